From an optimization exercise on the open Yosys and OpenROAD flow, aimed at small area, a short achievable clock period and few clock cycles per item; shortcuts taken in it are not production practice.
At most, simulation tests tie the RTL to the original design; equivalence was not proved.
Runs are listed by start time; runs that overlapped did not see each other's results, and the first one shown may already differ from the original design.
The series may have gaps, and a smaller design here may also do less where the tests do not look.
Only the layout flow was run in runs 5, 8 and 9; the RTL was not checked for function there.
Power figures rest on the tool's default switching activity, not on a simulated workload.

==> design/flow/design.v <==
module rake_choose (
    input  wire         clk,
    input  wire         rst,
    input  wire         start,
    input  wire [2:0]   shape_w1,       
    input  wire [2:0]   shape_h1,       
    input  wire [2:0]   policy,
    input  wire [7:0]   cw_kw,          
    input  wire [7:0]   cw_kt,
    input  wire [7:0]   cw_kd,
    input  wire [7:0]   cw_ks,
    input  wire [9:0]   cw_kh,
    input  wire [7:0]   temp_base,      
    input  wire [7:0]   temp_limit,     
    input  wire [30:0]  bucket_size,    
    input  wire         force_place,
    input  wire         carry,
    input  wire [63:0]  exclude,
    input  wire [7:0]   ent_valid,
    input  wire [47:0]  ent_member,     
    input  wire [31:0]  ent_weight,     
    input  wire [47:0]  ent_router,     
    output reg  [5:0]   mem_addr,
    input  wire [82:0]  mem_data,
    output reg          done,
    output reg  [1:0]   status,         
    output reg  [5:0]   anchor,
    output reg  [31:0]  cost,
    output reg          hit,
    output reg  [6:0]   eligible
);
    localparam [1:0] ST_OK = 2'd0, ST_NO_ROOM = 2'd1, ST_WEAR_BUDGET = 2'd2;
    localparam PASS_TOKENS = 6144;
    localparam [3:0] S_IDLE   = 4'd0,
                     S_WRD    = 4'd1,
                     S_WDATA  = 4'd2,
                     S_ANCHOR = 4'd3,
                     S_MRD    = 4'd4,
                     S_MDATA  = 4'd5,
                     S_DIV    = 4'd6,
                     S_MACC   = 4'd7,
                     S_DIST   = 4'd8,
                     S_COST   = 4'd9,
                     S_NEXT   = 4'd10,
                     S_FINISH = 4'd11;
    reg [3:0] state;
    reg [7:0] kw, kt, kd, ks;
    reg [9:0] kh;
    always @(*) begin
        case (policy)
            3'd1:    begin kw = 8'd16; kt = 8'd2;  kd = 8'd2;  ks = 8'd16; kh = 10'd256;  end
            3'd2:    begin kw = 8'd1;  kt = 8'd1;  kd = 8'd32; ks = 8'd16; kh = 10'd1023; end
            3'd3:    begin kw = 8'd2;  kt = 8'd16; kd = 8'd4;  ks = 8'd16; kh = 10'd1023; end
            3'd4:    begin kw = 8'd0;  kt = 8'd0;  kd = 8'd0;  ks = 8'd0;  kh = 10'd0;    end
            3'd5:    begin kw = cw_kw; kt = cw_kt; kd = cw_kd; ks = cw_ks; kh = cw_kh;    end
            default: begin kw = 8'd4;  kt = 8'd2;  kd = 8'd8;  ks = 8'd16; kh = 10'd1023; end
        endcase
    end
    wire [30:0] size_s = (bucket_size < PASS_TOKENS) ? PASS_TOKENS[30:0] :
                         (bucket_size > 31'h4000_0000) ? 31'h4000_0000 : bucket_size;
    wire [31:0] d_wear      = mem_data[31:0];
    wire [31:0] d_tokens    = mem_data[63:32];
    wire [7:0]  d_temp      = mem_data[71:64];
    wire        d_in_part   = mem_data[72];
    wire        d_retired   = mem_data[73];
    wire        d_avail     = mem_data[74];
    wire        d_ws_holds  = mem_data[75];
    wire        d_ws_match  = mem_data[76];
    wire [5:0]  d_ws_anchor = mem_data[82:77];
    reg  [5:0]  pan_idx;        
    reg  [31:0] wmin;
    reg         wmin_seen;
    reg  [5:0]  cur_anchor;
    reg  [2:0]  dx, dy;
    reg  [2:0]  ent_idx;
    reg  [8:0]  acc_wear;       
    reg  [7:0]  acc_temp;       
    reg  [6:0]  acc_holds;      
    reg         acc_hit;        
    reg         acc_ok5;        
    reg  [10:0] acc_dist;
    reg  [7:0]  m_life;
    reg  [8:0]  m_temp;
    reg         m_holds;
    reg         m_hitm;
    reg         m_ok5;
    reg  [37:0] div_rem;
    reg  [7:0]  div_q;
    reg  [2:0]  div_cnt;
    reg         any4;
    reg         have_best;
    reg  [5:0]  best_anchor;
    reg  [31:0] best_cost;
    reg         best_hit;
    reg  [6:0]  n_cand;
    wire [3:0] shape_w = {1'b0, shape_w1} + 4'd1;
    wire [3:0] shape_h = {1'b0, shape_h1} + 4'd1;
    wire [2:0] a_row   = cur_anchor[5:3];
    wire [2:0] a_col   = cur_anchor[2:0];
    wire       fits    = ({1'b0, a_col} + shape_w <= 4'd8) && ({1'b0, a_row} + shape_h <= 4'd8);
    wire [5:0] mem_pan = {a_row + dy, a_col + dx};
    wire signed [7:0] s_temp  = d_temp;
    wire signed [7:0] s_limit = temp_limit;
    wire signed [7:0] s_base  = temp_base;
    wire member_ok14 = d_in_part && !exclude[mem_pan] && d_avail && (s_temp < s_limit);
    wire [31:0] wear_diff = (d_wear >= wmin) ? (d_wear - wmin) : 32'd0;
    wire [21:0] life_raw  = wear_diff[31:10];
    wire [7:0]  life      = (life_raw > 22'd255) ? 8'd255 : life_raw[7:0];
    wire signed [8:0] temp_diff = s_temp - s_base;
    wire [8:0]  temp_term = temp_diff[8] ? 9'd0 : temp_diff;
    wire signed [31:0] s_tokens = d_tokens;
    wire [30:0] tok_clamped = s_tokens[31] ? 31'd0 :
                              (d_tokens[30:0] > size_s) ? size_s : d_tokens[30:0];
    wire [30:0] bucket_gap  = size_s - tok_clamped;
    wire [37:0] bucket_num  = ({7'd0, bucket_gap} << 8) - {7'd0, bucket_gap};
    wire [37:0] div_sub = {7'd0, size_s} << div_cnt;
    wire [5:0] e_member = ent_member[ent_idx*6 +: 6];
    wire [3:0] e_weight = ent_weight[ent_idx*4 +: 4];
    wire [5:0] e_router = ent_router[ent_idx*6 +: 6];
    wire [6:0] n_members = shape_w * shape_h;
    wire [5:0] e_dx = e_member % shape_w;
    wire [5:0] e_dy = e_member / shape_w;
    wire [5:0] e_pan = ({1'b0, e_member} < n_members) ?
                       {a_row + e_dy[2:0], a_col + e_dx[2:0]} : cur_anchor;
    wire [2:0] row_d = (e_pan[5:3] > e_router[5:3]) ? e_pan[5:3] - e_router[5:3] : e_router[5:3] - e_pan[5:3];
    wire [2:0] col_d = (e_pan[2:0] > e_router[2:0]) ? e_pan[2:0] - e_router[2:0] : e_router[2:0] - e_pan[2:0];
    wire [3:0] hops  = {1'b0, row_d} + {1'b0, col_d};
    wire        a_hit  = acc_hit && !carry;
    wire [6:0]  a_loss = a_hit ? 7'd0 : acc_holds;
    wire [31:0] cand_cost = kw * acc_wear + kt * acc_temp + kd * acc_dist + ks * a_loss
                          - (a_hit ? {22'd0, kh} : 32'd0);
    always @(*) begin
        case (state)
            S_WRD, S_WDATA:                  mem_addr = pan_idx;
            S_MRD, S_MDATA, S_DIV, S_MACC:   mem_addr = mem_pan;
            S_IDLE:                          mem_addr = 6'd0;
            default:                         mem_addr = cur_anchor;
        endcase
    end
    always @(posedge clk) begin
        if (rst) begin
            state    <= S_IDLE;
            done     <= 1'b0;
            status   <= ST_OK;
            anchor   <= 6'd0;
            cost     <= 32'd0;
            hit      <= 1'b0;
            eligible <= 7'd0;
        end else begin
            done <= 1'b0;
            case (state)
                S_IDLE: begin
                    if (start) begin
                        pan_idx   <= 6'd0;
                        wmin      <= 32'd0;
                        wmin_seen <= 1'b0;
                        any4      <= 1'b0;
                        have_best <= 1'b0;
                        n_cand    <= 7'd0;
                        state     <= S_WRD;
                    end
                end
                S_WRD: begin
                    state <= S_WDATA;
                end
                S_WDATA: begin
                    if (d_in_part && !d_retired && (!wmin_seen || d_wear < wmin)) begin
                        wmin      <= d_wear;
                        wmin_seen <= 1'b1;
                    end
                    if (pan_idx == 6'd63) begin
                        cur_anchor <= 6'd0;
                        state      <= S_ANCHOR;
                    end else begin
                        pan_idx <= pan_idx + 6'd1;
                        state   <= S_WRD;
                    end
                end
                S_ANCHOR: begin
                    if (fits) begin
                        dx        <= 3'd0;
                        dy        <= 3'd0;
                        acc_wear  <= 9'd0;
                        acc_temp  <= 8'd0;
                        acc_holds <= 7'd0;
                        acc_hit   <= 1'b1;
                        acc_ok5   <= 1'b1;
                        acc_dist  <= 11'd0;
                        state     <= S_MRD;
                    end else begin
                        state <= S_NEXT;
                    end
                end
                S_MRD: begin
                    state <= S_MDATA;
                end
                S_MDATA: begin
                    if (!member_ok14) begin
                        state <= S_NEXT;
                    end else begin
                        m_life  <= life;
                        m_temp  <= temp_term;
                        m_holds <= d_ws_holds;
                        m_hitm  <= d_ws_holds && d_ws_match && (d_ws_anchor == cur_anchor);
                        m_ok5   <= !s_tokens[31] && (d_tokens >= PASS_TOKENS);
                        div_rem <= bucket_num;
                        div_q   <= 8'd0;
                        div_cnt <= 3'd7;
                        state   <= S_DIV;
                    end
                end
                S_DIV: begin
                    if (div_rem >= div_sub) begin
                        div_rem <= div_rem - div_sub;
                        div_q   <= div_q | (8'd1 << div_cnt);
                    end
                    if (div_cnt == 3'd0)
                        state <= S_MACC;
                    else
                        div_cnt <= div_cnt - 3'd1;
                end
                S_MACC: begin
                    if ({1'b0, m_life} + {1'b0, div_q} > acc_wear)
                        acc_wear <= {1'b0, m_life} + {1'b0, div_q};
                    if (m_temp[7:0] > acc_temp)
                        acc_temp <= m_temp[7:0];
                    acc_holds <= acc_holds + {6'd0, m_holds};
                    acc_hit   <= acc_hit && m_hitm;
                    acc_ok5   <= acc_ok5 && m_ok5;
                    if ({1'b0, dx} == shape_w - 4'd1) begin
                        dx <= 3'd0;
                        if ({1'b0, dy} == shape_h - 4'd1) begin
                            ent_idx <= 3'd0;
                            state   <= S_DIST;
                        end else begin
                            dy    <= dy + 3'd1;
                            state <= S_MRD;
                        end
                    end else begin
                        dx    <= dx + 3'd1;
                        state <= S_MRD;
                    end
                end
                S_DIST: begin
                    if (ent_valid[ent_idx])
                        acc_dist <= acc_dist + e_weight * hops;
                    if (ent_idx == 3'd7)
                        state <= S_COST;
                    else
                        ent_idx <= ent_idx + 3'd1;
                end
                S_COST: begin
                    any4 <= 1'b1;
                    if (acc_ok5 || force_place) begin
                        n_cand <= n_cand + 7'd1;
                        if (!have_best || ($signed(cand_cost) < $signed(best_cost))) begin
                            have_best   <= 1'b1;
                            best_anchor <= cur_anchor;
                            best_cost   <= cand_cost;
                            best_hit    <= a_hit;
                        end
                    end
                    state <= S_NEXT;
                end
                S_NEXT: begin
                    if (cur_anchor == 6'd63)
                        state <= S_FINISH;
                    else begin
                        cur_anchor <= cur_anchor + 6'd1;
                        state      <= S_ANCHOR;
                    end
                end
                S_FINISH: begin
                    done <= 1'b1;
                    if (have_best) begin
                        status   <= ST_OK;
                        anchor   <= best_anchor;
                        cost     <= best_cost;
                        hit      <= best_hit;
                        eligible <= n_cand;
                    end else begin
                        status   <= any4 ? ST_WEAR_BUDGET : ST_NO_ROOM;
                        anchor   <= 6'd0;
                        cost     <= 32'd0;
                        hit      <= 1'b0;
                        eligible <= 7'd0;
                    end
                    state <= S_IDLE;
                end
                default: state <= S_IDLE;
            endcase
        end
    end
endmodule
==> design/flow/run.sh <==
#!/bin/bash
# synth_recipe.tcl (not shown) runs the flow's synth.tcl, then flattens the netlist and writes it again
# the make line also repeats each setting of config.mk as NAME=value (left out here)
make -C /OpenROAD-flow-scripts/flow DESIGN_CONFIG=/design/flow/config.mk WORK_HOME=/design/flow/orfs CLKGATE_MAP_FILE= SYNTH_SCRIPT=/design/flow/synth_recipe.tcl finish
==> design/flow/config.mk <==
export PLATFORM = sky130hd
export DESIGN_NAME = rake_choose
export DESIGN_NICKNAME = rake_choose
export VERILOG_FILES = /design/flow/design.v
export SDC_FILE = /design/flow/constraint.sdc
export NUM_CORES = 4
export LEC_CHECK = 0
export CAP_MARGIN = 20
export CORE_MARGIN = 2
export CORE_UTILIZATION = 40
export PLACE_DENSITY = 0.6
export SLEW_MARGIN = 20
==> design/flow/constraint.sdc <==
create_clock -name core_clock -period 20.0 [get_ports {clk}]
set_input_delay 4.0000 -clock core_clock [delete_from_list [all_inputs] [get_ports {clk}]]
set_output_delay 4.0000 -clock core_clock [all_outputs]
set_load 0.01 [all_outputs]
==> results of run 1 <==
area by class of cell:
| type | count | area, um2 | share of cell area [%] |
|---|---|---|---|
| multi-input cells | 3012 | 25800 | 61.7 |
| repair buffers | 478 | 4690 | 11.2 |
| clock buffers | 39 | 900 | 2.15 |
| flip-flops and latches | 240 | 6780 | 16.2 |
| inverters | 533 | 2000 | 4.78 |
| well taps | 1155 | 1450 | 3.45 |
| clock inverters | 18 | 239 | 0.571 |
| diodes | 2 | 5.00 | 0.0120 |
per-layer routing:
metal | vias up | share of wire (%)
met4 | 0 | 2.5
met5 | - | 0
met3 | 131 | 5.3
met2 | 823 | 46
li1 | 14200 | -
met1 | 14300 | 47
per-stage QoR:
stage                     hold WS (ns)  area [um2]  std cells  utilization (%)
final                            0.439       41900       5477             48.1
after global routing             0.460       41900       5477             48.1
after CTS                        0.436       41900       5475             48.1
after detailed placement         0.449       40700       5418             46.8
after global placement           0.441       40700       5418             46.8
after floorplan                  0.436       35200       3946                -
report_power, final:
group / switching, mW / internal (mW)
sequential: 0.00704 / 0.619
combinational: 2.06 / 1.74
clock: 0.251 / 0.383
kinds of logic after synthesis:
family,after synthesis
XOR/XNOR,190
AO/OA/AOI/OAI,738
multiplexers,151
AND/OR/NAND/NOR,1199
buffers and inverters,694
flip-flops,240
adder cells (fa/ha/maj),734
synthesized netlist by cell type (25+ instances only):
| master | n | share of area, % |
|---|---|---|
| a21o_1 | 94 | 2.0 |
| a21oi_1 | 217 | 3.1 |
| a22o_1 | 38 | 0.95 |
| a31oi_1 | 25 | 0.44 |
| and2_1 | 115 | 2.0 |
| and3_1 | 80 | 1.4 |
| clkbuf_1 | 135 | 1.4 |
| dfxtp_1 | 43 | 2.4 |
| edfxtp_1 | 197 | 17 |
| fa_1 | 284 | 16 |
| ha_1 | 450 | 16 |
| inv_1 | 531 | 5.7 |
| mux2i_1 | 77 | 2.2 |
| mux4_2 | 55 | 3.5 |
| nand2_1 | 370 | 3.9 |
| nand2b_1 | 40 | 0.71 |
| nand3_1 | 79 | 1.1 |
| nand4_1 | 33 | 0.59 |
| nor2_1 | 272 | 2.9 |
| nor2b_1 | 46 | 0.82 |
| nor3_1 | 52 | 0.74 |
| o21a_1 | 45 | 0.96 |
| o21ai_0 | 153 | 2.2 |
| or2_2 | 48 | 0.85 |
| xnor2_1 | 108 | 2.7 |
| xor2_1 | 82 | 2.0 |
sequential cells by signal (all words and copies together), names as in the netlist, 2 cells and up:
| register | cells |
|---|---|
| acc_dist | 11 |
| anchor | 6 |
| pan_idx | 6 |
| wmin | 32 |
| acc_wear | 9 |
| dx | 3 |
| div_cnt | 3 |
| status | 2 |
| acc_holds | 7 |
| acc_temp | 8 |
| div_rem | 38 |
| cost | 22 |
| div_q | 8 |
| dy | 3 |
| cur_anchor | 6 |
| n_cand | 7 |
| best_cost | 22 |
| eligible | 7 |
| best_anchor | 6 |
| m_life | 8 |
| state | 4 |
| m_temp | 8 |
| ent_idx | 3 |
final timing paths:
kind / to / depth (start not counted) / slack (ns) / start
hold reg to reg: anchor[1] / 1 / 0.44 / best_anchor[1]
hold / removal: anchor[1] / 1 / 0.44 / best_anchor[1]
setup / recovery: acc_dist[10] / 67 / 1.40 / shape_w1[0]
setup reg to reg: acc_dist[10] / 63 / 4.53 / ent_idx[0]
==> impl_metrics.json, run 1 <==
{
  "ant_nets": 0,
  "hold_viol": 0,
  "grt_remaining_overflow": 0,
  "clk_latency_ns": 0.63,
  "io_buffers": 440,
  "synth_compound_area_share_pct": 13.4,
  "crit_top_cell": "ha_1",
  "die_w_um": 301,
  "cts_sinks": 240,
  "coreArea_mm2": 0.0870,
  "critPathMaxFanout": 15,
  "vias": 29400,
  "fin_crit_ns": 18.60,
  "ys.flop_type": "edfxtp_1",
  "synth-edff-count": 197,
  "yosys.area_share.simple_pct": 16.5,
  "routedWlPerCell_um": 20.1,
  "cts.path.max_buffers": 3,
  "grt_use_total_pct": 24.1,
  "syn_area_per_cell_um2": 8.91,
  "synth_mux_area_share_pct": 6.32,
  "cp.required_ns": 20.35,
  "power_mw": 5.06,
  "yosysWarningCount": 1,
  "ctsHoldBuffers": 0,
  "slowest_stage": "or4b_2",
  "critPathKind": "primary input to register",
  "nets": 5416,
  "max-vdd-ir-drop_mv": 0.331,
  "drc": 0,
  "totalNegativeSetupSlack_ns": 0,
  "cpPeakStageDelay_ns": 0.63,
  "cts_tree": "built",
  "met1_usage_pct": 34.7,
  "grt_max_degree": 58,
  "critPathCaptureType": "register",
  "cts_buffers": 31,
  "slew_violations": 0,
  "rows": 108,
  "area_growth_pct": 19.1,
  "drt_wl_total_um": 110000,
  "cts.clk_slew.worst_paths_ns": 0.06,
  "final_common_cell": "inv_1",
  "die_area_mm2": 0.0903,
  "synth_seq_cells": 240,
  "async_reset_ff_share_pct": 0,
  "synth_cell_types": 83,
  "fin_ws_ns": 1.40,
  "post_cts_buffers": 0,
  "use_met3_pct": 2.99,
  "synth_cells": 3946,
  "met2_usage_pct": 38.7,
  "crit_buf_inv": 6,
  "rsz0062_at_grt": "no",
  "setup_viol": 0,
  "finalClockSkew_ns": 0.0323,
  "synth-xor-area-share_pct": 4.73,
  "grt_pass1_wl_um": 170000,
  "synth_comb_area_leader": "adder cells",
  "drtIter0Drc": 2063,
  "syn-num-nets": 5066,
  "routed_via_density": 5.38,
  "pre_cts_ws_ns": 0.888,
  "grt_pass1_vias": 29200,
  "tightestPinTransition_ns": 1.09,
  "nFillCells": 8398,
  "die_y_um": 301,
  "cts-root-buf": "clkbuf_16",
  "antenna_found_initial": 5,
  "dp_hpwl_um": 92200,
  "gp_congestion": 0.929,
  "hold_class": "register to register",
  "leakage_nw": 19.3,
  "firstDrtPassIters": 6,
  "seq_area_frac_synth_pct": 19.3,
  "h-tree-depth": 1,
  "grt.busiest_layer": "met2",
  "pin_count": 441,
  "final_cell_mix": "inv_1, ha_1, clkdlybuf4s50_1",
  "cp_top_family": "compound AO/OA/AOI/OAI gates",
  "drive_above_1_share_pct": 5.49,
  "ctsResizeCount": 0,
  "syn_area_mm2": 0.0352,
  "status": "finished clean",
  "startpoint_type": "primary input",
  "cap_violations": 0,
  "start_util_pct": 40.4,
  "max_slew_margin_pct": 27.1,
  "fmax_ghz": 0.0538,
  "yosys.area_share.adder_pct": 32.2,
  "crit_arrival_ns": 18.95,
  "p_per_area_mw_per_mm2": 121,
  "timing.final.crit_share_pct": 93.0
}
Testbench counts, summed over its fixed seeds: cycles 443,076, decisions 384.
==> run 2, diff against run 1 <==
==> design/flow/design.v (replaced) <==
module rake_choose (
    input  wire         clk,
    input  wire         rst,
    input  wire         start,
    input  wire [2:0]   shape_w1,       
    input  wire [2:0]   shape_h1,       
    input  wire [2:0]   policy,
    input  wire [7:0]   cw_kw,          
    input  wire [7:0]   cw_kt,
    input  wire [7:0]   cw_kd,
    input  wire [7:0]   cw_ks,
    input  wire [9:0]   cw_kh,
    input  wire [7:0]   temp_base,      
    input  wire [7:0]   temp_limit,     
    input  wire [30:0]  bucket_size,    
    input  wire         force_place,
    input  wire         carry,
    input  wire [63:0]  exclude,
    input  wire [7:0]   ent_valid,
    input  wire [47:0]  ent_member,     
    input  wire [31:0]  ent_weight,     
    input  wire [47:0]  ent_router,     
    output reg  [5:0]   mem_addr,
    input  wire [82:0]  mem_data,
    output reg          done,
    output reg  [1:0]   status,         
    output wire [5:0]   anchor,
    output wire [31:0]  cost,
    output wire         hit,
    output reg  [6:0]   eligible
);
    localparam [1:0] ST_OK = 2'd0, ST_NO_ROOM = 2'd1, ST_WEAR_BUDGET = 2'd2;
    localparam PASS_TOKENS = 6144;
    localparam [1:0] S_IDLE = 2'd0, S_P1 = 2'd1, S_P1E = 2'd2, S_P2 = 2'd3;
    reg [1:0] state;
    reg [7:0] kw, kt, kd, ks;
    reg [9:0] kh;
    always @(*) begin
        case (policy)
            3'd1:    begin kw = 8'd16; kt = 8'd2;  kd = 8'd2;  ks = 8'd16; kh = 10'd256;  end
            3'd2:    begin kw = 8'd1;  kt = 8'd1;  kd = 8'd32; ks = 8'd16; kh = 10'd1023; end
            3'd3:    begin kw = 8'd2;  kt = 8'd16; kd = 8'd4;  ks = 8'd16; kh = 10'd1023; end
            3'd4:    begin kw = 8'd0;  kt = 8'd0;  kd = 8'd0;  ks = 8'd0;  kh = 10'd0;    end
            3'd5:    begin kw = cw_kw; kt = cw_kt; kd = cw_kd; ks = cw_ks; kh = cw_kh;    end
            default: begin kw = 8'd4;  kt = 8'd2;  kd = 8'd8;  ks = 8'd16; kh = 10'd1023; end
        endcase
    end
    wire [31:0] d_wear      = mem_data[31:0];
    wire [31:0] d_tokens    = mem_data[63:32];
    wire [7:0]  d_temp      = mem_data[71:64];
    wire        d_in_part   = mem_data[72];
    wire        d_retired   = mem_data[73];
    wire        d_avail     = mem_data[74];
    wire        d_ws_holds  = mem_data[75];
    wire        d_ws_match  = mem_data[76];
    wire [5:0]  d_ws_anchor = mem_data[82:77];
    reg  [5:0]  pc;             
    reg         rp;             
    reg  [31:0] wmin;
    reg         wmin_seen;
    reg         c_r;            
    reg         c_vld;
    reg  [3:0]  hrun;           
    reg  [31:0] vcnt;           
    reg  [63:0] mask;           
    reg         any4;
    reg  [30:0] size_s;
    wire signed [7:0] s_temp  = d_temp;
    wire signed [7:0] s_limit = temp_limit;
    wire signed [7:0] s_base  = temp_base;
    wire ok14 = d_in_part && !exclude[pc] && d_avail && (s_temp < s_limit);
    wire ok5  = !d_tokens[31] && (d_tokens[30:0] >= PASS_TOKENS);
    wire c_now = ok14 && (rp || force_place || ok5);
    wire [5:0] rp_pan  = pc + 6'd1;
    wire [3:0] hrun_n  = !c_r ? 4'd0 : (rp_pan[2:0] == 3'd7) ? 4'd1 : hrun + 4'd1;
    wire       hok     = hrun_n > {1'b0, shape_w1};
    wire [3:0] vhead   = vcnt[3:0];
    wire [3:0] vrun_n  = !hok ? 4'd0 : (rp_pan[5:3] == 3'd7) ? 4'd1 : vhead + 4'd1;
    wire       vok     = vrun_n > {1'b0, shape_h1};
    reg  [5:0]  pos;            
    reg         busy;
    reg  [5:0]  ca;             
    reg  [2:0]  dx, dy;
    reg         xlast, ylast;
    reg  [5:0]  mi;             
    reg  [1:0]  sc;             
    reg  [30:0] dr;
    reg  [7:0]  dl;
    reg  [7:0]  life_r;
    reg  [8:0]  acc_wear;
    reg  [7:0]  acc_temp;
    reg  [6:0]  acc_holds;
    reg         acc_hit;
    reg  [10:0] acc_dist;
    reg         wacc, wfirst, wlast;
    reg  [3:0]  ha0, wa0, ha1, wa1;
    reg  [8:0]  c_wear;
    reg  [7:0]  c_temp;
    reg  [10:0] c_dist;
    reg  [6:0]  c_loss;
    reg         c_hit;
    reg  [5:0]  c_anc;
    reg         cbusy;
    reg  [1:0]  cc;
    reg  [7:0]  ksl;            
    reg  [3:0]  khs;            
    reg  [20:0] cacc;
    reg         fval;
    reg  [5:0]  f_anc;
    reg         f_hit;
    reg         have_best;
    reg  [20:0] best_cost;
    reg  [5:0]  best_anchor;
    reg         best_hit;
    assign anchor = best_anchor;
    assign cost   = {{11{best_cost[20]}}, best_cost};
    assign hit    = best_hit;
    wire [2:0] a_row = ca[5:3];
    wire [2:0] a_col = ca[2:0];
    wire [2:0] m_row = a_row + dy;
    wire [2:0] m_col = a_col + dx;
    wire       lastm = xlast && ylast;
    wire [32:0] s_minus_t = {2'b00, size_s} - {d_tokens[31], d_tokens};
    wire [30:0] g_val = d_tokens[31] ? size_s : s_minus_t[32] ? 31'd0 : s_minus_t[30:0];
    wire [32:0] wdiff = {1'b0, d_wear} - {1'b0, wmin};
    wire [7:0]  life  = wdiff[32] ? 8'd0 : (wdiff[31:18] != 14'd0) ? 8'd255 : wdiff[17:10];
    wire signed [8:0] temp_diff = s_temp - s_base;
    wire [7:0]  tterm = temp_diff[8] ? 8'd0 : temp_diff[7:0];
    wire        hitm  = d_ws_holds && d_ws_match && (d_ws_anchor == ca);
    wire [30:0] n_hi = dr - {8'd0, dr[30:8]} - {30'd0, (dr[7:0] != 8'd0)};
    wire [7:0]  n_lo = 8'd0 - dr[7:0];
    function [38:0] dstep;
        input [38:0] rl;
        input [30:0] s;
        reg   [31:0] r2;
        reg   [31:0] df;
        begin
            r2 = {rl[38:8], rl[7]};
            df = r2 - {1'b0, s};
            if (!df[31])
                dstep = {df[30:0], rl[6:0], 1'b1};
            else
                dstep = {r2[30:0], rl[6:0], 1'b0};
        end
    endfunction
    wire [38:0] dv1_0 = {n_hi, n_lo};
    wire [38:0] dv1_1 = dstep(dv1_0, size_s);
    wire [38:0] dv1_2 = dstep(dv1_1, size_s);
    wire [38:0] dv2_0 = {dr, dl};
    wire [38:0] dv2_1 = dstep(dv2_0, size_s);
    wire [38:0] dv2_2 = dstep(dv2_1, size_s);
    wire [38:0] dv2_3 = dstep(dv2_2, size_s);
    wire [8:0]  wsum     = {1'b0, life_r} + {1'b0, dl};
    wire [8:0]  new_wear = (wfirst || wsum > acc_wear) ? wsum : acc_wear;
    wire [6:0] n_members = ({4'd0, shape_w1} + 7'd1) * ({4'd0, shape_h1} + 7'd1);
    wire [5:0] e0_member = ent_member[sc*12 +: 6];
    wire [3:0] e0_weight = ent_weight[sc*8 +: 4];
    wire [5:0] e0_router = ent_router[sc*12 +: 6];
    wire       e0_valid  = ent_valid[sc*2];
    wire [5:0] e1_member = ent_member[sc*12 + 6 +: 6];
    wire [3:0] e1_weight = ent_weight[sc*8 + 4 +: 4];
    wire [5:0] e1_router = ent_router[sc*12 + 6 +: 6];
    wire       e1_valid  = ent_valid[sc*2 + 1];
    wire e0_match = busy && e0_valid &&
                    ((e0_member == mi) || ((mi == 6'd0) && ({1'b0, e0_member} >= n_members)));
    wire e1_match = busy && e1_valid &&
                    ((e1_member == mi) || ((mi == 6'd0) && ({1'b0, e1_member} >= n_members)));
    wire [2:0] e0_rd = (m_row > e0_router[5:3]) ? m_row - e0_router[5:3] : e0_router[5:3] - m_row;
    wire [2:0] e0_cd = (m_col > e0_router[2:0]) ? m_col - e0_router[2:0] : e0_router[2:0] - m_col;
    wire [2:0] e1_rd = (m_row > e1_router[5:3]) ? m_row - e1_router[5:3] : e1_router[5:3] - m_row;
    wire [2:0] e1_cd = (m_col > e1_router[2:0]) ? m_col - e1_router[2:0] : e1_router[2:0] - m_col;
    wire [3:0] e0_hops = {1'b0, e0_rd} + {1'b0, e0_cd};
    wire [3:0] e1_hops = {1'b0, e1_rd} + {1'b0, e1_cd};
    wire [8:0]  dsum  = ha0 * wa0 + ha1 * wa1;
    wire [10:0] dist_n = acc_dist + {2'b00, dsum};
    wire [20:0] pp_w = (ksl[7] ? {11'd0, c_wear, 1'b0} : 21'd0) + (ksl[6] ? {12'd0, c_wear} : 21'd0);
    wire [20:0] pp_t = (ksl[5] ? {12'd0, c_temp, 1'b0} : 21'd0) + (ksl[4] ? {13'd0, c_temp} : 21'd0);
    wire [20:0] pp_d = (ksl[3] ? {9'd0,  c_dist, 1'b0} : 21'd0) + (ksl[2] ? {10'd0, c_dist} : 21'd0);
    wire [20:0] pp_s = (ksl[1] ? {13'd0, c_loss, 1'b0} : 21'd0) + (ksl[0] ? {14'd0, c_loss} : 21'd0);
    wire [20:0] pp_h = c_hit ? {17'd0, khs} : 21'd0;
    wire [20:0] cacc_n = ((cc == 2'd3) ? 21'd0 : {cacc[18:0], 2'b00}) + pp_w + pp_t + pp_d + pp_s - pp_h;
    wire        copy_now = wacc && wlast;
    wire [1:0]  nsl = copy_now ? 2'd3 : cc - 2'd1;
    reg  [7:0]  ksl_n;
    reg  [3:0]  khs_n;
    always @(*) begin
        case (nsl)
            2'd3: begin ksl_n = {kw[7:6], kt[7:6], kd[7:6], ks[7:6]}; khs_n = kh[9:6]; end
            2'd2: begin ksl_n = {kw[5:4], kt[5:4], kd[5:4], ks[5:4]}; khs_n = {2'b00, kh[5:4]}; end
            2'd1: begin ksl_n = {kw[3:2], kt[3:2], kd[3:2], ks[3:2]}; khs_n = {2'b00, kh[3:2]}; end
            default: begin ksl_n = {kw[1:0], kt[1:0], kd[1:0], ks[1:0]}; khs_n = {2'b00, kh[1:0]}; end
        endcase
    end
    wire mask_any = |mask;
    wire take     = (state == S_P2) && mask[63] && (!busy || (sc == 2'd3 && lastm));
    always @(*) begin
        case (state)
            S_P1:    mem_addr = pc - 6'd1;
            S_P2: begin
                if (take)
                    mem_addr = pos;
                else if (sc == 2'd3)
                    mem_addr = xlast ? {m_row + 3'd1, a_col} : {m_row, m_col + 3'd1};
                else
                    mem_addr = {m_row, m_col};
            end
            default: mem_addr = 6'd63;
        endcase
    end
    wire p2_idle = !mask_any && !busy && !wacc && !cbusy;
    always @(posedge clk) begin
        ksl <= ksl_n;
        khs <= khs_n;
        if (rst) begin
            state <= S_IDLE;
            done  <= 1'b0;
            busy  <= 1'b0;
            wacc  <= 1'b0;
            cbusy <= 1'b0;
            fval  <= 1'b0;
        end else begin
            done <= 1'b0;
            case (state)
                S_IDLE: begin
                    if (start) begin
                        pc          <= 6'd63;
                        rp          <= 1'b0;
                        wmin_seen   <= 1'b0;
                        c_vld       <= 1'b0;
                        any4        <= 1'b0;
                        eligible    <= 7'd0;
                        have_best   <= 1'b0;
                        best_cost   <= 21'd0;
                        best_anchor <= 6'd0;
                        best_hit    <= 1'b0;
                        busy        <= 1'b0;
                        wacc        <= 1'b0;
                        cbusy       <= 1'b0;
                        fval        <= 1'b0;
                        size_s      <= (bucket_size < PASS_TOKENS) ? PASS_TOKENS[30:0] :
                                       (bucket_size > 31'h4000_0000) ? 31'h4000_0000 : bucket_size;
                        state       <= S_P1;
                    end
                end
                S_P1, S_P1E: begin
                    if (state == S_P1) begin
                        if (d_in_part && !d_retired && (!wmin_seen || d_wear < wmin)) begin
                            wmin      <= d_wear;
                            wmin_seen <= 1'b1;
                        end
                        c_r   <= c_now;
                        c_vld <= 1'b1;
                        pc    <= pc - 6'd1;
                        if (pc == 6'd0)
                            state <= S_P1E;
                    end
                    if (c_vld) begin
                        hrun <= hrun_n;
                        vcnt <= {vrun_n, vcnt[31:4]};
                        mask <= {mask[62:0], vok};
                        if (vok) begin
                            if (rp) any4 <= 1'b1;
                            else    eligible <= eligible + 7'd1;
                        end
                    end
                    if (state == S_P1E) begin
                        c_vld    <= 1'b0;
                        pos      <= 6'd63;
                        acc_dist <= 11'd0;
                        ha0      <= 4'd0;
                        ha1      <= 4'd0;
                        if (!rp && (eligible != 7'd0 || vok)) begin
                            state <= S_P2;
                        end else if (!rp && !force_place) begin
                            rp    <= 1'b1;
                            pc    <= 6'd63;
                            state <= S_P1;
                        end else begin
                            status <= (rp && (any4 || vok)) ? ST_WEAR_BUDGET : ST_NO_ROOM;
                            done   <= 1'b1;
                            state  <= S_IDLE;
                        end
                    end
                end
                S_P2: begin
                    if (!mask[63] || take) begin
                        mask <= {mask[62:0], 1'b0};
                        pos  <= pos - 6'd1;
                    end
                    if (take) begin
                        busy  <= 1'b1;
                        ca    <= pos;
                        dx    <= 3'd0;
                        dy    <= 3'd0;
                        mi    <= 6'd0;
                        xlast <= (shape_w1 == 3'd0);
                        ylast <= (shape_h1 == 3'd0);
                        sc    <= 2'd0;
                    end else if (busy) begin
                        sc <= sc + 2'd1;
                        if (sc == 2'd3) begin
                            if (lastm) begin
                                busy <= 1'b0;
                            end else begin
                                mi <= mi + 6'd1;
                                if (xlast) begin
                                    dx    <= 3'd0;
                                    xlast <= (shape_w1 == 3'd0);
                                    dy    <= dy + 3'd1;
                                    ylast <= (dy + 3'd1 == shape_h1);
                                end else begin
                                    dx    <= dx + 3'd1;
                                    xlast <= (dx + 3'd1 == shape_w1);
                                end
                            end
                        end
                    end
                    if (busy) begin
                        case (sc)
                            2'd0: begin
                                dr <= g_val;
                            end
                            2'd1: begin
                                {dr, dl} <= dv1_2;
                                life_r <= life;
                                if (mi == 6'd0) begin
                                    acc_temp  <= tterm;
                                    acc_holds <= {6'd0, d_ws_holds};
                                    acc_hit   <= hitm;
                                end else begin
                                    if (tterm > acc_temp) acc_temp <= tterm;
                                    acc_holds <= acc_holds + {6'd0, d_ws_holds};
                                    acc_hit   <= acc_hit && hitm;
                                end
                            end
                            2'd2: begin
                                {dr, dl} <= dv2_3;
                            end
                            default: begin
                                {dr, dl} <= dv2_3;
                            end
                        endcase
                    end
                    wacc   <= busy && (sc == 2'd3);
                    wfirst <= (mi == 6'd0);
                    wlast  <= lastm;
                    if (busy && sc == 2'd3 && lastm)
                        c_anc <= ca;
                    if (wacc) begin
                        acc_wear <= new_wear;
                    end
                    ha0 <= e0_match ? e0_hops : 4'd0;
                    wa0 <= e0_weight;
                    ha1 <= e1_match ? e1_hops : 4'd0;
                    wa1 <= e1_weight;
                    acc_dist <= copy_now ? 11'd0 : dist_n;
                    if (cbusy) begin
                        cacc <= cacc_n;
                        cc   <= cc - 2'd1;
                        if (cc == 2'd3) f_anc <= c_anc;
                        if (cc == 2'd0) begin
                            cbusy <= 1'b0;
                            f_hit <= c_hit;
                        end
                    end
                    fval <= cbusy && (cc == 2'd0);
                    if (copy_now) begin
                        c_wear <= new_wear;
                        c_temp <= acc_temp;
                        c_dist <= dist_n;
                        c_hit  <= acc_hit && !carry;
                        c_loss <= (acc_hit && !carry) ? 7'd0 : acc_holds;
                        cbusy  <= 1'b1;
                        cc     <= 2'd3;
                    end
                    if (fval) begin
                        if (!have_best || ($signed(cacc) <= $signed(best_cost))) begin
                            have_best   <= 1'b1;
                            best_cost   <= cacc;
                            best_anchor <= f_anc;
                            best_hit    <= f_hit;
                        end
                        if (p2_idle) begin
                            status <= ST_OK;
                            done   <= 1'b1;
                            state  <= S_IDLE;
                        end
                    end
                end
                default: state <= S_IDLE;
            endcase
        end
    end
endmodule
==> run 2 against run 1 <==
Sequential share of layout area up 9.7 points. Combinational power down 47%. Register-to-register slack better by 3.6 ns. Clock skew about the same. Still clean on timing, DRC and antenna. Hold slack worse by 0.024 ns. Sequential power up 88%. Critical path depth down 27. Design area up 18%. Routed wire length up 22%. Clock-buffer cell count up 14. Final cell count up 13%. Global-route usage up 0.43 points. Largest cell class unchanged.
==> impl_metrics.json, run 2 <==
{
  "status": "finished clean",
  "largest-register": "mask",
  "nFillCells": 9872,
  "die_y_um": 327,
  "final_common_cell": "ha_1",
  "ctsResizeCount": 0,
  "startpoint_type": "register",
  "ctsHoldBuffers": 0,
  "slew_violations": 0,
  "pin_count": 441,
  "ys.flop_type": "edfxtp_1",
  "slowest_stage": "o211ai_1",
  "grt_pass1_wl_um": 204000,
  "setup_viol": 0,
  "routed_via_density": 5.62,
  "coreArea_mm2": 0.103,
  "cts_buffers": 51,
  "fin_ws_ns": 8.15,
  "critPathMaxFanout": 20,
  "crit_top_cell": "ha_1",
  "start_util_pct": 40.3,
  "wl_met1_um": 61800,
  "post_cts_buffers": 0,
  "cts_tree": "built",
  "synth_common_cells": "ha_1, inv_1, edfxtp_1",
  "pre_cts_ws_ns": 8.34,
  "syn_area_mm2": 0.0416,
  "totalNegativeSetupSlack_ns": 0,
  "finalClockSkew_ns": 0.0324,
  "r2r_start": "dr[0]",
  "ant_nets": 0,
  "routedWlPerCell_um": 21.6,
  "vias": 34900,
  "drive_above_1_share_pct": 6.15,
  "tightestPinTransition_ns": 1.10,
  "fin_cells": 6209,
  "cts-root-buf": "clkbuf_16",
  "yosysTopAreaCellShare_pct": 29.8,
  "async_reset_ff_share_pct": 0,
  "max-vdd-ir-drop_mv": 0.0755,
  "synth_cell_types": 100,
  "met3_length_um": 8570,
  "critPathCaptureType": "register",
  "hold_viol": 0,
  "drt_wl_total_um": 134000,
  "gp_congestion": 0.953,
  "rsz0062_at_grt": "no",
  "p_per_area_mw_per_mm2": 85.1,
  "leakage_nw": 20.7,
  "antenna_cells": 0,
  "cts_sinks": 432,
  "io_buffers": 440,
  "rows": 118,
  "cp.required_ns": 20.38,
  "drtIter0Drc": 3064,
  "power_mw": 4.20,
  "area_growth_pct": 18.6,
  "largestRegisters": "mask (64), vcnt (32), wmin (32)",
  "hold_class": "register to register",
  "timing.final.crit_share_pct": 59.3,
  "die_area_mm2": 0.107,
  "crit_start": "dr[0]",
  "nets": 5791,
  "met2_length_um": 60000,
  "fmax_ghz": 0.0844,
  "post-place-cells": 6113,
  "yosysMostFrequentCell": "ha_1",
  "syn_area_per_cell_um2": 9.51,
  "grt_max_degree": 65,
  "grt_remaining_overflow": 0,
  "critPathKind": "register to register",
  "seq_area_frac_synth_pct": 30.7,
  "yosysWarningCount": 1,
  "drc": 0,
  "fin_crit_ns": 11.85,
  "grt_pass1_vias": 33800,
  "antenna_found_initial": 7,
  "max_slew_margin_pct": 26.1,
  "grt_use_total_pct": 24.5,
  "clk_latency_ns": 0.64,
  "dp_hpwl_um": 111000,
  "h-tree-depth": 2,
  "die_w_um": 327,
  "crit_buf_inv": 5,
  "final_cell_mix": "ha_1, inv_1, clkdlybuf4s50_1",
  "cpPeakStageDelay_ns": 0.58,
  "synth-edff-count": 413,
  "cp_top_family": "compound AO/OA/AOI/OAI gates",
  "cap_violations": 0,
  "worstHoldStart": "vcnt[17]",
  "largest_reg_flops": 64,
  "synthTopCellsByArea": "edfxtp_1, ha_1, fa_1",
  "synth.largest_area_cell": "edfxtp_1",
  "crit_arrival_ns": 12.23,
  "cts.clk_slew.worst_paths_ns": 0.06,
  "cts.path.max_buffers": 3,
  "firstDrtPassIters": 6,
  "synth_cells": 4373,
  "top_layer": "met5",
  "syn-num-nets": 5377,
  "synth_seq_cells": 432
}
[run 2: cells by family after synthesis]
family,synth area share (%)
adder cells (fa/ha/maj),20.6
AND/OR/NAND/NOR,14.2
XOR/XNOR,6.29
buffers and inverters,5.74
AO/OA/AOI/OAI,17.1
flip-flops,30.7
multiplexers,5.36
[run 2: area by class of cell]
type                            instances  area, um2  share of cell area, %
Sequential cell                       432      12800                   25.9
Clock buffer                           53       1310                   2.65
Tap cell                             1380       1730                   3.50
Clock inverter                         42        452                  0.916
Multi-Input combinational cell       3326      26500                   53.7
Timing Repair Buffer                  481       4720                   9.57
Inverter                              495       1860                   3.77
[run 2: final timing paths]
| kind | end | slack (ns) | cells after the start |
|---|---|---|---|
| hold / removal | vcnt[13] | 0.42 | 0 |
| setup / recovery | dr[5] | 8.15 | 40 |
| hold reg to reg | vcnt[13] | 0.42 | 0 |
| setup reg to reg | dr[5] | 8.15 | 40 |
[run 2: per-stage QoR]
step                instance area (um2)  hold slack, ns  util (%)
floorplan                         41600           0.400         -
global placement                  47500           0.403      46.0
detailed placement                47500           0.405      46.0
CTS                               49300           0.417      47.7
global route                      49300           0.422      47.7
finish                            49300           0.416      47.7
[run 2: worst reg2reg max path: cells and delay by family (launching register included)]
kind	cells	cell delay, ns
AO/OA/AOI/OAI	18	5.35
AND/OR/NAND/NOR	10	2.36
adder cells (fa/ha/maj)	6	2.00
buffers and inverters	5	1.01
flip-flops	1	0.48
multiplexers	1	0.41
[run 2: report_power, final]
| group | switching (mW) | internal, mW |
|---|---|---|
| clock network | 0.420 | 0.570 |
| registers | 0.0478 | 1.13 |
| logic | 1.19 | 0.842 |
| total | 1.65 | 2.54 |
[run 2: routing by layer]
metal / vias up / global-route usage (%)
met5: - / 0
li1: 16700 / -
met2: 1153 / 38.8
met4: 12 / 6.31
met1: 16800 / 35.1
met3: 224 / 3.72
Testbench counts for the RTL of run 2, summed over its fixed seeds: cycles 79,350, decisions 384.
==> run 3, diff against run 2 <==
--- a/design/flow/design.v
+++ b/design/flow/design.v
@@ -106,7 +106,5 @@
     reg  [3:0]  khs;            
     reg  [20:0] cacc;
-    reg         fval;
-    reg  [5:0]  f_anc;
-    reg         f_hit;
+    reg  [5:0]  w_anc;
     reg         have_best;
     reg  [20:0] best_cost;
@@ -144,11 +142,9 @@
         end
     endfunction
-    wire [38:0] dv1_0 = {n_hi, n_lo};
-    wire [38:0] dv1_1 = dstep(dv1_0, size_s);
-    wire [38:0] dv1_2 = dstep(dv1_1, size_s);
-    wire [38:0] dv2_0 = {dr, dl};
-    wire [38:0] dv2_1 = dstep(dv2_0, size_s);
-    wire [38:0] dv2_2 = dstep(dv2_1, size_s);
-    wire [38:0] dv2_3 = dstep(dv2_2, size_s);
+    wire [38:0] dv_1 = dstep({dr, dl}, size_s);
+    wire [38:0] dv_1m = (sc == 2'd1) ? {n_hi, n_lo} : dv_1;
+    wire [38:0] dv_2 = dstep(dv_1m, size_s);
+    wire [38:0] dv_3 = dstep(dv_2, size_s);
+    wire [38:0] dv_n = (sc == 2'd0) ? {g_val, dl} : dv_3;
     wire [8:0]  wsum     = {1'b0, life_r} + {1'b0, dl};
     wire [8:0]  new_wear = (wfirst || wsum > acc_wear) ? wsum : acc_wear;
@@ -174,10 +170,11 @@
     wire [8:0]  dsum  = ha0 * wa0 + ha1 * wa1;
     wire [10:0] dist_n = acc_dist + {2'b00, dsum};
-    wire [20:0] pp_w = (ksl[7] ? {11'd0, c_wear, 1'b0} : 21'd0) + (ksl[6] ? {12'd0, c_wear} : 21'd0);
-    wire [20:0] pp_t = (ksl[5] ? {12'd0, c_temp, 1'b0} : 21'd0) + (ksl[4] ? {13'd0, c_temp} : 21'd0);
-    wire [20:0] pp_d = (ksl[3] ? {9'd0,  c_dist, 1'b0} : 21'd0) + (ksl[2] ? {10'd0, c_dist} : 21'd0);
-    wire [20:0] pp_s = (ksl[1] ? {13'd0, c_loss, 1'b0} : 21'd0) + (ksl[0] ? {14'd0, c_loss} : 21'd0);
-    wire [20:0] pp_h = c_hit ? {17'd0, khs} : 21'd0;
-    wire [20:0] cacc_n = ((cc == 2'd3) ? 21'd0 : {cacc[18:0], 2'b00}) + pp_w + pp_t + pp_d + pp_s - pp_h;
+    wire [10:0] pp_w = {1'b0, ksl[7] ? c_wear : 9'd0, 1'b0} + {2'b00, ksl[6] ? c_wear : 9'd0};
+    wire [9:0]  pp_t = {1'b0, ksl[5] ? c_temp : 8'd0, 1'b0} + {2'b00, ksl[4] ? c_temp : 8'd0};
+    wire [12:0] pp_d = {1'b0, ksl[3] ? c_dist : 11'd0, 1'b0} + {2'b00, ksl[2] ? c_dist : 11'd0};
+    wire [8:0]  pp_s = {1'b0, ksl[1] ? c_loss : 7'd0, 1'b0} + {2'b00, ksl[0] ? c_loss : 7'd0};
+    wire [13:0] pp   = {3'd0, pp_w} + {4'd0, pp_t} + {1'd0, pp_d} + {5'd0, pp_s};
+    wire [20:0] cacc_n = ((cc == 2'd3) ? 21'd0 : {cacc[18:0], 2'b00}) + {7'd0, pp}
+                       - (c_hit ? {17'd0, khs} : 21'd0);
     wire        copy_now = wacc && wlast;
     wire [1:0]  nsl = copy_now ? 2'd3 : cc - 2'd1;
@@ -208,8 +205,9 @@
         endcase
     end
-    wire p2_idle = !mask_any && !busy && !wacc && !cbusy;
+    wire p2_idle = !mask_any && !busy && !wacc;
     always @(posedge clk) begin
         ksl <= ksl_n;
         khs <= khs_n;
+        {dr, dl} <= dv_n;
         if (rst) begin
             state <= S_IDLE;
@@ -218,5 +216,4 @@
             wacc  <= 1'b0;
             cbusy <= 1'b0;
-            fval  <= 1'b0;
         end else begin
             done <= 1'b0;
@@ -237,5 +234,4 @@
                         wacc        <= 1'b0;
                         cbusy       <= 1'b0;
-                        fval        <= 1'b0;
                         size_s      <= (bucket_size < PASS_TOKENS) ? PASS_TOKENS[30:0] :
                                        (bucket_size > 31'h4000_0000) ? 31'h4000_0000 : bucket_size;
@@ -245,5 +241,5 @@
                 S_P1, S_P1E: begin
                     if (state == S_P1) begin
-                        if (d_in_part && !d_retired && (!wmin_seen || d_wear < wmin)) begin
+                        if (d_in_part && !d_retired && (!wmin_seen || wdiff[32])) begin
                             wmin      <= d_wear;
                             wmin_seen <= 1'b1;
@@ -318,9 +314,5 @@
                     if (busy) begin
                         case (sc)
-                            2'd0: begin
-                                dr <= g_val;
-                            end
                             2'd1: begin
-                                {dr, dl} <= dv1_2;
                                 life_r <= life;
                                 if (mi == 6'd0) begin
@@ -334,10 +326,5 @@
                                 end
                             end
-                            2'd2: begin
-                                {dr, dl} <= dv2_3;
-                            end
-                            default: begin
-                                {dr, dl} <= dv2_3;
-                            end
+                            default: ;
                         endcase
                     end
@@ -346,5 +333,5 @@
                     wlast  <= lastm;
                     if (busy && sc == 2'd3 && lastm)
-                        c_anc <= ca;
+                        w_anc <= ca;
                     if (wacc) begin
                         acc_wear <= new_wear;
@@ -358,11 +345,19 @@
                         cacc <= cacc_n;
                         cc   <= cc - 2'd1;
-                        if (cc == 2'd3) f_anc <= c_anc;
                         if (cc == 2'd0) begin
                             cbusy <= 1'b0;
-                            f_hit <= c_hit;
+                            if (!have_best || ($signed(cacc_n) <= $signed(best_cost))) begin
+                                have_best   <= 1'b1;
+                                best_cost   <= cacc_n;
+                                best_anchor <= c_anc;
+                                best_hit    <= c_hit;
+                            end
+                            if (p2_idle) begin
+                                status <= ST_OK;
+                                done   <= 1'b1;
+                                state  <= S_IDLE;
+                            end
                         end
                     end
-                    fval <= cbusy && (cc == 2'd0);
                     if (copy_now) begin
                         c_wear <= new_wear;
@@ -371,20 +366,8 @@
                         c_hit  <= acc_hit && !carry;
                         c_loss <= (acc_hit && !carry) ? 7'd0 : acc_holds;
+                        c_anc  <= w_anc;
                         cbusy  <= 1'b1;
                         cc     <= 2'd3;
                     end
-                    if (fval) begin
-                        if (!have_best || ($signed(cacc) <= $signed(best_cost))) begin
-                            have_best   <= 1'b1;
-                            best_cost   <= cacc;
-                            best_anchor <= f_anc;
-                            best_hit    <= f_hit;
-                        end
-                        if (p2_idle) begin
-                            status <= ST_OK;
-                            done   <= 1'b1;
-                            state  <= S_IDLE;
-                        end
-                    end
                 end
                 default: state <= S_IDLE;
==> run 3 against run 2 <==
Setup slack better by 0.53 ns. Register-to-register slack improved by 0.53 ns. Critical path depth down 4. Non-clock buffer count shrank 13. Via count fell by 14%. Sequential share of layout area up 1.6 points. Synthesized cell count shrank 12%. Core utilization is 0.56 points higher. Final cell count is 11% lower. Maximum frequency up 4.7%. Sequential cell count decreased by 4. Highest routed layer unchanged.
==> impl_metrics.json, run 3 <==
{
  "critPathMaxFanout": 30,
  "pin_count": 441,
  "final_common_cell": "inv_1",
  "critPathCaptureType": "register",
  "post_cts_buffers": 0,
  "cts.clk_slew.worst_paths_ns": 0.06,
  "async_reset_ff_share_pct": 0,
  "routed_via_density": 5.45,
  "largest_reg_flops": 64,
  "timing.final.crit_share_pct": 56.6,
  "grt_pass1_wl_um": 172000,
  "finalClockSkew_ns": 0.0840,
  "synth-xor-area-share_pct": 5.92,
  "crit_top_cell": "a21oi_1",
  "cts_buffers": 51,
  "die_w_um": 310,
  "crit_arrival_ns": 11.82,
  "seq_area_frac_synth_pct": 32.9,
  "fin_area_mm2": 0.0450,
  "synth.largest_area_cell": "edfxtp_1",
  "rsz0062_at_grt": "no",
  "holdPathStages": 0,
  "synth_comb_area_leader": "adder cells",
  "area_growth_pct": 19.9,
  "syn-num-nets": 4784,
  "cp.required_ns": 20.50,
  "grt_max_degree": 66,
  "slew_violations": 0,
  "synth_mux_area_share_pct": 5.39,
  "nets": 5174,
  "hold_class": "register to register",
  "drt_wl_total_um": 114000,
  "yosysMostFrequentCell": "inv_1",
  "syn_area_mm2": 0.0376,
  "synth_cell_types": 87,
  "rows": 112,
  "routedWlPerCell_um": 20.6,
  "cts-root-buf": "clkbuf_16",
  "final_cell_mix": "inv_1, ha_1, clkdlybuf4s50_1",
  "die_y_um": 310,
  "tightestPinTransition_ns": 1.09,
  "ctsResizeCount": 0,
  "fin_crit_ns": 11.32,
  "hold_viol": 0,
  "synth-edff-count": 379,
  "vias": 30200,
  "antenna_found_initial": 13,
  "drtIter0Drc": 2313,
  "start_util_pct": 40.3,
  "firstDrtPassIters": 5,
  "cts_tree": "built",
  "yosys.area_share.adder_pct": 20.6,
  "syn_area_per_cell_um2": 9.76,
  "synth_compound_area_share_pct": 15.6,
  "coreArea_mm2": 0.0932,
  "totalNegativeSetupSlack_ns": 0,
  "max_slew_margin_pct": 27.5,
  "synth_cells": 3846,
  "yosys.area_share.simple_pct": 13.4,
  "synthTopCellsByArea": "edfxtp_1, ha_1, fa_1",
  "yosysWarningCount": 1,
  "drive_above_1_share_pct": 5.96,
  "ctsHoldBuffers": 0,
  "fmax_ghz": 0.0884,
  "ant_nets": 0,
  "synth_common_cells": "inv_1, ha_1, edfxtp_1",
  "cts.path.max_buffers": 3,
  "die_area_mm2": 0.0963,
  "status": "finished clean",
  "setup_viol": 0,
  "cts_sinks": 428,
  "cap_violations": 0,
  "gp_congestion": 0.943,
  "yosysTopAreaCellShare_pct": 30.3,
  "nFillCells": 8722,
  "startpoint_type": "register",
  "drc": 0,
  "grt_use_total_pct": 23.3,
  "h-tree-depth": 2,
  "ys.flop_type": "edfxtp_1",
  "dp_hpwl_um": 93700,
  "hold_slack_ns": 0.416,
  "io_buffers": 440,
  "largestRegisters": "mask (64), vcnt (32), wmin (32)",
  "grt_pass1_vias": 29800,
  "place_area_mm2": 0.0432,
  "clk_latency_ns": 0.66,
  "critPathKind": "register to register",
  "synth_seq_cells": 428,
  "largest-register": "mask",
  "cpPeakStageDelay_ns": 0.85,
  "slowest_stage": "a21o_1",
  "rr_worst_depth": 36,
  "grt_remaining_overflow": 0
}
==> run 3: cell count changes in the layout (fill, tap and decap cells not counted), moves of 21 or more <==
cell	before	now
o21ai_0	179	158
xor2_1	102	81
a21oi_1	307	260
xnor2_1	197	173
nor2_1	267	189
a21o_1	134	98
edfxtp_1	413	379
inv_1	493	455
dfxtp_1	19	49
nand2_1	297	253
ha_1	506	442
==> run 3: worst max-delay path, delay by kind of cell, from the launching register on <==
kind | cells | cell delay (ns)
AO/OA/AOI/OAI | 22 | 7.00
adder cells (fa/ha/maj) | 3 | 0.80
buffers and inverters | 3 | 0.72
flip-flops | 1 | 0.42
multiplexers | 2 | 0.56
AND/OR/NAND/NOR | 6 | 1.58
==> run 3: stage by stage <==
step	cells	setup slack (ns)	util, %
2_1_floorplan	3846	10.20	-
3_3_place_gp	5437	9.13	46.4
3_5_place_dp	5437	9.05	46.4
4_1_cts	5532	8.95	48.3
5_1_grt	5534	7.90	48.3
6_report	5539	8.68	48.3
==> run 3: path summary, 6_finish.rpt <==
kind                  end  slack, ns  startpoint
setup / recovery   dr[28]       8.68  size_s[22]
hold / removal    vcnt[9]       0.42    vcnt[13]
setup reg to reg   dr[28]       8.68  size_s[22]
hold reg to reg   vcnt[9]       0.42    vcnt[13]
==> run 3: logic make-up (layout without fill, tap and decap cells) <==
logic type,after synthesis,after routing
multiplexers,127,127
buffers and inverters,588,1020
AND/OR/NAND/NOR,999,999
XOR/XNOR,254,254
AO/OA/AOI/OAI,898,898
adder cells (fa/ha/maj),552,552
flip-flops,428,428
other,0,7
==> run 3: cell type report <==
| cell class | count | area, um2 | area share, % |
|---|---|---|---|
| clock inverter | 37 | 473 | 1.05 |
| tap | 1254 | 1570 | 3.49 |
| antenna | 7 | 17.5 | 0.0389 |
| inverter | 457 | 1720 | 3.81 |
| clock buffer | 58 | 1310 | 2.92 |
| timing repair buffer | 468 | 4610 | 10.3 |
| sequential | 428 | 12400 | 27.5 |
| multi-input combinational | 2830 | 22900 | 51.0 |
==> run 3: layer usage <==
metal / vias up / track usage (%) / share of wire (%)
li1: 14600 / - / -
met1: 14400 / 29.9 / 43
met2: 963 / 38.4 / 47
met3: 219 / 4.75 / 6.7
met4: 8 / 9.38 / 4.0
met5: - / 0 / 0.043
Testbench counts for the RTL of run 3, summed over its fixed seeds: cycles 78,984, decisions 384.
Power of run 3 is not shown: the default activity estimate is doubtful for this run.
==> run 4, diff against run 3 <==
--- a/design/flow/config.mk
+++ b/design/flow/config.mk
@@ -8,5 +8,5 @@
 export CAP_MARGIN = 20
 export CORE_MARGIN = 2
-export CORE_UTILIZATION = 40
-export PLACE_DENSITY = 0.6
+export CORE_UTILIZATION = 65
+export PLACE_DENSITY = 0.75
 export SLEW_MARGIN = 20
==> run 4 against run 3 <==
Final cell count decreased by 9.0%. Via count increased by 2.3%. Clock skew decreased by 0.064 ns. Synthesized cell count unchanged. Area after synthesis unchanged. Critical endpoint is now dr[18]. Clock-buffer cell count decreased by 4. Design area decreased by 1.9%.
==> impl_metrics.json, run 4 <==
{
  "coreArea_mm2": 0.0574,
  "largestRegisters": "mask (64), vcnt (32), wmin (32)",
  "grt_remaining_overflow": 0,
  "synth_cell_types": 87,
  "post-place-cells": 4945,
  "syn_area_per_cell_um2": 9.76,
  "nFillCells": 3969,
  "grt_max_degree": 67,
  "area_growth_pct": 17.6,
  "vias": 30900,
  "status": "finished clean",
  "gp_congestion": 0.990,
  "synth_cells": 3846,
  "synth-edff-count": 379,
  "fin_area_mm2": 0.0442,
  "tightestPinTransition_ns": 1.03,
  "hold_viol": 0,
  "pin_count": 441,
  "fin_cells": 5039,
  "critPathMaxFanout": 30,
  "final_common_cell": "inv_1",
  "die_y_um": 244,
  "drive_above_1_share_pct": 5.60,
  "final_cell_mix": "inv_1, ha_1, clkdlybuf4s50_1",
  "cts.path.max_buffers": 3,
  "drt_wl_total_um": 106000,
  "crit_top_cell": "nor2_1",
  "synth_seq_cells": 428,
  "crit_arrival_ns": 11.32,
  "synthTopCellsByArea": "edfxtp_1, ha_1, fa_1",
  "rows": 88,
  "die_area_mm2": 0.0597,
  "routed_via_density": 6.13,
  "syn-num-nets": 4784,
  "hold_class": "register to register",
  "slowest_stage": "a21o_1",
  "die_w_um": 244,
  "hold_slack_ns": 0.417,
  "ant_nets": 0,
  "ctsHoldBuffers": 0,
  "rr_worst_depth": 43,
  "r2r_start": "dr[0]",
  "synth_common_cells": "inv_1, ha_1, edfxtp_1",
  "startpoint_type": "register",
  "yosysTopAreaCellShare_pct": 30.3,
  "yosysMostFrequentCell": "inv_1",
  "io_buffers": 440,
  "synth.largest_area_cell": "edfxtp_1",
  "cpPeakStageDelay_ns": 0.78,
  "multi_input_area_mm2": 0.0229,
  "setup_viol": 0,
  "dp_hpwl_um": 85600,
  "crit_end": "dr[18]",
  "critPathCaptureType": "register",
  "ys.flop_type": "edfxtp_1",
  "place_area_mm2": 0.0426,
  "cp.required_ns": 20.47,
  "critPathKind": "register to register",
  "cts.clk_slew.worst_paths_ns": 0.07,
  "grt_use_total_pct": 35.2,
  "start_util_pct": 65.5,
  "reg2reg_slack_ns": 9.15,
  "finalClockSkew_ns": 0.0196,
  "routedWlPerCell_um": 21.0,
  "fin_crit_ns": 10.85,
  "largest_reg_flops": 64,
  "timing.final.crit_share_pct": 54.3,
  "cts_tree": "built",
  "cts_buffers": 46,
  "cap_violations": 0,
  "cts_sinks": 428,
  "rsz0062_at_grt": "no",
  "clk_latency_ns": 0.60,
  "h-tree-depth": 2,
  "seq_area_frac_synth_pct": 32.9,
  "totalNegativeSetupSlack_ns": 0,
  "post_cts_buffers": 0,
  "async_reset_ff_share_pct": 0,
  "slew_violations": 0,
  "yosysWarningCount": 1,
  "register_area_mm2": 0.0124,
  "antenna_found_initial": 12,
  "cts-root-buf": "clkbuf_16",
  "drc": 0,
  "nets": 5166,
  "max_slew_margin_pct": 30.5,
  "ctsResizeCount": 0,
  "syn_area_mm2": 0.0376,
  "largest-register": "mask",
  "worstReg2RegEnd": "dr[18]",
  "firstDrtPassIters": 8,
  "grt_pass1_wl_um": 164000,
  "grt_pass1_vias": 30500,
  "crit_start": "dr[0]",
  "fmax_ghz": 0.0921,
  "drtIter0Drc": 2599
}
[run 4: cell type report]
cell class              count  area share [%]
clock inverters            31           0.830
clock buffers              54            2.72
well taps                 765            2.17
diodes                      9          0.0510
repair buffers            465            10.4
inverters                 457            3.88
flip-flops and latches    428            28.0
multi-input cells        2830            52.0
[run 4: worst max-delay path, delay by kind of cell (launching register included)]
family	cells	cell delay (ns)
AO/OA/AOI/OAI	21	5.72
buffers and inverters	3	0.60
AND/OR/NAND/NOR	12	1.64
multiplexers	1	0.40
flip-flops	1	0.35
adder cells (fa/ha/maj)	6	1.96
[run 4: how the worst min path moves through the flow]
stage	startpoint	to	slack (ns)	depth (start not counted)
CTS	vcnt[19]	vcnt[15]	0.42	0
detailed placement	vcnt[25]	vcnt[21]	0.40	0
global placement	vcnt[4]	vcnt[0]	0.40	0
floorplan	w_anc[0]	c_anc[0]	0.40	0
global route	vcnt[19]	vcnt[15]	0.42	0
finish	vcnt[19]	vcnt[15]	0.42	0
[run 4: kinds of logic after synthesis]
group / synth area share, %
XOR/XNOR: 5.92
buffers and inverters: 6.15
adder cells (fa/ha/maj): 20.6
AND/OR/NAND/NOR: 13.4
multiplexers: 5.39
AO/OA/AOI/OAI: 15.6
flip-flops: 32.9
[run 4: metrics by stage]
stage          util [%]  setup slack, ns
5_1_grt            77.0             8.51
3_3_place_gp       74.2             9.63
2_1_floorplan         -            10.20
4_1_cts            76.9             9.40
6_report           77.0             9.15
3_5_place_dp       74.2             9.42
[run 4: layer usage]
layer,up-vias,wire (um),global-route usage (%)
met2,1321,51600,60.3
met1,14700,42400,45.1
met3,216,8190,5.48
met5,-,27,0
met4,6,3840,12.9
li1,14600,-,-
Power of run 4 is not shown: the default activity estimate is doubtful for this run.
==> run 5, diff against run 4 <==
--- a/design/flow/design.v
+++ b/design/flow/design.v
@@ -66,4 +66,5 @@
     reg         any4;
     reg  [30:0] size_s;
+    reg  [31:0] size_s3;        
     wire signed [7:0] s_temp  = d_temp;
     wire signed [7:0] s_limit = temp_limit;
@@ -107,4 +108,7 @@
     reg  [20:0] cacc;
     reg  [5:0]  w_anc;
+    reg         fval;
+    reg  [5:0]  f_anc;
+    reg         f_hit;
     reg         have_best;
     reg  [20:0] best_cost;
@@ -128,23 +132,28 @@
     wire [30:0] n_hi = dr - {8'd0, dr[30:8]} - {30'd0, (dr[7:0] != 8'd0)};
     wire [7:0]  n_lo = 8'd0 - dr[7:0];
-    function [38:0] dstep;
+    function [38:0] dstep4;
         input [38:0] rl;
         input [30:0] s;
-        reg   [31:0] r2;
-        reg   [31:0] df;
+        input [31:0] s3;
+        reg   [31:0] r4;
+        reg   [32:0] d1, d2, d3;
         begin
-            r2 = {rl[38:8], rl[7]};
-            df = r2 - {1'b0, s};
-            if (!df[31])
-                dstep = {df[30:0], rl[6:0], 1'b1};
+            r4 = {rl[37:8], rl[7:6]};
+            d1 = {1'b0, r4} - {2'b00, s};
+            d2 = {1'b0, r4} - {1'b0, s, 1'b0};
+            d3 = {1'b0, r4} - {1'b0, s3};
+            if (!d3[32])
+                dstep4 = {d3[30:0], rl[5:0], 2'd3};
+            else if (!d2[32])
+                dstep4 = {d2[30:0], rl[5:0], 2'd2};
+            else if (!d1[32])
+                dstep4 = {d1[30:0], rl[5:0], 2'd1};
             else
-                dstep = {r2[30:0], rl[6:0], 1'b0};
+                dstep4 = {r4[30:0], rl[5:0], 2'd0};
         end
     endfunction
-    wire [38:0] dv_1 = dstep({dr, dl}, size_s);
-    wire [38:0] dv_1m = (sc == 2'd1) ? {n_hi, n_lo} : dv_1;
-    wire [38:0] dv_2 = dstep(dv_1m, size_s);
-    wire [38:0] dv_3 = dstep(dv_2, size_s);
-    wire [38:0] dv_n = (sc == 2'd0) ? {g_val, dl} : dv_3;
+    wire [38:0] dv_1 = dstep4({dr, dl}, size_s, size_s3);
+    wire [38:0] dv_2 = dstep4(dv_1, size_s, size_s3);
+    wire [38:0] dv_n = (sc == 2'd0) ? {g_val, dl} : (sc == 2'd1) ? {n_hi, n_lo} : dv_2;
     wire [8:0]  wsum     = {1'b0, life_r} + {1'b0, dl};
     wire [8:0]  new_wear = (wfirst || wsum > acc_wear) ? wsum : acc_wear;
@@ -205,5 +214,5 @@
         endcase
     end
-    wire p2_idle = !mask_any && !busy && !wacc;
+    wire p2_idle = !mask_any && !busy && !wacc && !cbusy;
     always @(posedge clk) begin
         ksl <= ksl_n;
@@ -216,4 +225,5 @@
             wacc  <= 1'b0;
             cbusy <= 1'b0;
+            fval  <= 1'b0;
         end else begin
             done <= 1'b0;
@@ -234,4 +244,5 @@
                         wacc        <= 1'b0;
                         cbusy       <= 1'b0;
+                        fval        <= 1'b0;
                         size_s      <= (bucket_size < PASS_TOKENS) ? PASS_TOKENS[30:0] :
                                        (bucket_size > 31'h4000_0000) ? 31'h4000_0000 : bucket_size;
@@ -240,4 +251,5 @@
                 end
                 S_P1, S_P1E: begin
+                    size_s3 <= {1'b0, size_s} + {size_s, 1'b0};
                     if (state == S_P1) begin
                         if (d_in_part && !d_retired && (!wmin_seen || wdiff[32])) begin
@@ -347,15 +359,20 @@
                         if (cc == 2'd0) begin
                             cbusy <= 1'b0;
-                            if (!have_best || ($signed(cacc_n) <= $signed(best_cost))) begin
-                                have_best   <= 1'b1;
-                                best_cost   <= cacc_n;
-                                best_anchor <= c_anc;
-                                best_hit    <= c_hit;
-                            end
-                            if (p2_idle) begin
-                                status <= ST_OK;
-                                done   <= 1'b1;
-                                state  <= S_IDLE;
-                            end
+                            f_anc <= c_anc;
+                            f_hit <= c_hit;
+                        end
+                    end
+                    fval <= cbusy && (cc == 2'd0);
+                    if (fval) begin
+                        if (!have_best || ($signed(cacc) <= $signed(best_cost))) begin
+                            have_best   <= 1'b1;
+                            best_cost   <= cacc;
+                            best_anchor <= f_anc;
+                            best_hit    <= f_hit;
+                        end
+                        if (p2_idle) begin
+                            status <= ST_OK;
+                            done   <= 1'b1;
+                            state  <= S_IDLE;
                         end
                     end
--- a/design/flow/config.mk
+++ b/design/flow/config.mk
@@ -8,5 +8,5 @@
 export CAP_MARGIN = 20
 export CORE_MARGIN = 2
-export CORE_UTILIZATION = 65
-export PLACE_DENSITY = 0.75
+export CORE_UTILIZATION = 40
+export PLACE_DENSITY = 0.6
 export SLEW_MARGIN = 20
==> run 5 against run 4 <==
Critical endpoint is now dr[21]. Critical path depth shrank 17. Area after synthesis increased by 19%. Die area rose by 92%. Sequential share of layout area is 2.2 points lower.
==> impl_metrics.json, run 5 <==
{
  "status": "finished clean",
  "synth_compound_area_share_pct": 17.9,
  "hold_slack_ns": 0.414,
  "yosysTopAreaCellShare_pct": 28.2,
  "routedWlPerCell_um": 22.1,
  "grt_remaining_overflow": 0,
  "ctsHoldBuffers": 0,
  "ctsResizeCount": 0,
  "slew_violations": 0,
  "drc": 0,
  "critPathKind": "register to register",
  "routed_via_density": 5.63,
  "cts-root-buf": "clkbuf_16",
  "final_cell_mix": "ha_1, inv_1, clkdlybuf4s50_1",
  "area_growth_pct": 18.0,
  "syn-num-nets": 5816,
  "gp_congestion": 1.01,
  "rsz0062_at_grt": "no",
  "synth_mux_area_share_pct": 4.45,
  "hold_viol": 0,
  "coreArea_mm2": 0.111,
  "nFillCells": 10500,
  "cts_tree": "built",
  "start_util_pct": 40.4,
  "post_cts_buffers": 0,
  "synth_comb_area_leader": "adder cells",
  "synth.largest_area_cell": "edfxtp_1",
  "ant_nets": 0,
  "yosysMostFrequentCell": "ha_1",
  "cts_sinks": 470,
  "die_area_mm2": 0.115,
  "seq_area_frac_synth_pct": 30.4,
  "grt_use_total_pct": 25.1,
  "synthTopCellsByArea": "edfxtp_1, ha_1, fa_1",
  "h-tree-depth": 2,
  "setup_viol": 0,
  "tightestPinTransition_ns": 1.27,
  "synth_common_cells": "ha_1, inv_1, edfxtp_1",
  "yosysWarningCount": 1,
  "synth_seq_cells": 470,
  "drive_above_1_share_pct": 5.37,
  "final_common_cell": "ha_1",
  "firstDrtPassIters": 8,
  "multi_input_area_mm2": 0.0287,
  "cts.clk_slew.worst_paths_ns": 0.07,
  "yosys.area_share.adder_pct": 21.0,
  "async_reset_ff_share_pct": 0,
  "timing.final.crit_share_pct": 44.4,
  "pin_count": 441,
  "die_w_um": 339,
  "grt_pass1_wl_um": 223000,
  "fmax_ghz": 0.113,
  "finalClockSkew_ns": 0.0585,
  "cts.path.max_buffers": 3,
  "startpoint_type": "register",
  "synth_cell_types": 91,
  "cap_violations": 0,
  "ys.flop_type": "edfxtp_1",
  "hold_class": "register to register",
  "dp_hpwl_um": 120000,
  "cts_buffers": 57,
  "die_y_um": 339,
  "grt_pass1_vias": 37400,
  "totalNegativeSetupSlack_ns": 0,
  "cp.required_ns": 20.52,
  "critPathCaptureType": "register",
  "grt_max_degree": 65,
  "max_slew_margin_pct": 15.0,
  "synth-xor-area-share_pct": 6.74,
  "synth_cells": 4747,
  "nets": 6238,
  "syn_area_mm2": 0.0448,
  "fin_crit_ns": 8.89,
  "synth-edff-count": 420,
  "clk_latency_ns": 0.71,
  "drtIter0Drc": 3654,
  "register_area_mm2": 0.0136,
  "rows": 122,
  "antenna_found_initial": 23,
  "crit_arrival_ns": 9.41,
  "io_buffers": 440,
  "vias": 37800,
  "largest-register": "mask",
  "largest_reg_flops": 64,
  "syn_area_per_cell_um2": 9.44,
  "critPathMaxFanout": 23,
  "yosys.area_share.simple_pct": 14.0,
  "drt_wl_total_um": 148000
}
==> run 5: cell count changes in the layout (fill, tap and decap cells not counted), moves of 40 or more <==
cell      previous run  this run
edfxtp_1           379       420
nand2_1            253       322
a21oi_1            260       348
a21o_1              98       161
inv_1              455       532
ha_1               442       569
xnor2_1            173       213
nor2_1             189       291
xor2_1              81       132
==> run 5: stage by stage <==
| stage | util, % | setup slack (ns) | cell area (um2) | instances |
|---|---|---|---|---|
| floorplan | - | 5.29 | 44800 | 4747 |
| global placement | 45.9 | 11.29 | 50900 | 6598 |
| detailed placement | 45.9 | 11.24 | 50900 | 6598 |
| CTS | 47.7 | 11.36 | 52900 | 6706 |
| global route | 47.7 | 10.71 | 52900 | 6706 |
| finish | 47.7 | 11.11 | 52900 | 6709 |
==> run 5: routing by layer <==
metal	vias up	GRT usage, %	share of wire, %
li1	18000	-	-
met1	18100	34.0	44
met2	1385	40.7	45
met3	274	4.64	7.7
met4	36	7.60	3.2
met5	-	0	0.16
==> run 5: critical path, cell delays in order, from the launching register on <==
cell       delay, ns
edfxtp_1        0.71
inv_1           0.28
ha_1            0.34
nor2b_1         0.14
o31ai_1         0.43
a21oi_1         0.23
a2bb2oi_2       0.32
o21ai_2         0.20
a211oi_2        0.23
buf_4           0.17
or2_2           0.52
nand3_1         0.14
o211ai_1        0.12
o21ai_0         0.32
ha_1            0.45
nor2b_1         0.16
o31a_1          0.30
o21ai_0         0.48
o21ai_1         0.32
a41oi_1         0.41
o21ai_1         0.23
a311oi_1        0.43
or3_1           0.16
buf_4           0.28
nand2_1         0.41
nor2_1          0.70
a211oi_1        0.17
==> run 5: path summary, 6_finish.rpt <==
kind | cells after the start | slack (ns) | from | endpoint
max reg2reg | 26 | 11.11 | size_s[1] | dr[21]
max | 26 | 11.11 | size_s[1] | dr[21]
min reg2reg | 0 | 0.41 | w_anc[4] | c_anc[4]
min | 0 | 0.41 | w_anc[4] | c_anc[4]
==> run 5: final cells by class <==
type	instances	share of cell area, %
diodes	3	0.0142
clock buffers	66	2.76
clock inverters	42	0.902
inverters	534	3.79
multi-input cells	3625	54.3
flip-flops and latches	470	25.8
well taps	1488	3.52
repair buffers	481	8.91
==> run 5: cells by family after synthesis <==
family / count (synthesis)
AO/OA/AOI/OAI: 1209
XOR/XNOR: 345
adder cells (fa/ha/maj): 683
buffers and inverters: 652
flip-flops: 470
multiplexers: 126
AND/OR/NAND/NOR: 1262
Power of run 5 is not shown: the default activity estimate is doubtful for this run.
==> run 6, diff against run 5 <==
--- a/design/flow/design.v
+++ b/design/flow/design.v
@@ -96,10 +96,8 @@
     reg         wacc, wfirst, wlast;
     reg  [3:0]  ha0, wa0, ha1, wa1;
-    reg  [8:0]  c_wear;
-    reg  [7:0]  c_temp;
+    reg  [7:0]  cap_tt;         
+    reg         cap_hd, cap_hm;
     reg  [10:0] c_dist;
-    reg  [6:0]  c_loss;
-    reg         c_hit;
-    reg  [5:0]  c_anc;
+    wire [6:0]  c_loss = acc_hit ? 7'd0 : acc_holds;
     reg         cbusy;
     reg  [1:0]  cc;
@@ -158,4 +156,5 @@
     wire [8:0]  wsum     = {1'b0, life_r} + {1'b0, dl};
     wire [8:0]  new_wear = (wfirst || wsum > acc_wear) ? wsum : acc_wear;
+    wire [7:0]  new_temp = (wfirst || cap_tt > acc_temp) ? cap_tt : acc_temp;
     wire [6:0] n_members = ({4'd0, shape_w1} + 7'd1) * ({4'd0, shape_h1} + 7'd1);
     wire [5:0] e0_member = ent_member[sc*12 +: 6];
@@ -179,11 +178,11 @@
     wire [8:0]  dsum  = ha0 * wa0 + ha1 * wa1;
     wire [10:0] dist_n = acc_dist + {2'b00, dsum};
-    wire [10:0] pp_w = {1'b0, ksl[7] ? c_wear : 9'd0, 1'b0} + {2'b00, ksl[6] ? c_wear : 9'd0};
-    wire [9:0]  pp_t = {1'b0, ksl[5] ? c_temp : 8'd0, 1'b0} + {2'b00, ksl[4] ? c_temp : 8'd0};
+    wire [10:0] pp_w = {1'b0, ksl[7] ? acc_wear : 9'd0, 1'b0} + {2'b00, ksl[6] ? acc_wear : 9'd0};
+    wire [9:0]  pp_t = {1'b0, ksl[5] ? acc_temp : 8'd0, 1'b0} + {2'b00, ksl[4] ? acc_temp : 8'd0};
     wire [12:0] pp_d = {1'b0, ksl[3] ? c_dist : 11'd0, 1'b0} + {2'b00, ksl[2] ? c_dist : 11'd0};
     wire [8:0]  pp_s = {1'b0, ksl[1] ? c_loss : 7'd0, 1'b0} + {2'b00, ksl[0] ? c_loss : 7'd0};
     wire [13:0] pp   = {3'd0, pp_w} + {4'd0, pp_t} + {1'd0, pp_d} + {5'd0, pp_s};
     wire [20:0] cacc_n = ((cc == 2'd3) ? 21'd0 : {cacc[18:0], 2'b00}) + {7'd0, pp}
-                       - (c_hit ? {17'd0, khs} : 21'd0);
+                       - (acc_hit ? {17'd0, khs} : 21'd0);
     wire        copy_now = wacc && wlast;
     wire [1:0]  nsl = copy_now ? 2'd3 : cc - 2'd1;
@@ -328,13 +327,7 @@
                             2'd1: begin
                                 life_r <= life;
-                                if (mi == 6'd0) begin
-                                    acc_temp  <= tterm;
-                                    acc_holds <= {6'd0, d_ws_holds};
-                                    acc_hit   <= hitm;
-                                end else begin
-                                    if (tterm > acc_temp) acc_temp <= tterm;
-                                    acc_holds <= acc_holds + {6'd0, d_ws_holds};
-                                    acc_hit   <= acc_hit && hitm;
-                                end
+                                cap_tt <= tterm;
+                                cap_hd <= d_ws_holds;
+                                cap_hm <= hitm && !carry;
                             end
                             default: ;
@@ -347,5 +340,8 @@
                         w_anc <= ca;
                     if (wacc) begin
-                        acc_wear <= new_wear;
+                        acc_wear  <= new_wear;
+                        acc_temp  <= new_temp;
+                        acc_holds <= (wfirst ? 7'd0 : acc_holds) + {6'd0, cap_hd};
+                        acc_hit   <= (wfirst || acc_hit) && cap_hm;
                     end
                     ha0 <= e0_match ? e0_hops : 4'd0;
@@ -357,8 +353,8 @@
                         cacc <= cacc_n;
                         cc   <= cc - 2'd1;
+                        if (cc == 2'd3) f_anc <= w_anc;
                         if (cc == 2'd0) begin
                             cbusy <= 1'b0;
-                            f_anc <= c_anc;
-                            f_hit <= c_hit;
+                            f_hit <= acc_hit;
                         end
                     end
@@ -378,10 +374,5 @@
                     end
                     if (copy_now) begin
-                        c_wear <= new_wear;
-                        c_temp <= acc_temp;
                         c_dist <= dist_n;
-                        c_hit  <= acc_hit && !carry;
-                        c_loss <= (acc_hit && !carry) ? 7'd0 : acc_holds;
-                        c_anc  <= w_anc;
                         cbusy  <= 1'b1;
                         cc     <= 2'd3;
--- a/design/flow/config.mk
+++ b/design/flow/config.mk
@@ -8,5 +8,5 @@
 export CAP_MARGIN = 20
 export CORE_MARGIN = 2
-export CORE_UTILIZATION = 40
-export PLACE_DENSITY = 0.6
+export CORE_UTILIZATION = 65
+export PLACE_DENSITY = 0.75
 export SLEW_MARGIN = 20
==> run 6 against run 5 <==
Critical path depth unchanged. Register-to-register slack better by 0.86 ns. Final cell count down 11%. Global-route usage up 12 points. Setup slack better by 0.86 ns. Design area down 4.0%. Clock skew down 0.024 ns. Sequential cell count down 21.
==> impl_metrics.json, run 6 <==
{
  "grt_pass1_vias": 36400,
  "slew_violations": 0,
  "synth_cells": 4645,
  "grt_max_degree": 65,
  "ctsResizeCount": 0,
  "clk_latency_ns": 0.61,
  "fin_crit_ns": 8.03,
  "synth-edff-count": 399,
  "cts_sinks": 449,
  "ant_nets": 0,
  "drive_above_1_share_pct": 4.84,
  "routedWlPerCell_um": 22.1,
  "tightestPinTransition_ns": 1.10,
  "cts.path.max_buffers": 3,
  "antenna_found_initial": 8,
  "firstDrtPassIters": 6,
  "final_common_cell": "ha_1",
  "largest-register": "mask",
  "grt_pass1_wl_um": 202000,
  "synthTopCellsByArea": "edfxtp_1, ha_1, fa_1",
  "grt_remaining_overflow": 0,
  "fmax_ghz": 0.125,
  "critPathKind": "register to register",
  "cts_buffers": 48,
  "h-tree-depth": 2,
  "cts.clk_slew.worst_paths_ns": 0.06,
  "vias": 37800,
  "cap_violations": 0,
  "timing.final.crit_share_pct": 40.1,
  "cts_tree": "built",
  "nets": 6111,
  "final_cell_mix": "ha_1, inv_1, clkdlybuf4s50_1",
  "yosysWarningCount": 1,
  "ctsHoldBuffers": 0,
  "area_growth_pct": 15.6,
  "cp.required_ns": 20.49,
  "grt_use_total_pct": 37.2,
  "syn_area_mm2": 0.0439,
  "syn-num-nets": 5712,
  "synth_cell_types": 102,
  "dp_hpwl_um": 107000,
  "routed_via_density": 6.34,
  "startpoint_type": "register",
  "hold_class": "register to register",
  "die_w_um": 264,
  "critPathMaxFanout": 25,
  "drt_wl_total_um": 132000,
  "finalClockSkew_ns": 0.0346,
  "die_y_um": 264,
  "cts-root-buf": "clkbuf_16",
  "yosysMostFrequentCell": "ha_1",
  "critPathCaptureType": "register",
  "seq_area_frac_synth_pct": 29.6,
  "die_area_mm2": 0.0696,
  "max_slew_margin_pct": 26.5,
  "synth_common_cells": "ha_1, inv_1, edfxtp_1",
  "gp_congestion": 1.03,
  "post_cts_buffers": 0,
  "status": "finished clean",
  "syn_area_per_cell_um2": 9.45,
  "yosysTopAreaCellShare_pct": 27.3,
  "io_buffers": 440,
  "pin_count": 441,
  "rsz0062_at_grt": "no",
  "async_reset_ff_share_pct": 0,
  "coreArea_mm2": 0.0670,
  "ys.flop_type": "edfxtp_1",
  "drtIter0Drc": 4392,
  "start_util_pct": 65.4,
  "crit_arrival_ns": 8.52,
  "largest_reg_flops": 64,
  "drc": 0,
  "hold_viol": 0,
  "totalNegativeSetupSlack_ns": 0,
  "setup_viol": 0,
  "synth_seq_cells": 449,
  "synth.largest_area_cell": "edfxtp_1",
  "rows": 95
}
run 6: cell types whose count changed after synthesis, sizes merged, moves of 11 or more:
cell / delta
nand2: -30
a21oi: -27
buf: +12
edfxtp: -21
o21ai: +23
nor2: -35
mux2: -16
inv: -20
nand4: +11
o21a: +17
run 6: critical path, cell delays in order, from the launching register on:
cell and delay (ns):
edfxtp_1 0.36, buf_4 0.21, inv_1 0.30, ha_1 0.29, nor2b_1 0.14, o2111a_1 0.25, o41a_1 0.38, o211ai_1 0.35
nand3_1 0.20, nand3_1 0.26, and2_1 0.29, buf_4 0.34, nor2_1 0.08, o21ai_0 0.45, nand2_1 0.28, ha_1 0.43
a21o_1 0.20, a31o_2 0.24, a221oi_2 0.34, o211ai_1 0.22, nand2_1 0.15, o21a_1 0.27, o31ai_4 0.12, a221o_1 0.61
nor2_2 0.52, nand2_1 0.27, o211a_1 0.31
run 6: kinds of logic (layout without fill, tap and decap cells):
group                    Yosys count  count (layout)  synth area share [%]
buffers and inverters            639            1078                  5.70
AO/OA/AOI/OAI                   1209            1209                  18.5
flip-flops                       449             449                  29.6
other                              0               5                     0
XOR/XNOR                         335             335                  6.69
adder cells (fa/ha/maj)          681             681                  21.3
multiplexers                     104             104                  4.01
AND/OR/NAND/NOR                 1228            1228                  14.2
run 6: final timing paths:
kind / startpoint / end / slack, ns / cells past startpoint
worst max-delay path: size_s[1] / dr[29] / 11.97 / 26
worst min-delay path: vcnt[5] / vcnt[1] / 0.41 / 0
worst max register to register: size_s[1] / dr[29] / 11.97 / 26
worst min register to register: vcnt[5] / vcnt[1] / 0.41 / 0
run 6: cell type report:
cell class / instances / area (um2)
diodes: 5 / 12.5
clock buffers: 63 / 1390
clock inverters: 27 / 218
fillers: 4901 / 16300
inverters: 516 / 1940
multi-input cells: 3557 / 28400
flip-flops and latches: 449 / 13000
well taps: 873 / 1090
repair buffers: 472 / 4640
run 6: stage by stage:
stage	util [%]	setup slack (ns)	std cells	cell area (um2)	hold slack [ns]
2_1_floorplan	-	5.04	4645	43900	0.400
3_3_place_gp	73.2	11.51	5867	49100	0.400
3_5_place_dp	73.2	11.55	5867	49100	0.407
4_1_cts	75.6	12.13	5957	50700	0.419
5_1_grt	75.7	11.63	5960	50700	0.428
6_report	75.7	11.97	5962	50700	0.414
run 6: layer usage:
layer  wire (um)  up-vias  global-route usage [%]
met3       14700      245                    7.99
met2       58300     2025                    58.4
met1       54600    17800                    52.3
met4        4120        4                    10.0
met5          26        -                       0
li1            -    17700                       -
Testbench counts for the RTL of run 6, summed over its fixed seeds: cycles 79,350, decisions 384.
Power of run 6 is not shown: the default activity estimate is doubtful for this run.
==> run 7, diff against run 6 <==
--- a/design/flow/config.mk
+++ b/design/flow/config.mk
@@ -8,5 +8,5 @@
 export CAP_MARGIN = 20
 export CORE_MARGIN = 2
-export CORE_UTILIZATION = 65
-export PLACE_DENSITY = 0.75
+export CORE_UTILIZATION = 78
+export PLACE_DENSITY = 0.88
 export SLEW_MARGIN = 20
==> run 7 against run 6 <==
The run now fails in global routing (5_1_grt). Area after synthesis unchanged. Synthesized cell count did not move.
==> impl_metrics.json, run 7 <==
{
  "gp_congestion": 1.04,
  "syn_area_per_cell_um2": 9.45,
  "syn_area_mm2": 0.0439,
  "synth-edff-count": 399,
  "grt_max_degree": 65,
  "status": "aborted with a tool error",
  "synth_cells": 4645,
  "synth-xor-area-share_pct": 6.69,
  "yosysTopAreaCellShare_pct": 27.3,
  "dp_hpwl_um": 120000,
  "cts_sinks": 449,
  "grt_pass1_wl_um": 282000,
  "synth_compound_area_share_pct": 18.5,
  "syn-num-nets": 5712,
  "grt_remaining_overflow": 1,
  "seq_area_frac_synth_pct": 29.6,
  "stop_error": "[ERROR GRT-0116] Global routing finished with congestion. Check the congestion regions in the DRC Viewer.",
  "yosysMostFrequentCell": "ha_1",
  "grt_use_total_pct": 66.0,
  "yosysWarningCount": 1,
  "start_util_pct": 79.3,
  "synth_common_cells": "ha_1, inv_1, edfxtp_1",
  "rows": 86,
  "cts-root-buf": "clkbuf_16",
  "pin_count": 441,
  "grt_pass1_vias": 48100,
  "synth_seq_cells": 449,
  "h-tree-depth": 2,
  "synthTopCellsByArea": "edfxtp_1, ha_1, fa_1",
  "haltStage": "global routing (5_1_grt)",
  "yosys.area_share.adder_pct": 21.3,
  "cts_buffers": 48,
  "die_w_um": 241,
  "ys.flop_type": "edfxtp_1",
  "io_buffers": 440,
  "ctsHoldBuffers": 0,
  "ctsResizeCount": 0,
  "async_reset_ff_share_pct": 0,
  "yosys.area_share.simple_pct": 14.2,
  "die_y_um": 241,
  "post_cts_buffers": 0,
  "synth_cell_types": 102,
  "cts.path.max_buffers": 3,
  "synth.largest_area_cell": "edfxtp_1",
  "synth_comb_area_leader": "adder cells",
  "synth_mux_area_share_pct": 4.01
}
## run 7: cell counts after synthesis
No cell type changed its count.
## run 7: kinds of logic after synthesis
| family | count (synthesis) |
|---|---|
| compound gates | 1209 |
| xor+xnor | 335 |
| fa+ha+maj | 681 |
| buf+inv | 639 |
| flops | 449 |
| mux | 104 |
| simple gates | 1228 |
## run 7: routing by layer
metal | GRT overflow | GRT usage, %
met5 | 0 | 11.0
met4 | 1 | 62.7
met3 | 0 | 42.1
met2 | 0 | 87.9
met1 | 0 | 69.1
## run 7: how the worst max path moves through the flow
stage	to	slack [ns]	cells after the start	start
CTS	ha1[2]	11.72	15	shape_w1[0]
detailed placement	ha0[0]	11.34	15	shape_w1[0]
global placement	ha0[0]	11.53	16	shape_w1[0]
floorplan	mask[0]	5.04	2	rst
## run 7: stage by stage
step	hold WS [ns]	area, um2	utilization (%)	worst slack [ns]	std cells
CTS	0.421	50700	91.6	11.72	5831
global placement	0.401	48900	88.5	11.53	5742
detailed placement	0.405	48900	88.5	11.34	5742
floorplan	0.400	43900	-	5.04	4645
==> run 8, diff against run 7 <==
--- a/design/flow/design.v
+++ b/design/flow/design.v
@@ -291,5 +291,8 @@
                 end
                 S_P2: begin
-                    if (!mask[63] || take) begin
+                    if (mask[63:56] == 8'd0) begin
+                        mask <= {mask[55:0], 8'd0};
+                        pos  <= pos - 6'd8;
+                    end else if (!mask[63] || take) begin
                         mask <= {mask[62:0], 1'b0};
                         pos  <= pos - 6'd1;
==> design/flow/flow/run.sh (new file) <==
#!/bin/bash
# The standard layout (standard synthesis, floorplan, placement, CTS, routing),
# with one change: the buffers that global placement puts on every input and output
# port are sky130_fd_sc_hd__buf_1 instead of the delay buffer ORFS picks by default.
set -euo pipefail
bash standard.sh BUFFER_PORTS_ARGS="-buffer_cell sky130_fd_sc_hd__buf_1" finish > standard.log 2>&1
==> design/flow/standard.sh (new file) <==
#!/bin/bash
# synth_recipe.tcl (not shown) runs the flow's synth.tcl, then flattens the netlist and writes it again
# the make line also repeats each setting of config.mk as NAME=value (left out here)
make -C /OpenROAD-flow-scripts/flow DESIGN_CONFIG=/design/flow/config.mk WORK_HOME=/design/flow/orfs CLKGATE_MAP_FILE= SYNTH_SCRIPT=/design/flow/synth_recipe.tcl "${@:-finish}"
--- a/design/flow/config.mk
+++ b/design/flow/config.mk
@@ -8,5 +8,5 @@
 export CAP_MARGIN = 20
 export CORE_MARGIN = 2
-export CORE_UTILIZATION = 78
-export PLACE_DENSITY = 0.88
+export CORE_UTILIZATION = 65
+export PLACE_DENSITY = 0.75
 export SLEW_MARGIN = 20
removed: design/flow/run.sh
==> run 8 against run 7 <==
The run now finishes clean. Area after synthesis increased by 2.6%. Synthesized cell count increased by 3.8%.
==> impl_metrics.json, run 8 <==
{
  "rsz0062_at_grt": "no",
  "rr_worst_depth": 22,
  "grt_max_degree": 65,
  "critPathKind": "register to register",
  "cts_buffers": 49,
  "start_util_pct": 65.7,
  "cap_violations": 0,
  "nets": 6284,
  "synth_cell_types": 105,
  "drtIter0Drc": 4199,
  "tightestPinTransition_ns": 1.10,
  "grt_pass1_vias": 37600,
  "drive_above_1_share_pct": 5.82,
  "hold_viol": 0,
  "ant_nets": 0,
  "hold_class": "register to register",
  "antenna_found_initial": 8,
  "synth-edff-count": 399,
  "largest-register": "mask",
  "max_slew_margin_pct": 26.2,
  "grt_remaining_overflow": 0,
  "whs_endpoint": "vcnt[1]",
  "largest_reg_flops": 64,
  "h-tree-depth": 2,
  "cts-root-buf": "clkbuf_16",
  "yosysMostFrequentCell": "ha_1",
  "critPathMaxFanout": 22,
  "final_common_cell": "ha_1",
  "die_area_mm2": 0.0714,
  "vias": 39400,
  "crit_arrival_ns": 8.63,
  "critPathCaptureType": "register",
  "slew_violations": 0,
  "reg2reg_slack_ns": 11.84,
  "synth_cells": 4821,
  "status": "finished clean",
  "area_growth_pct": 9.46,
  "clk_latency_ns": 0.62,
  "async_reset_ff_share_pct": 0,
  "drc": 0,
  "cts.clk_slew.worst_paths_ns": 0.07,
  "worstHoldStart": "vcnt[5]",
  "utilization_pct": 71.9,
  "dp_hpwl_um": 113000,
  "synth_seq_cells": 449,
  "cp.required_ns": 20.48,
  "final_cell_mix": "ha_1, inv_1, buf_1",
  "ctsResizeCount": 0,
  "rows": 96,
  "seq_area_frac_synth_pct": 28.8,
  "routed_via_density": 6.36,
  "cts_sinks": 449,
  "grt_pass1_wl_um": 211000,
  "fin_crit_ns": 8.16,
  "routedWlPerCell_um": 22.5,
  "cts.path.max_buffers": 3,
  "synth.largest_area_cell": "edfxtp_1",
  "yosysWarningCount": 1,
  "ys.flop_type": "edfxtp_1",
  "syn_area_mm2": 0.0450,
  "pin_count": 441,
  "setup_viol": 0,
  "startpoint_type": "register",
  "r2r_start": "size_s[0]",
  "coreArea_mm2": 0.0686,
  "grt_use_total_pct": 38.4,
  "drt_wl_total_um": 139000,
  "die_y_um": 267,
  "synthTopCellsByArea": "edfxtp_1, ha_1, fa_1",
  "firstDrtPassIters": 7,
  "yosysTopAreaCellShare_pct": 26.6,
  "die_w_um": 267,
  "holdPathStages": 0,
  "syn_area_per_cell_um2": 9.34,
  "finalClockSkew_ns": 0.0236,
  "io_buffers": 440,
  "totalNegativeSetupSlack_ns": 0,
  "gp_congestion": 1.02,
  "worstReg2RegEnd": "dr[13]",
  "synth_common_cells": "ha_1, inv_1, edfxtp_1",
  "syn-num-nets": 5889,
  "cts_tree": "built",
  "timing.final.crit_share_pct": 40.8,
  "ctsHoldBuffers": 0,
  "post_cts_buffers": 0,
  "fmax_ghz": 0.123
}
run 8: changes by cell type after synthesis, moves of 20 or more:
cell	previous run	this run
a21o_1	151	119
a21oi_1	320	354
mux2_2	12	60
nand2_1	292	321
nor2_1	254	298
o211ai_1	28	52
xor2_1	131	111
run 8: cell families after synthesis:
| group | Yosys count | synth area share (%) |
|---|---|---|
| and+or+nand+nor | 1287 | 14.3 |
| buffers and inverters | 641 | 5.55 |
| AOI/OAI and AO/OA | 1287 | 19.1 |
| DFF | 449 | 28.8 |
| xor gates and xnor gates | 327 | 6.36 |
| muxes | 148 | 4.99 |
| adders and majority gates | 682 | 20.8 |
run 8: metal layers:
metal	vias to the layer above	wire, um	share of wire (%)	GRT usage [%]
li1	18400	-	-	-
met1	18800	58000	42	53.7
met2	1937	60600	43	58.2
met3	219	16800	12	10.7
met4	2	4040	2.9	10.7
met5	-	11	0.0079	0
run 8: how the worst max path moves through the flow:
stage / start / endpoint / slack, ns / cells after the start
final: size_s[0] / dr[13] / 11.84 / 22
after global routing: size_s[0] / dr[13] / 11.55 / 23
after floorplan: rst / mask[0] / 5.04 / 2
after detailed placement: shape_w1[0] / ha0[0] / 11.83 / 16
after CTS: size_s[0] / dr[13] / 12.16 / 22
after global placement: shape_w1[0] / ha0[0] / 11.86 / 16
run 8: final cells by class:
| cell class | count | area, um2 |
|---|---|---|
| clock buffer | 54 | 1290 |
| multi-input combinational | 3731 | 29600 |
| tap | 931 | 1160 |
| sequential | 449 | 13000 |
| fill | 5290 | 19300 |
| inverter | 506 | 1900 |
| clock inverter | 36 | 379 |
| timing repair buffer | 479 | 1940 |
| antenna | 6 | 15.0 |
run 8: stage by stage:
stage,cell area [um2],instances,setup WS (ns),hold slack [ns]
after detailed placement,47600,6096,11.83,0.407
after global routing,49300,6190,11.55,0.417
after CTS,49300,6186,12.16,0.414
after global placement,47600,6096,11.86,0.403
after floorplan,45000,4821,5.04,0.400
final,49300,6192,11.84,0.413
run 8: worst max-delay path, stage by stage, from the launching register on:
cell and delay (ns):
edfxtp_1 0.62, ha_1 0.34, fa_1 0.41, nand2b_1 0.20
a21oi_1 0.29, o21ai_2 0.21, o2111ai_2 0.30, nand2_1 0.59
a2111oi_0 0.70, o31ai_1 0.23, a31oi_1 0.67, ha_1 0.41
a21oi_1 0.21, o21ai_0 0.15, and2_1 0.16, a31oi_1 0.26
a21oi_1 0.25, a221o_1 0.50, buf_4 0.27, nor2_1 0.54
nand2_1 0.27, a211oi_1 0.29, o22ai_1 0.12
Power of run 8 is not shown: the default activity estimate is doubtful for this run.
==> run 9, diff against run 8 <==
--- a/design/flow/config.mk
+++ b/design/flow/config.mk
@@ -8,5 +8,5 @@
 export CAP_MARGIN = 20
 export CORE_MARGIN = 2
-export CORE_UTILIZATION = 65
-export PLACE_DENSITY = 0.75
+export CORE_UTILIZATION = 70
+export PLACE_DENSITY = 0.8
 export SLEW_MARGIN = 20
==> run 9 against run 8 <==
Still clean. Final cell count decreased by 1.3%. Setup slack lost 0.37 ns. Synthesized cell count unchanged. Critical path depth grew 4. Hold slack improved by 0.0071 ns. Design area fell by 0.11%. Via count rose by 1.9%. Area after synthesis unchanged. Critical endpoint is now dr[2].
==> impl_metrics.json, run 9 <==
{
  "status": "finished clean",
  "grt_use_total_pct": 41.5,
  "yosysWarningCount": 1,
  "synth_common_cells": "ha_1, inv_1, edfxtp_1",
  "place_area_mm2": 0.0475,
  "area_growth_pct": 9.34,
  "hold_viol": 0,
  "rsz0062_at_grt": "no",
  "die_y_um": 258,
  "cp.required_ns": 20.48,
  "grt_max_degree": 65,
  "crit_arrival_ns": 9.01,
  "post_cts_buffers": 0,
  "setup_viol": 0,
  "critPathMaxFanout": 34,
  "firstDrtPassIters": 8,
  "synth_cell_types": 105,
  "largest_reg_flops": 64,
  "yosysTopAreaCellShare_pct": 26.6,
  "cts-root-buf": "clkbuf_16",
  "ctsHoldBuffers": 0,
  "fmax_ghz": 0.117,
  "utilization_pct": 77.8,
  "tightestPinTransition_ns": 1.05,
  "die_area_mm2": 0.0664,
  "async_reset_ff_share_pct": 0,
  "slowest_stage": "edfxtp_1",
  "routedWlPerCell_um": 23.2,
  "antenna_found_initial": 12,
  "cap_violations": 0,
  "grt_remaining_overflow": 0,
  "io_buffers": 440,
  "yosysMostFrequentCell": "ha_1",
  "coreArea_mm2": 0.0633,
  "ctsResizeCount": 0,
  "synth.largest_area_cell": "edfxtp_1",
  "syn-num-nets": 5889,
  "synth_seq_cells": 449,
  "rows": 92,
  "hold_class": "register to register",
  "cts_sinks": 449,
  "syn_area_per_cell_um2": 9.34,
  "reg2reg_slack_ns": 11.47,
  "dp_hpwl_um": 113000,
  "seq_area_frac_synth_pct": 28.8,
  "post-place-cells": 6006,
  "grt_pass1_wl_um": 215000,
  "slew_violations": 0,
  "ant_nets": 0,
  "cpPeakStageDelay_ns": 0.60,
  "synth_cells": 4821,
  "largest-register": "mask",
  "totalNegativeSetupSlack_ns": 0,
  "startpoint_type": "register",
  "drtIter0Drc": 5004,
  "critPathCaptureType": "register",
  "nets": 6280,
  "vias": 40200,
  "grt_pass1_vias": 38900,
  "cts.path.max_buffers": 3,
  "final_cell_mix": "ha_1, inv_1, buf_1",
  "synth-edff-count": 399,
  "final_common_cell": "ha_1",
  "die_w_um": 258,
  "critPathKind": "register to register",
  "clk_latency_ns": 0.62,
  "cts.clk_slew.worst_paths_ns": 0.06,
  "synthTopCellsByArea": "edfxtp_1, ha_1, fa_1",
  "routed_via_density": 6.57,
  "drc": 0,
  "crit_buf_inv": 3,
  "syn_area_mm2": 0.0450,
  "timing.final.crit_share_pct": 42.7,
  "cts_tree": "built",
  "ys.flop_type": "edfxtp_1",
  "r2r_start": "size_s[0]",
  "drt_wl_total_um": 142000,
  "h-tree-depth": 2,
  "fin_crit_ns": 8.53,
  "crit_start": "size_s[0]",
  "cp_top_family": "compound AO/OA/AOI/OAI gates",
  "pin_count": 441,
  "cts_buffers": 50,
  "fin_area_mm2": 0.0492,
  "gp_congestion": 1.05,
  "fin_cells": 6110,
  "start_util_pct": 71.1,
  "finalClockSkew_ns": 0.0315,
  "worstHoldStart": "vcnt[30]",
  "max_slew_margin_pct": 29.0,
  "drive_above_1_share_pct": 5.71
}
## run 9: cell types whose count changed in the layout (fill, tap and decap cells not counted), moves of 3 or more
| cell | previous run | this run |
|---|---|---|
| clkbuf_8 | 2 | 6 |
| diode_2 | 6 | 11 |
| clkbuf_1 | 2 | 9 |
| clkinv_1 | 9 | 6 |
| clkinvlp_4 | 9 | 5 |
| buf_4 | 39 | 34 |
## run 9: metrics by stage
stage	hold WS [ns]	setup slack (ns)
6_report	0.420	11.47
5_1_grt	0.422	11.26
4_1_cts	0.419	11.84
3_5_place_dp	0.405	11.86
3_3_place_gp	0.401	11.92
2_1_floorplan	0.400	5.04
## run 9: layout make-up
type	count	area (um2)
Multi-Input combinational cell	3731	29600
Fill cell	4321	14100
Sequential cell	449	13000
Timing Repair Buffer	474	1910
Inverter	506	1900
Clock buffer	67	1420
Tap cell	846	1060
Clock inverter	26	333
Antenna cell	11	27.5
## run 9: per-layer routing
metal | vias up | track usage, % | routed length [um]
met5 | - | 0 | 27
met4 | 4 | 15.6 | 5760
met3 | 375 | 11.8 | 18200
met2 | 2395 | 63.6 | 62100
met1 | 19000 | 56.1 | 55700
li1 | 18400 | - | -
## run 9: path summary, 6_finish.rpt
check                                 to  cells past startpoint
worst max-delay path               dr[2]                     26
worst min-delay path            vcnt[26]                      0
worst max register to register     dr[2]                     26
worst min register to register  vcnt[26]                      0
## run 9: worst register-to-register path: stages, from the launching register on
cell and delay [ns]:
edfxtp_1 0.60, ha_1 0.35, fa_1 0.40, nand2b_1 0.22
a21oi_1 0.33, o21ai_2 0.22, o2111ai_2 0.31, and2_1 0.17
buf_4 0.35, o21ai_0 0.43, nand2_1 0.16, o21ai_0 0.08
o21ai_0 0.57, inv_1 0.19, ha_1 0.38, nor2b_1 0.16
o31ai_1 0.55, a21oi_1 0.14, a21oi_1 0.24, o31ai_1 0.24
a31oi_1 0.57, o21a_1 0.22, buf_4 0.24, nand2_1 0.37
nor2_1 0.50, o211ai_1 0.17, a22o_1 0.22
## run 9: kinds of logic after synthesis
kind of cell,count (synthesis),share of synthesized area [%]
XOR/XNOR,327,6.36
adder cells (fa/ha/maj),682,20.8
AND/OR/NAND/NOR,1287,14.3
multiplexers,148,4.99
AO/OA/AOI/OAI,1287,19.1
flip-flops,449,28.8
buffers and inverters,641,5.55
Power of run 9 is not shown: the default activity estimate is doubtful for this run.
==> run 10, diff against run 9 <==
--- a/design/flow/design.v
+++ b/design/flow/design.v
@@ -64,5 +64,4 @@
     reg  [31:0] vcnt;           
     reg  [63:0] mask;           
-    reg         any4;
     reg  [30:0] size_s;
     reg  [31:0] size_s3;        
@@ -232,7 +231,7 @@
                         pc          <= 6'd63;
                         rp          <= 1'b0;
+                        wmin        <= 32'd0;
                         wmin_seen   <= 1'b0;
                         c_vld       <= 1'b0;
-                        any4        <= 1'b0;
                         eligible    <= 7'd0;
                         have_best   <= 1'b0;
@@ -267,6 +266,11 @@
                         mask <= {mask[62:0], vok};
                         if (vok) begin
-                            if (rp) any4 <= 1'b1;
-                            else    eligible <= eligible + 7'd1;
+                            if (rp) begin
+                                status <= ST_WEAR_BUDGET;
+                                done   <= 1'b1;
+                                state  <= S_IDLE;
+                            end else begin
+                                eligible <= eligible + 7'd1;
+                            end
                         end
                     end
@@ -284,5 +288,5 @@
                             state <= S_P1;
                         end else begin
-                            status <= (rp && (any4 || vok)) ? ST_WEAR_BUDGET : ST_NO_ROOM;
+                            status <= (rp && vok) ? ST_WEAR_BUDGET : ST_NO_ROOM;
                             done   <= 1'b1;
                             state  <= S_IDLE;
--- a/design/flow/config.mk
+++ b/design/flow/config.mk
@@ -8,5 +8,5 @@
 export CAP_MARGIN = 20
 export CORE_MARGIN = 2
-export CORE_UTILIZATION = 70
-export PLACE_DENSITY = 0.8
+export CORE_UTILIZATION = 65
+export PLACE_DENSITY = 0.75
 export SLEW_MARGIN = 20
==> run 10 against run 9 <==
Still clean. First-iteration DRC count down 27%. Die area increased by 6.8%. Hold slack worse by 0.00071 ns. Design area down 0.72%. Largest cell class unchanged.
==> impl_metrics.json, run 10 <==
{
  "rows": 96,
  "die_area_mm2": 0.0709,
  "pin_count": 441,
  "routedWlPerCell_um": 22.5,
  "setup_viol": 0,
  "grt_pass1_vias": 36800,
  "drt_wl_total_um": 138000,
  "ys.flop_type": "edfxtp_1",
  "nFillCells": 5420,
  "post_cts_buffers": 0,
  "h-tree-depth": 2,
  "largest-register": "mask",
  "cts.path.max_buffers": 3,
  "ctsHoldBuffers": 0,
  "seq_area_frac_synth_pct": 29.0,
  "syn_area_mm2": 0.0447,
  "die_y_um": 266,
  "grt_pass1_wl_um": 208000,
  "grt_remaining_overflow": 0,
  "fin_crit_ns": 7.97,
  "cts_buffers": 51,
  "final_common_cell": "ha_1",
  "fmax_ghz": 0.125,
  "syn-num-nets": 5860,
  "crit_buf_inv": 4,
  "firstDrtPassIters": 6,
  "grt_use_total_pct": 37.9,
  "holdPathStages": 0,
  "crit_top_cell": "a21oi_1",
  "synth_seq_cells": 448,
  "drc": 0,
  "vias": 38900,
  "hold_slack_ns": 0.419,
  "final_cell_mix": "ha_1, inv_1, buf_1",
  "critPathCaptureType": "register",
  "rsz0062_at_grt": "no",
  "routed_via_density": 6.37,
  "hold_viol": 0,
  "cap_violations": 0,
  "drive_above_1_share_pct": 5.47,
  "critPathMaxFanout": 27,
  "async_reset_ff_share_pct": 0,
  "yosysTopAreaCellShare_pct": 26.7,
  "gp_congestion": 1.05,
  "dp_hpwl_um": 111000,
  "startpoint_type": "register",
  "slowest_stage": "nor2_1",
  "yosysMostFrequentCell": "ha_1",
  "critPathKind": "register to register",
  "status": "finished clean",
  "ant_nets": 0,
  "r2r_start": "size_s[9]",
  "rr_worst_depth": 27,
  "drtIter0Drc": 3675,
  "crit_arrival_ns": 8.45,
  "start_util_pct": 65.4,
  "synth_cell_types": 102,
  "tightestPinTransition_ns": 1.17,
  "synth_cells": 4792,
  "io_buffers": 440,
  "synth-edff-count": 398,
  "synth.largest_area_cell": "edfxtp_1",
  "cp.required_ns": 20.48,
  "cts-root-buf": "clkbuf_16",
  "crit_start": "size_s[9]",
  "antenna_found_initial": 7,
  "cts_tree": "built",
  "largest_reg_flops": 64,
  "synth_common_cells": "ha_1, inv_1, edfxtp_1",
  "die_w_um": 266,
  "yosysWarningCount": 1,
  "grt_max_degree": 65,
  "max_slew_margin_pct": 22.1,
  "cpPeakStageDelay_ns": 0.74,
  "area_growth_pct": 9.32,
  "synthTopCellsByArea": "edfxtp_1, ha_1, fa_1",
  "clk_latency_ns": 0.62,
  "worstHoldStart": "vcnt[19]",
  "timing.final.crit_share_pct": 39.9,
  "totalNegativeSetupSlack_ns": 0,
  "coreArea_mm2": 0.0683,
  "finalClockSkew_ns": 0.0232,
  "ctsResizeCount": 0,
  "syn_area_per_cell_um2": 9.33,
  "cp_top_family": "compound AO/OA/AOI/OAI gates",
  "cts.clk_slew.worst_paths_ns": 0.06,
  "nets": 6253,
  "slew_violations": 0,
  "worst-path-stages": 27,
  "hold_class": "register to register",
  "cts_sinks": 448
}
run 10: changes by cell type in the layout (fill, tap and decap cells not counted), moves of 19 or more:
cell and delta:
nor3_1 -20, a21o_1 +19, nor2_1 -27, nand3_1 +23
inv_1 +22, nand2_1 -23, o21a_1 -28
run 10: stage by stage:
stage	setup WS (ns)	cells	cell area, um2	util [%]
floorplan	4.96	4792	44700	-
global placement	11.76	6012	47200	69.0
detailed placement	11.73	6012	47200	69.0
CTS	12.23	6105	48800	71.4
global route	11.61	6109	48900	71.5
finish	12.03	6110	48900	71.5
run 10: layout make-up:
| cell class | count | area [um2] | area share, % |
|---|---|---|---|
| clock buffer | 67 | 1390 | 2.84 |
| clock inverter | 26 | 251 | 0.514 |
| timing repair buffer | 475 | 1960 | 4.00 |
| multi-input combinational | 3684 | 29300 | 59.8 |
| inverter | 525 | 1970 | 4.03 |
| sequential | 448 | 13000 | 26.5 |
| antenna | 3 | 7.51 | 0.0154 |
| tap | 882 | 1100 | 2.26 |
run 10: routing by layer:
layer,part of all wire (%),track usage (%),vias to the layer above
li1,-,-,18200
met1,41,51.3,18400
met2,44,59.4,1941
met3,9.9,8.36,357
met4,4.5,15.1,8
met5,0.036,0,-
run 10: worst register-to-register path: stages (launching register included):
cell	delay [ns]
edfxtp_1	0.63
inv_1	0.27
ha_1	0.41
a21oi_1	0.22
o211ai_1	0.13
a21oi_1	0.25
a31oi_1	0.23
or3_4	0.44
a31o_1	0.22
buf_4	0.24
nor2_1	0.18
a21oi_1	0.08
a21oi_1	0.34
inv_1	0.18
ha_1	0.36
nor2b_1	0.16
o31a_1	0.26
o221ai_1	0.38
o211ai_1	0.26
o21ai_1	0.30
o21a_1	0.30
o21ai_1	0.16
a211o_1	0.32
buf_4	0.25
nor2_1	0.75
a221oi_1	0.22
o31ai_1	0.13
o221ai_1	0.17
run 10: cells by family after synthesis:
group	Yosys count	synth area share [%]
simple gates	1252	14.2
compound gates	1258	18.3
xor+xnor	341	6.68
buf+inv	660	5.79
mux	151	5.10
fa+ha+maj	682	21.0
flops	448	29.0
run 10: path summary, 6_finish.rpt:
path / endpoint / slack [ns]
worst min register to register: vcnt[15] / 0.42
worst min-delay path: vcnt[15] / 0.42
worst max register to register: dr[29] / 12.03
worst max-delay path: dr[29] / 12.03
Testbench counts for the RTL of run 10, summed over its fixed seeds: cycles 75,703, decisions 384.
Power of run 10 is not shown: the default activity estimate is doubtful for this run.
==> run 11, diff against run 10 <==
==> design/flow/flow/run.sh (replaced) <==
#!/bin/bash
set -euo pipefail
bash standard.sh BUFFER_PORTS_ARGS="-buffer_cell sky130_fd_sc_hd__buf_1" SETUP_SLACK_MARGIN=12 finish > standard.log 2>&1
==> run 11 against run 10 <==
Critical path type unchanged. Final cell count hardly changed. First-iteration DRC count grew 22%. Highest routed layer unchanged. Maximum frequency up 2.1%. Still clean on timing, DRC and antenna. Via count is 1.7% higher.
==> impl_metrics.json, run 11 <==
{
  "status": "finished clean",
  "rr_worst_depth": 26,
  "cap_violations": 0,
  "pre_cts_ws_ns": 11.56,
  "ant_nets": 0,
  "fin_crit_ns": 7.81,
  "rows": 96,
  "fmax_ghz": 0.128,
  "utilization_pct": 71.9,
  "max_slew_margin_pct": 25.0,
  "hold_viol": 0,
  "ys.flop_type": "edfxtp_1",
  "slew_violations": 0,
  "gp_congestion": 1.11,
  "syn_area_mm2": 0.0447,
  "tightestPinTransition_ns": 1.11,
  "syn_area_per_cell_um2": 9.33,
  "place_area_mm2": 0.0472,
  "yosys.area_share.simple_pct": 14.2,
  "grt_pass1_vias": 37000,
  "startpoint_type": "register",
  "grt_pass1_wl_um": 213000,
  "setup_viol": 0,
  "cp_top_family": "compound AO/OA/AOI/OAI gates",
  "critPathMaxFanout": 27,
  "area_growth_pct": 9.88,
  "final_cell_mix": "ha_1, inv_1, buf_1",
  "hold_class": "register to register",
  "cts.clk_slew.worst_paths_ns": 0.06,
  "holdPathStages": 0,
  "slowest_stage": "edfxtp_1",
  "reg2reg_slack_ns": 12.19,
  "final_common_cell": "ha_1",
  "die_area_mm2": 0.0709,
  "drtIter0Drc": 4489,
  "yosysMostFrequentCell": "ha_1",
  "cp.required_ns": 20.49,
  "use_met3_pct": 9.83,
  "synth_common_cells": "ha_1, inv_1, edfxtp_1",
  "met2_usage_pct": 59.0,
  "cts.path.max_buffers": 3,
  "routed_via_density": 6.47,
  "drc": 0,
  "seq_area_frac_synth_pct": 29.0,
  "timing.final.crit_share_pct": 39.0,
  "synth_comb_area_leader": "adder cells",
  "synth_cell_types": 102,
  "worstReg2RegEnd": "dr[3]",
  "critPathCaptureType": "register",
  "met1_usage_pct": 54.0,
  "synth.largest_area_cell": "edfxtp_1",
  "routedWlPerCell_um": 23.2,
  "grt_max_degree": 65,
  "nets": 6257,
  "drt_wl_total_um": 142000,
  "cpPeakStageDelay_ns": 0.64,
  "firstDrtPassIters": 8,
  "async_reset_ff_share_pct": 0,
  "fin_ws_ns": 12.19,
  "synth-edff-count": 398,
  "drive_above_1_share_pct": 6.00,
  "crit_start": "size_s[6]",
  "start_util_pct": 65.4,
  "antenna_found_initial": 2,
  "syn-num-nets": 5860,
  "largest-register": "mask",
  "cts-root-buf": "clkbuf_16",
  "yosysWarningCount": 1,
  "yosysTopAreaCellShare_pct": 26.7,
  "largest_reg_flops": 64,
  "crit_arrival_ns": 8.29,
  "synthTopCellsByArea": "edfxtp_1, ha_1, fa_1",
  "die_w_um": 266,
  "grt.busiest_layer": "met2",
  "whs_endpoint": "vcnt[10]",
  "io_buffers": 440,
  "dp_hpwl_um": 113000,
  "worstHoldStart": "vcnt[14]",
  "grt_use_total_pct": 38.9,
  "pin_count": 441,
  "crit_top_cell": "a21oi_1",
  "r2r_start": "size_s[6]",
  "cts_sinks": 448,
  "synth_seq_cells": 448,
  "clk_latency_ns": 0.62,
  "totalNegativeSetupSlack_ns": 0,
  "grt_remaining_overflow": 0,
  "h-tree-depth": 2,
  "synth_cells": 4792,
  "vias": 39600,
  "synth_mux_area_share_pct": 5.10,
  "yosys.area_share.adder_pct": 21.0,
  "coreArea_mm2": 0.0683,
  "rsz0062_at_grt": "no",
  "synth_compound_area_share_pct": 18.3,
  "critPathKind": "register to register",
  "fin_area_mm2": 0.0491,
  "cts_buffers": 50,
  "synth-xor-area-share_pct": 6.68,
  "die_y_um": 266,
  "cts_tree": "built",
  "finalClockSkew_ns": 0.0353,
  "crit_buf_inv": 4
}
==> run 11: changes by cell type in the layout (fill, tap and decap cells not counted), moves of 3 or more <==
cell        before  now
clkbuf_1        12    6
bufinv_16        4    8
clkinv_1        10    6
clkinv_4         1    5
nor2_1         268  264
clkbuf_8         3    0
clkinvlp_4       2    5
==> run 11: layer usage <==
| metal | vias up | wire (um) |
|---|---|---|
| met3 | 394 | 16500 |
| met1 | 18700 | 58200 |
| met4 | 4 | 5900 |
| met5 | - | 27 |
| li1 | 18100 | - |
| met2 | 2321 | 61400 |
==> run 11: layout make-up <==
cell class | count | area [um2]
Sequential cell | 448 | 13000
Antenna cell | 1 | 2.50
Inverter | 525 | 1970
Fill cell | 5358 | 19200
Clock buffer | 56 | 1270
Tap cell | 882 | 1100
Multi-Input combinational cell | 3687 | 29400
Clock inverter | 37 | 449
Timing Repair Buffer | 477 | 1980
==> run 11: logic make-up after synthesis <==
kind of cell	count (synthesis)
AOI/OAI and AO/OA	1258
and+or+nand+nor	1252
adders and majority gates	682
buffers and inverters	660
DFF	448
xor gates and xnor gates	341
muxes	151
==> run 11: how the worst max path moves through the flow <==
stage	endpoint	slack, ns	depth (start not counted)
finish	dr[3]	12.19	26
global route	dr[3]	12.03	26
CTS	dr[3]	12.09	28
detailed placement	dr[6]	11.56	16
global placement	dr[6]	11.60	16
floorplan	wmin[0]	12.25	13
==> run 11: timing repair <==
item | in CTS | in global routing
pin swaps | 0 | 3
hold buffers | 0 | 0
setup buffers | 0 | 3
gates resized for setup | 3 | 17
cloned | 0 | 3
setup endpoints to repair | 6 | 37
==> run 11: metrics by stage <==
step                hold slack [ns]  instances
detailed placement            0.405       6010
floorplan                     0.400       4792
finish                        0.416       6113
CTS                           0.414       6103
global placement              0.401       6010
global route                  0.423       6112
Power of run 11 is not shown: the default activity estimate is doubtful for this run.
==> run 12, diff against run 11 <==
--- a/design/flow/design.v
+++ b/design/flow/design.v
@@ -66,4 +66,5 @@
     reg  [30:0] size_s;
     reg  [31:0] size_s3;        
+    reg         s3_prev, s3_cy;
     wire signed [7:0] s_temp  = d_temp;
     wire signed [7:0] s_limit = temp_limit;
@@ -78,4 +79,5 @@
     wire [3:0] vrun_n  = !hok ? 4'd0 : (rp_pan[5:3] == 3'd7) ? 4'd1 : vhead + 4'd1;
     wire       vok     = vrun_n > {1'b0, shape_h1};
+    wire s3_bit = (pc != 6'd32) && size_s[0];
     reg  [5:0]  pos;            
     reg         busy;
@@ -230,4 +232,6 @@
                     if (start) begin
                         pc          <= 6'd63;
+                        s3_prev     <= 1'b0;
+                        s3_cy       <= 1'b0;
                         rp          <= 1'b0;
                         wmin        <= 32'd0;
@@ -249,5 +253,11 @@
                 end
                 S_P1, S_P1E: begin
-                    size_s3 <= {1'b0, size_s} + {size_s, 1'b0};
+                    if (state == S_P1 && pc[5]) begin
+                        size_s3 <= {s3_bit ^ s3_prev ^ s3_cy, size_s3[31:1]};
+                        s3_cy   <= (s3_bit & s3_prev) | (s3_bit & s3_cy) | (s3_prev & s3_cy);
+                        s3_prev <= s3_bit;
+                        if (pc != 6'd32)
+                            size_s <= {size_s[0], size_s[30:1]};
+                    end
                     if (state == S_P1) begin
                         if (d_in_part && !d_retired && (!wmin_seen || wdiff[32])) begin
@@ -284,6 +294,8 @@
                             state <= S_P2;
                         end else if (!rp && !force_place) begin
-                            rp    <= 1'b1;
-                            pc    <= 6'd63;
+                            rp      <= 1'b1;
+                            pc      <= 6'd63;
+                            s3_prev <= 1'b0;
+                            s3_cy   <= 1'b0;
                             state <= S_P1;
                         end else begin
==> run 12 against run 11 <==
Setup slack better by 0.052 ns. Hold slack gained 0.0027 ns. Die area shrank 0.21%. Clock-buffer cell count is 8 higher. Critical path type unchanged. Largest cell class unchanged.
==> impl_metrics.json, run 12 <==
{
  "grt_max_degree": 65,
  "drive_above_1_share_pct": 6.25,
  "nFillCells": 5334,
  "syn-num-nets": 5866,
  "start_util_pct": 65.4,
  "synthTopCellsByArea": "edfxtp_1, ha_1, fa_1",
  "syn_area_mm2": 0.0446,
  "die_y_um": 266,
  "setup_viol": 0,
  "grt_use_total_pct": 38.0,
  "die_area_mm2": 0.0708,
  "synth-edff-count": 400,
  "cp.required_ns": 20.44,
  "cp_top_family": "compound AO/OA/AOI/OAI gates",
  "nets": 6248,
  "cts.clk_slew.worst_paths_ns": 0.06,
  "startpoint_type": "register",
  "grt_remaining_overflow": 0,
  "largest_reg_flops": 64,
  "cts.path.max_buffers": 3,
  "utilization_pct": 71.6,
  "largest-register": "mask",
  "rsz0062_at_grt": "no",
  "yosysTopAreaCellShare_pct": 26.9,
  "pin_count": 441,
  "ys.flop_type": "edfxtp_1",
  "dp_hpwl_um": 111000,
  "r2r_start": "dl[6]",
  "fin_crit_ns": 7.76,
  "seq_area_frac_synth_pct": 29.2,
  "routed_via_density": 6.39,
  "synth_cell_types": 93,
  "yosysMostFrequentCell": "ha_1",
  "crit_buf_inv": 4,
  "timing.final.crit_share_pct": 38.8,
  "coreArea_mm2": 0.0682,
  "h-tree-depth": 2,
  "worstHoldStart": "vcnt[23]",
  "synth_seq_cells": 450,
  "crit_arrival_ns": 8.20,
  "die_w_um": 266,
  "vias": 39300,
  "cpPeakStageDelay_ns": 0.50,
  "totalNegativeSetupSlack_ns": 0,
  "firstDrtPassIters": 6,
  "fmax_ghz": 0.129,
  "synth.largest_area_cell": "edfxtp_1",
  "grt_pass1_wl_um": 208000,
  "slowest_stage": "mux2i_1",
  "cts-root-buf": "clkbuf_16",
  "async_reset_ff_share_pct": 0,
  "drc": 0,
  "synth_cells": 4827,
  "hold_class": "register to register",
  "cts_tree": "built",
  "ant_nets": 0,
  "status": "finished clean",
  "syn_area_per_cell_um2": 9.24,
  "final_cell_mix": "ha_1, inv_1, buf_1",
  "grt_pass1_vias": 36700,
  "synth_common_cells": "ha_1, inv_1, edfxtp_1",
  "cts_buffers": 51,
  "area_growth_pct": 9.55,
  "hold_viol": 0,
  "max_slew_margin_pct": 26.2,
  "cap_violations": 0,
  "final_common_cell": "ha_1",
  "crit_start": "dl[6]",
  "io_buffers": 440,
  "rows": 96,
  "critPathKind": "register to register",
  "tightestPinTransition_ns": 1.10,
  "cts_sinks": 450,
  "clk_latency_ns": 0.63,
  "gp_congestion": 1.01,
  "routedWlPerCell_um": 22.3,
  "critPathMaxFanout": 39,
  "finalClockSkew_ns": 0.0177,
  "ctsHoldBuffers": 0,
  "drt_wl_total_um": 137000,
  "critPathCaptureType": "register",
  "yosysWarningCount": 1,
  "drtIter0Drc": 4565,
  "antenna_found_initial": 9,
  "slew_violations": 0
}
run 12: cell count changes in the layout (fill, tap and decap cells not counted), moves of 10 or more:
cell | previous run | this run
nand2_1 | 298 | 344
nor3_1 | 50 | 84
a21oi_1 | 365 | 334
ha_1 | 569 | 539
nor2b_1 | 103 | 73
xnor2_1 | 213 | 194
xor2_1 | 128 | 109
a22oi_1 | 30 | 13
nand2b_1 | 94 | 80
nand4_1 | 34 | 48
o21ai_0 | 240 | 253
o22ai_1 | 16 | 26
run 12: cells by family after synthesis:
group / share of synthesized area [%]
and+or+nand+nor: 15.0
AOI/OAI and AO/OA: 18.6
buffers and inverters: 5.82
adders and majority gates: 20.2
DFF: 29.2
xor gates and xnor gates: 5.95
muxes: 5.35
run 12: final cells by class:
type,count,area (um2),share of cell area (%)
clock buffer,64,1370,2.79
multi-input combinational,3706,29100,59.6
antenna,8,20.0,0.0410
tap,882,1100,2.26
inverter,520,1950,3.99
clock inverter,32,339,0.694
timing repair buffer,480,1960,4.01
sequential,450,13000,26.6
run 12: worst paths after layout:
| check | cells after the start | slack, ns | end |
|---|---|---|---|
| worst max-delay path | 25 | 12.24 | dr[6] |
| worst min-delay path | 0 | 0.42 | vcnt[19] |
| worst max register to register | 25 | 12.24 | dr[6] |
| worst min register to register | 0 | 0.42 | vcnt[19] |
run 12: repair_timing:
item,4_1_cts,5_1_grt
setup buffers,0,0
setup endpoints to repair,0,23
hold endpoints to repair,0,0
resized for setup,0,7
run 12: metal layers:
| layer | GRT usage (%) | share of wire (%) | wire (um) |
|---|---|---|---|
| met4 | 11.2 | 2.9 | 4020 |
| met3 | 7.35 | 10 | 14200 |
| met2 | 58.3 | 44 | 60100 |
| met5 | 0 | 0.0095 | 13 |
| met1 | 54.6 | 43 | 58900 |
run 12: metrics by stage:
step           area, um2  worst slack, ns  cells  hold WS (ns)
6_report           48900            12.24   6142         0.418
5_1_grt            48900            12.01   6140         0.423
4_1_cts            48800            12.35   6133         0.419
3_5_place_dp       47100            11.86   6037         0.405
3_3_place_gp       47100            11.91   6037         0.401
2_1_floorplan      44700            12.16   4827         0.400
Testbench counts for the RTL of run 12, summed over its fixed seeds: cycles 75,703, decisions 384.
Power of run 12 is not shown: the default activity estimate is doubtful for this run.

-- port drivers added, routing unchanged --
Ports are ideal in the flow. The routed layouts listed here were re-timed in OpenROAD. Step 1 (the two cells are an assumption about what drives the block):
set clk [get_ports {clk}]
set_driving_cell -lib_cell sky130_fd_sc_hd__clkbuf_16 $clk
set_driving_cell -lib_cell sky130_fd_sc_hd__buf_2 [delete_from_list [all_inputs] $clk]
Step 2 also shifts input and output timing later by t, the mid clock arrival at the registers, as if the neighbouring blocks saw the same clock. Three values: ideal ports, drivers, drivers and shift; two values: the first two.
| run | t, ns | setup slack, ns | worst setup path at the end | clock arrival spread, ns | slew at the worst register clock pin (ns) |
|---|---|---|---|---|---|
| run 1 | 0.679 | 1.396 / 1.420 / 0.741 | input to register | 0.034 / 0.034 | 0.08 / 0.08 |
| run 2 | 0.699 | 8.148 / 8.148 / 8.148 | register to register | 0.034 / 0.034 | 0.07 / 0.07 |
| run 3 | 0.693 | 8.682 / 8.682 / 8.682 | register to register | 0.085 / 0.086 | 0.07 / 0.07 |
| run 4 | 0.648 | 9.146 / 9.146 / 9.146 | register to register | 0.020 / 0.020 | 0.07 / 0.07 |
| run 5 | 0.755 | 11.112 / 11.112 / 11.103 | input to register | 0.060 / 0.060 | 0.07 / 0.07 |
| run 6 | 0.659 | 11.975 / 11.975 / 11.485 | input to register | 0.034 / 0.035 | 0.07 / 0.07 |
| run 8 | 0.669 | 11.842 / 11.842 / 11.676 | input to register | 0.023 / 0.024 | 0.08 / 0.08 |
| run 9 | 0.671 | 11.468 / 11.468 / 11.468 | register to register | 0.033 / 0.033 | 0.07 / 0.07 |
| run 10 | 0.679 | 12.025 / 12.025 / 11.443 | input to register | 0.027 / 0.027 | 0.08 / 0.08 |
| run 11 | 0.674 | 12.191 / 12.191 / 11.747 | input to register | 0.036 / 0.036 | 0.07 / 0.07 |
| run 12 | 0.689 | 12.243 / 12.243 / 11.830 | input to register | 0.022 / 0.021 | 0.07 / 0.07 |
After both steps setup and hold are still met in every run listed. The setup slack of run 1, which loses most, moves by +0.024 ns with the drivers and by -0.655 ns with both steps.
